Context: an optimization exercise on an open-source flow, tuned for small area, a short achievable clock period and few clock cycles per item. The choices shown serve that exercise and are no tape-out recipe. The RTL was checked by simulation tests, not by an equivalence proof against the original design. Runs are listed by start time; runs that overlapped did not see each other's results, and the first one shown may already differ from the original design. Some runs may be left out. An edit can pass the tests and still lose a function that they never use. Power figures rest on the tool's default switching activity, not on a simulated workload.

### flow/design.v
module le_lane (
    input  wire        clk,
    input  wire        rst,           
    input  wire        start,
    input  wire [15:0] code,          
    input  wire [15:0] vref,          
    input  wire [15:0] sff,           
    input  wire [20:0] vlink_mv,      
    input  wire        vlink_ok,      
    input  wire        at_dmax,       
    input  wire [15:0] vscal,         
    input  wire [15:0] vlnom,         
    input  wire [31:0] kp,
    input  wire [31:0] ki,
    input  wire [31:0] kd,
    input  wire [31:0] dpole,
    input  wire [31:0] ll1_b0,
    input  wire [31:0] ll1_b1,
    input  wire [31:0] ll1_a1,
    input  wire [31:0] ll2_b0,
    input  wire [31:0] ll2_b1,
    input  wire [31:0] ll2_a1,
    input  wire [31:0] nb0,
    input  wire [31:0] nb1,
    input  wire [31:0] nb2,
    input  wire [31:0] na1,
    input  wire [31:0] na2,
    input  wire        nen,
    input  wire [15:0] dmax,
    input  wire [15:0] dmin,
    input  wire [15:0] imax,
    input  wire [15:0] llmax,
    input  wire [15:0] nmax,
    input  wire [15:0] ffmax,
    input  wire [14:0] emax,
    input  wire [5:0]  sat_clr,       
    output wire        ready,
    output reg         done,
    output reg  [15:0] duty,
    output reg  [16:0] vout,
    output reg  [15:0] err,
    output reg  [31:0] integ_out,
    output reg  [15:0] ratio,
    output reg  [5:0]  sat,
    output reg         frz_hi,
    output reg         frz_lo
);
    localparam signed [79:0] HI40 = 80'sh00_0000_007F_FFFF_FFFF;
    localparam signed [79:0] LO40 = -80'sh00_0000_0080_0000_0000;
    function signed [79:0] rnd;
        input signed [79:0] x;
        input integer       sh;
        reg   signed [79:0] h;
        begin
            h = 80'sd1 <<< (sh - 1);
            if (x >= 0)
                rnd = (x + h) >>> sh;
            else
                rnd = (x + h - 80'sd1) >>> sh;
        end
    endfunction
    function signed [79:0] lim;
        input signed [79:0] x;
        input signed [79:0] l;
        begin
            if (x > l)
                lim = l;
            else if (x < -l)
                lim = -l;
            else
                lim = x;
        end
    endfunction
    function signed [79:0] s40;
        input signed [79:0] x;
        begin
            if (x > HI40)
                s40 = HI40;
            else if (x < LO40)
                s40 = LO40;
            else
                s40 = x;
        end
    endfunction
    function signed [79:0] lim16;    
        input [15:0] l;
        begin
            lim16 = {51'd0, l, 13'd0};
        end
    endfunction
    localparam [5:0]
        S_IDLE  = 6'd0,
        S_VOUT  = 6'd1,    
        S_ERR   = 6'd2,    
        S_P     = 6'd3,    
        S_I     = 6'd4,    
        S_D1    = 6'd5,    
        S_D2    = 6'd6,    
        S_D3    = 6'd7,    
        S_U     = 6'd8,    
        S_L1A   = 6'd9,
        S_L1B   = 6'd10,
        S_L1C   = 6'd11,
        S_L1Y   = 6'd12,
        S_L2A   = 6'd13,
        S_L2B   = 6'd14,
        S_L2C   = 6'd15,
        S_L2Y   = 6'd16,
        S_N0    = 6'd17,
        S_N1    = 6'd18,
        S_N2    = 6'd19,
        S_N3    = 6'd20,
        S_N4    = 6'd21,
        S_NY    = 6'd22,
        S_FF    = 6'd23,   
        S_DIVI  = 6'd24,   
        S_DIV   = 6'd25,   
        S_RAT   = 6'd26,   
        S_W1    = 6'd27,   
        S_W2    = 6'd28;   
    reg [5:0] state;
    assign ready = (state == S_IDLE);
    reg [15:0] code_r, vref_r, sff_r;
    reg [20:0] vl_r;
    reg        vlok_r, atd_r;
    reg signed [39:0] integ, dst, l1x, l1y, l2x, l2y, nx1, nx2, ny1, ny2;
    reg signed [15:0] eprev;
    reg signed [15:0] e;
    reg        [16:0] vo;
    reg signed [47:0] p;
    reg signed [39:0] u;
    reg signed [79:0] acc;
    reg        [5:0]  fl;
    reg        [15:0] r;
    reg [38:0] dvd;      
    reg [22:0] rem;
    reg [38:0] quo;
    reg [5:0]  dcnt;
    reg signed [31:0] ma;
    reg signed [39:0] mb;
    wire signed [71:0] prod = ma * mb;
    always @(*) begin
        ma = 32'sd0;
        mb = 40'sd0;
        case (state)
            S_VOUT: begin ma = {16'd0, vscal};  mb = {24'd0, code_r}; end
            S_P:    begin ma = kp;     mb = {{24{e[15]}}, e}; end
            S_I:    begin ma = ki;     mb = {{24{e[15]}}, e}; end
            S_D1:   begin ma = kd;     mb = {{24{e[15]}}, e} - {{24{eprev[15]}}, eprev}; end
            S_D2:   begin ma = dpole;  mb = dst; end
            S_L1A:  begin ma = ll1_b0; mb = u;   end
            S_L1B:  begin ma = ll1_b1; mb = l1x; end
            S_L1C:  begin ma = ll1_a1; mb = l1y; end
            S_L2A:  begin ma = ll2_b0; mb = u;   end
            S_L2B:  begin ma = ll2_b1; mb = l2x; end
            S_L2C:  begin ma = ll2_a1; mb = l2y; end
            S_N0:   begin ma = nb0;    mb = u;   end
            S_N1:   begin ma = nb1;    mb = nx1; end
            S_N2:   begin ma = nb2;    mb = nx2; end
            S_N3:   begin ma = na1;    mb = ny1; end
            S_N4:   begin ma = na2;    mb = ny2; end
            S_W1:   begin ma = {16'd0, r}; mb = u; end
            default: ;
        endcase
    end
    wire signed [79:0] prod80 = {{8{prod[71]}}, prod};
    wire signed [79:0] vout_full = rnd(acc, 15);
    wire signed [17:0] e_raw     = $signed({2'b00, vref_r}) - $signed({1'b0, vout_full[16:0]});
    wire signed [17:0] emax_s    = {3'b000, emax};
    wire signed [17:0] e_sat     = (e_raw > emax_s) ? emax_s :
                                   (e_raw < -emax_s) ? -emax_s : e_raw;
    wire signed [79:0] kie       = prod80;
    wire signed [79:0] integ_sum = {{40{integ[39]}}, integ} + kie;
    wire signed [79:0] integ_lim = lim(integ_sum, lim16(imax));
    wire               frozen    = (frz_hi && kie > 0) || (frz_lo && kie < 0);
    wire signed [79:0] d_rnd     = rnd(acc, 29);
    wire signed [79:0] d_sat     = s40(d_rnd);
    wire signed [79:0] u_sum     = {{32{p[47]}}, p} + {{40{integ[39]}}, integ}
                                 + {{40{dst[39]}}, dst};
    wire signed [79:0] u_sat     = s40(u_sum);
    wire signed [79:0] y_rnd     = rnd(acc, 29);
    wire signed [79:0] y_ll      = lim(y_rnd, lim16(llmax));
    wire signed [79:0] y_n       = lim(y_rnd, lim16(nmax));
    wire signed [79:0] ff_sum    = {{40{u[39]}}, u} + ({{64{sff_r[15]}}, sff_r} <<< 13);
    wire signed [79:0] ff_lim    = lim(ff_sum, lim16(ffmax));
    wire        [22:0] dvs       = {1'b0, vl_r, 1'b0};       
    wire        [23:0] rem_sh    = {rem, dvd[38]};
    wire               rem_ge    = rem_sh >= {1'b0, dvs};
    wire signed [79:0] w_rnd     = rnd(acc, 14);
    wire signed [79:0] w_sat     = s40(w_rnd);
    wire               w_hi      = w_sat > lim16(dmax);
    wire               w_lo      = w_sat < lim16(dmin);
    wire signed [79:0] w_duty    = rnd(w_sat, 13);
    always @(posedge clk) begin
        if (rst) begin
            state     <= S_IDLE;
            done      <= 1'b0;
            code_r    <= 16'd0;
            vref_r    <= 16'd0;
            sff_r     <= 16'd0;
            vl_r      <= 21'd0;
            vlok_r    <= 1'b0;
            atd_r     <= 1'b0;
            integ     <= 40'sd0;
            dst       <= 40'sd0;
            l1x       <= 40'sd0;
            l1y       <= 40'sd0;
            l2x       <= 40'sd0;
            l2y       <= 40'sd0;
            nx1       <= 40'sd0;
            nx2       <= 40'sd0;
            ny1       <= 40'sd0;
            ny2       <= 40'sd0;
            eprev     <= 16'sd0;
            e         <= 16'sd0;
            vo        <= 17'd0;
            p         <= 48'sd0;
            u         <= 40'sd0;
            acc       <= 80'sd0;
            fl        <= 6'd0;
            r         <= 16'd0;
            dvd       <= 39'd0;
            rem       <= 23'd0;
            quo       <= 39'd0;
            dcnt      <= 6'd0;
            duty      <= 16'd0;
            vout      <= 17'd0;
            err       <= 16'd0;
            integ_out <= 32'd0;
            ratio     <= 16'd0;
            sat       <= 6'd0;
            frz_hi    <= 1'b0;
            frz_lo    <= 1'b0;
        end else begin
            done <= 1'b0;
            sat  <= sat & ~sat_clr;
            case (state)
                S_IDLE: begin
                    if (start) begin
                        code_r <= code;
                        vref_r <= vref;
                        sff_r  <= sff;
                        vl_r   <= vlink_mv;
                        vlok_r <= vlink_ok;
                        atd_r  <= at_dmax;
                        fl     <= 6'd0;
                        state  <= S_VOUT;
                    end
                end
                S_VOUT: begin
                    acc   <= prod80;
                    state <= S_ERR;
                end
                S_ERR: begin
                    vo    <= vout_full[16:0];
                    e     <= e_sat[15:0];
                    if (e_sat != e_raw)
                        fl[0] <= 1'b1;
                    state <= S_P;
                end
                S_P: begin
                    p     <= prod[47:0];
                    state <= S_I;
                end
                S_I: begin
                    if (!frozen) begin
                        integ <= integ_lim[39:0];
                        if (integ_lim != integ_sum)
                            fl[1] <= 1'b1;
                    end
                    state <= S_D1;
                end
                S_D1: begin
                    acc   <= prod80 <<< 29;
                    state <= S_D2;
                end
                S_D2: begin
                    acc   <= acc + prod80;
                    state <= S_D3;
                end
                S_D3: begin
                    dst   <= d_sat[39:0];
                    if (d_sat != d_rnd)
                        fl[1] <= 1'b1;
                    state <= S_U;
                end
                S_U: begin
                    u     <= u_sat[39:0];
                    if (u_sat != u_sum)
                        fl[1] <= 1'b1;
                    state <= S_L1A;
                end
                S_L1A: begin acc <= prod80;       state <= S_L1B; end
                S_L1B: begin acc <= acc + prod80; state <= S_L1C; end
                S_L1C: begin acc <= acc - prod80; state <= S_L1Y; end
                S_L1Y: begin
                    l1x <= u;
                    l1y <= y_ll[39:0];
                    u   <= y_ll[39:0];
                    if (y_ll != y_rnd)
                        fl[2] <= 1'b1;
                    state <= S_L2A;
                end
                S_L2A: begin acc <= prod80;       state <= S_L2B; end
                S_L2B: begin acc <= acc + prod80; state <= S_L2C; end
                S_L2C: begin acc <= acc - prod80; state <= S_L2Y; end
                S_L2Y: begin
                    l2x <= u;
                    l2y <= y_ll[39:0];
                    u   <= y_ll[39:0];
                    if (y_ll != y_rnd)
                        fl[2] <= 1'b1;
                    state <= nen ? S_N0 : S_FF;
                end
                S_N0: begin acc <= prod80;       state <= S_N1; end
                S_N1: begin acc <= acc + prod80; state <= S_N2; end
                S_N2: begin acc <= acc + prod80; state <= S_N3; end
                S_N3: begin acc <= acc - prod80; state <= S_N4; end
                S_N4: begin acc <= acc - prod80; state <= S_NY; end
                S_NY: begin
                    nx2 <= nx1;
                    nx1 <= u;
                    ny2 <= ny1;
                    ny1 <= y_n[39:0];
                    u   <= y_n[39:0];
                    if (y_n != y_rnd)
                        fl[3] <= 1'b1;
                    state <= S_FF;
                end
                S_FF: begin
                    u <= ff_lim[39:0];
                    if (ff_lim != ff_sum)
                        fl[4] <= 1'b1;
                    state <= S_DIVI;
                end
                S_DIVI: begin
                    dvd   <= ({23'd0, vlnom} * 39'd3276800) + {18'd0, vl_r};
                    rem   <= 23'd0;
                    quo   <= 39'd0;
                    dcnt  <= 6'd0;
                    if (vlok_r && vl_r != 21'd0)
                        state <= S_DIV;
                    else begin
                        r     <= 16'd16384;
                        state <= S_W1;
                    end
                end
                S_DIV: begin
                    if (rem_ge)
                        rem <= rem_sh[22:0] - dvs;
                    else
                        rem <= rem_sh[22:0];
                    quo  <= {quo[37:0], rem_ge};
                    dvd  <= {dvd[37:0], 1'b0};
                    dcnt <= dcnt + 6'd1;
                    if (dcnt == 6'd38)
                        state <= S_RAT;
                end
                S_RAT: begin
                    if (quo < 39'd8192) begin
                        r     <= 16'd8192;
                        fl[4] <= 1'b1;
                    end else if (quo > 39'd32768) begin
                        r     <= 16'd32768;
                        fl[4] <= 1'b1;
                    end else
                        r <= quo[15:0];
                    state <= S_W1;
                end
                S_W1: begin
                    acc   <= prod80;
                    state <= S_W2;
                end
                S_W2: begin
                    if (w_sat != w_rnd)
                        fl[4] <= 1'b1;
                    if (w_hi)
                        duty <= dmax;
                    else if (w_lo)
                        duty <= dmin;
                    else
                        duty <= w_duty[15:0];
                    frz_hi    <= w_hi || atd_r;
                    frz_lo    <= w_lo;
                    eprev     <= e;
                    err       <= e;
                    vout      <= vo;
                    integ_out <= integ[31:0];
                    ratio     <= r;
                    sat       <= (sat & ~sat_clr) | fl | {w_hi || w_lo, 5'd0};
                    done      <= 1'b1;
                    state     <= S_IDLE;
                end
                default: state <= S_IDLE;
            endcase
        end
    end
endmodule
### flow/run.sh
#!/bin/bash
# synth_recipe.tcl (not shown) runs the flow's synth.tcl, then flattens the netlist and writes it again
# the make line also repeats each setting of config.mk as NAME=value (left out here)
make -C /OpenROAD-flow-scripts/flow DESIGN_CONFIG=/design/flow/config.mk WORK_HOME=/design/flow/orfs CLKGATE_MAP_FILE= SYNTH_SCRIPT=/design/flow/synth_recipe.tcl finish
### flow/config.mk
export PLATFORM = sky130hd
export DESIGN_NAME = le_lane
export DESIGN_NICKNAME = le_lane
export VERILOG_FILES = /design/flow/design.v
export SDC_FILE = /design/flow/constraint.sdc
export NUM_CORES = 4
export LEC_CHECK = 0
export CAP_MARGIN = 20
export CORE_MARGIN = 2
export CORE_UTILIZATION = 30
export SLEW_MARGIN = 20
### flow/constraint.sdc
create_clock -name core_clock -period 25.0 [get_ports {clk}]
set_input_delay 5.0000 -clock core_clock [delete_from_list [all_inputs] [get_ports {clk}]]
set_output_delay 5.0000 -clock core_clock [all_outputs]
set_load 0.01 [all_outputs]
==> impl_metrics.py, run 1 <==
metrics = {
    "global_route": {
        "globalRoute.totalOverflow": 0,
        "use_met2": 0.4127,
        "busiest_layer": "met2",
        "grt_pass1_wl_mm": 872.2,
        "grt_util_all_layers": 0.2709,
        "met3_usage": 0.06181,
        "grt_pass1_vias": 123400,
        "grtUsageMet1": 0.3488,
        "grt_max_degree": 153,
        "grt_antenna_before_repair": 78,
    },
    "clocking": {
        "postCtsHoldBufs": 0,
        "path_clk_slew_ps": 70,
        "cts_tree": "done",
        "htreeDepth": 3,
        "post_cts_buffers": 0,
        "cts-resized-gates": 0,
        "cts_buffers": 106,
        "clk_latency_ps": 870,
        "clock_sinks": 911,
        "root_buffer": "clkbuf_16",
        "clk_path_buf_depth": 3,
    },
    "yosys": {
        "yosysWarningCount": 1,
        "synth-main-ff-cell": "dfxtp_1",
        "syn_inst": 16600,
        "netlist_area_mm2": 0.1280,
        "synth_seq_cells": 911,
        "synth_edf_count": 0,
        "ys_types": 116,
        "syn_area_per_cell_um2": 7.709,
        "syn-num-nets": 19600,
        "async_flop_share": 0,
        "ys_seq_area_frac": 0.1425,
    },
    "final_layout": {
        "drive_above_1_share": 0.04762,
        "fin_area_mm2": 0.1469,
        "final_nets": 19920,
        "seqCellArea_mm2": 0.01824,
        "area_delta_synth_final_pct": 14.81,
        "final_cell_mix": "nand2_1, inv_1, nor2_1, fa_1, a21oi_1",
        "fill_cells": 44770,
        "multi_input_area_mm2": 0.09932,
        "final_common_cell": "nand2_1",
    },
    "worst_setup_path": {
        "critical_path_class": "primary input to register",
        "end_kind": "register",
        "r2r_slack_ps": 4010,
        "r2r-end": "fl[1]$_SDFFE_PP0P_",
        "cp.arrival_ps": 22650,
        "reg2reg_from": "e[0]$_SDFFE_PP0P_",
        "crit_path_top_delay_cell": "nand4_1",
        "cp.required_ps": 25610,
        "worst-path-buf-inv": 7,
        "max_stage_delay_ps": 920,
        "cp_max_fo": 23,
        "critPathLaunchType": "primary input",
        "crit_path_frequent_cell": "fa_1",
        "path_delay_family": "adder cells",
        "r2r_cells": 66,
    },
    "timing": {
        "fin_crit_ps": 22040,
        "drv_slew": 0,
        "rsz0062_at_grt": "false",
        "finalSetupViolations": 0,
        "skew_ps": 151.7,
        "max_slew_margin": 0.1402,
        "tightest_slew_ps": 1276,
        "hold_viol_final": 0,
        "timing.fmax_mhz": 45.37,
        "hold_slack_ps": 409.8,
        "period_share": 0.8816,
        "finalSetupTns_ps": 0,
    },
    "route": {
        "drc": 0,
        "vias": 128800,
        "final_antenna_net_count": 0,
        "wl_per_cell_um": 26.51,
        "drt_iter0_drc": 14710,
        "first_pass_iters": 7,
        "routed_via_density": 5.672,
        "drt_wl_total_mm": 602.2,
    },
    "worst_hold_path": {
        "whs_endpoint": "nx2[3]$_SDFFE_PP0P_",
        "hold_depth": 2,
        "min_from": "nx1[3]$_SDFFE_PP0P_",
        "hp-class": "register to register",
    },
    "placement": {
        "dpl_cell_area_mm2": 0.1430,
        "place.gp.congestion": 1.019,
        "portBuffers": 810,
        "dpl.hpwl_mm": 477.7,
    },
    "floorplan": {
        "ios": 811,
        "rows": 239,
        "dieArea_mm2": 0.4317,
        "die_x_um": 657.1,
        "start_util": 0.3015,
        "fp.coreArea_mm2": 0.4243,
        "die_h_um": 657.1,
    },
    "status": {
        "status": "no timing/DRC/antenna violations",
    },
    "power_and_ir_drop": {
        "p_leak_nw": 63.38,
        "p_per_area_mw_per_mm2": 38.02,
        "power_mw": 5.585,
        "ir_worst_vdd_v": 0.00007386,
    },
    "flow_run": {
        "max-cap-violations": 0,
    },
}
-- power breakdown --
group | internal [mW] | total [mW] | switching (mW)
combinational | 0.846 | 2.34 | 1.49
sequential | 1.47 | 1.53 | 0.0601
clock | 0.953 | 1.71 | 0.761
total | 3.27 | 5.59 | 2.31
-- synth_stat cells (all sizes together) (144+ instances only) --
cell type  instances  area (µm²)
inv             1963        7368
clkbuf           834        3134
nand4            265        1715
xnor2            523        4588
a211oi           144        1099
nor4             152        1086
nand2           2284        8573
and3             174        1089
a21o             311        2335
and2             161        1007
ha               904       11310
a21oi           1337        6699
dfxtp            911       18240
xor2             214        1874
fa              1390       27830
nor2            1503        5644
nand3            320        1629
o21ai            509        2559
nor3             360        1828
a22oi            320        2402
-- cell type report --
cell class | count | area share
flip-flops and latches | 911 | 0.1242
well taps | 5663 | 0.04823
clock buffers | 138 | 0.02010
inverters | 1967 | 0.05026
repair buffers | 1186 | 0.07481
multi-input cells | 12750 | 0.6761
diodes | 40 | 0.0006814
clock inverters | 61 | 0.005630
-- per-stage QoR --
step / util / setup slack [ps] / instances
6_report: 0.3462 / 2959 / 22710
3_3_place_gp: 0.3368 / 2839 / 22470
4_1_cts: 0.3458 / 3367 / 22670
2_1_floorplan: - / 5431 / 16600
5_1_grt: 0.3461 / 2060 / 22700
3_5_place_dp: 0.3369 / 2691 / 22470
-- per-layer routing --
layer | routed length (µm) | up-vias | share of wire
li1 | - | 57060 | -
met3 | 62180 | 1382 | 0.10
met1 | 238800 | 63340 | 0.40
met4 | 42850 | 28 | 0.071
met2 | 258100 | 7029 | 0.43
met5 | 196 | - | 0.00033
-- worst max path at each step --
stage / start / endpoint / depth (start not counted)
floorplan: ll2_a1[0] / fl[1]$_SDFFE_PP0P_ / 59
global placement: ll2_a1[7] / integ[13]$_SDFFE_PP0P_ / 56
detailed placement: vscal[7] / fl[1]$_SDFFE_PP0P_ / 58
CTS: vscal[7] / fl[1]$_SDFFE_PP0P_ / 57
global route: na1[7] / integ[13]$_SDFFE_PP0P_ / 54
finish: nb1[24] / fl[1]$_SDFFE_PP0P_ / 52
-- cell families (layout without fill, tap and decap cells) --
family,count (synthesis),count (layout),share of synthesized area
flops,911,911,0.1425
other cells,0,40,0
compound gates,3825,3825,0.1971
xor+xnor,737,737,0.05051
mux,101,101,0.008146
fa+ha+maj,2294,2294,0.3059
simple gates,5790,5790,0.2084
buf+inv,2940,3352,0.08734
-- worst register-to-register path: cells and delay by family, from the launching register on --
kind	cells	cell delay, ps
AOI/OAI and AO/OA	31	7060
DFF	1	400
and+or+nand+nor	9	2110
buffers and inverters	12	2950
adders and majority gates	13	7470
xor gates and xnor gates	1	730
-- state kept, by name, indices dropped and copies added, names as in the netlist, 17 cells and up --
register,count
rem,23
l2y,40
dvd,39
p,48
dst,40
ny1,40
l1y,40
l1x,40
quo,39
integ_out,32
vo,17
nx1,40
integ,40
ny2,40
vl_r,21
l2x,40
nx2,40
acc,80
u,40
vout,17
Testbench counts, summed over its fixed seeds: cycles 200,380, items 3,200.
==> run 2: changes to the inputs <==
==> flow/design.v (replaced) <==
module le_lane (
    input  wire        clk,
    input  wire        rst,           
    input  wire        start,
    input  wire [15:0] code,
    input  wire [15:0] vref,
    input  wire [15:0] sff,
    input  wire [20:0] vlink_mv,
    input  wire        vlink_ok,
    input  wire        at_dmax,
    input  wire [15:0] vscal,
    input  wire [15:0] vlnom,
    input  wire [31:0] kp,
    input  wire [31:0] ki,
    input  wire [31:0] kd,
    input  wire [31:0] dpole,
    input  wire [31:0] ll1_b0,
    input  wire [31:0] ll1_b1,
    input  wire [31:0] ll1_a1,
    input  wire [31:0] ll2_b0,
    input  wire [31:0] ll2_b1,
    input  wire [31:0] ll2_a1,
    input  wire [31:0] nb0,
    input  wire [31:0] nb1,
    input  wire [31:0] nb2,
    input  wire [31:0] na1,
    input  wire [31:0] na2,
    input  wire        nen,
    input  wire [15:0] dmax,
    input  wire [15:0] dmin,
    input  wire [15:0] imax,
    input  wire [15:0] llmax,
    input  wire [15:0] nmax,
    input  wire [15:0] ffmax,
    input  wire [14:0] emax,
    input  wire [5:0]  sat_clr,
    output wire        ready,
    output reg         done,
    output reg  [15:0] duty,
    output reg  [16:0] vout,
    output wire [15:0] err,
    output wire [31:0] integ_out,
    output reg  [15:0] ratio,
    output reg  [5:0]  sat,
    output reg         frz_hi,
    output reg         frz_lo
);
    localparam W = 78;               
    reg  [4:0]         st;           
    assign ready = (st == 5'd0);
    reg  signed [29:0] integ;        
    reg  signed [39:0] dst;
    reg  signed [39:0] l1x;
    reg  signed [29:0] l1y;          
    reg  signed [29:0] l2y, nx1, nx2, ny1, ny2;
    reg  signed [15:0] eprev;        
    reg  signed [29:0] integ_o;
    reg  signed [15:0] e;
    reg         [16:0] vo;
    reg         [15:0] sff_r;
    reg                atd_r;
    reg  signed [39:0] u;
    reg  signed [72:0] acc;
    reg         [4:0]  fl;           
    reg         [20:0] vl_r;
    reg                rdef;         
    reg                ovf;          
    reg         [22:0] rem;
    reg         [15:0] qs;           
    assign err       = eprev;
    assign integ_out = {{2{integ_o[29]}}, integ_o};
    wire signed [16:0] de = {e[15], e} - {eprev[15], eprev};
    wire        q_lo  = (qs < 16'd8192);
    wire        q_hi  = ovf | (qs > 16'd32768);
    wire [15:0] r_val = rdef ? 16'd16384 : q_hi ? 16'd32768 : q_lo ? 16'd8192 : qs;
    wire        r_fl  = ~rdef & (q_hi | q_lo);
    reg  [31:0] ma;                  
    reg  [39:0] mb;
    reg         msub;                
    reg  [W-1:0] add_a, add_b;
    always @(*) begin
        ma    = 32'd0;
        mb    = 40'd0;
        msub  = 1'b0;
        add_a = {W{1'b0}};
        add_b = {W{1'b0}};
        case (st)
            5'd0:  begin ma = {16'd0, vscal}; mb = {24'd0, code}; end
            5'd1:  begin ma = kd;     mb = {{23{de[16]}}, de}; end
            5'd2:  begin ma = dpole;  mb = dst;
                         add_a = {acc[48:0], 29'd0}; end
            5'd3:  begin ma = ki;     mb = {{24{e[15]}}, e};
                         add_a = {{(W-30){integ[29]}}, integ}; end
            5'd4:  begin ma = kp;     mb = {{24{e[15]}}, e};
                         add_a = {{(W-30){integ[29]}}, integ};
                         add_b = {{(W-40){dst[39]}}, dst}; end
            5'd5:  begin ma = ll1_b1; mb = l1x; end
            5'd6:  begin ma = ll1_a1; mb = {{10{l1y[29]}}, l1y}; msub = 1'b1;
                         add_a = {{(W-73){acc[72]}}, acc}; end
            5'd7:  begin ma = ll1_b0; mb = u;
                         add_a = {{(W-73){acc[72]}}, acc}; end
            5'd8:  begin ma = ll2_b1; mb = {{10{l1y[29]}}, l1y}; end
            5'd9:  begin ma = ll2_a1; mb = {{10{l2y[29]}}, l2y}; msub = 1'b1;
                         add_a = {{(W-73){acc[72]}}, acc}; end
            5'd10: begin ma = ll2_b0; mb = u;
                         add_a = {{(W-73){acc[72]}}, acc}; end
            5'd11: begin ma = nb1;    mb = {{10{nx1[29]}}, nx1}; end
            5'd12: begin ma = nb2;    mb = {{10{nx2[29]}}, nx2};
                         add_a = {{(W-73){acc[72]}}, acc}; end
            5'd13: begin ma = na1;    mb = {{10{ny1[29]}}, ny1}; msub = 1'b1;
                         add_a = {{(W-73){acc[72]}}, acc}; end
            5'd14: begin ma = na2;    mb = {{10{ny2[29]}}, ny2}; msub = 1'b1;
                         add_a = {{(W-73){acc[72]}}, acc}; end
            5'd15: begin ma = nb0;    mb = u;
                         add_a = {{(W-73){acc[72]}}, acc}; end
            5'd16: begin ma = {16'd0, r_val}; mb = u; end
            default: ;
        endcase
    end
    localparam M = 41;               
    wire [W-1:0] pprow [0:15];
    wire [31:0]  negv;
    genvar gi;
    generate
        for (gi = 0; gi < 16; gi = gi + 1) begin : g_pp
            wire b0  = (gi == 0) ? 1'b0 : ma[2*gi-1];
            wire b1  = ma[2*gi];
            wire b2  = ma[2*gi+1];
            wire one = b1 ^ b0;
            wire two = (b2 & ~b1 & ~b0) | (~b2 & b1 & b0);
            wire neg = (b2 ^ msub) & (one | two);
            wire [M-1:0] mag = ({M{one}} & {mb[39], mb}) | ({M{two}} & {mb, 1'b0});
            wire [M-1:0] pp  = mag ^ {M{neg}};
            assign pprow[gi] = {{(W-M-1){1'b0}}, ~pp[M-1], pp[M-2:0]} << (2*gi);
            assign negv[2*gi]   = neg;
            assign negv[2*gi+1] = 1'b0;
        end
    endgenerate
    function [W-1:0] kconst;
        input integer dummy;
        integer k;
        begin
            kconst = {W{1'b0}};
            for (k = 0; k < 16; k = k + 1)
                kconst = kconst - ({{(W-1){1'b0}}, 1'b1} << (M-1+2*k));
        end
    endfunction
    localparam [W-1:0] KC = kconst(0);
    wire [W-1:0] s_u = pprow[0] + pprow[1] + pprow[2] + pprow[3]
                     + pprow[4] + pprow[5] + pprow[6] + pprow[7]
                     + pprow[8] + pprow[9] + pprow[10] + pprow[11]
                     + pprow[12] + pprow[13] + pprow[14] + pprow[15]
                     + {{(W-32){1'b0}}, negv} + KC + add_a + add_b;
    wire signed [W-1:0] s = s_u;
    wire        [16:0] vo_n   = s[31:15] + {16'd0, s[14]};
    wire signed [17:0] e_raw  = $signed({2'b00, vref}) - $signed({1'b0, vo_n});
    wire signed [17:0] emax_s = {3'b000, emax};
    wire               e_hi   = e_raw > emax_s;
    wire               e_lo   = e_raw < -emax_s;
    wire signed [15:0] e_n    = e_hi ? emax_s[15:0] : e_lo ? -emax_s[15:0] : e_raw[15:0];
    wire               c29    = s[28] & (~s[W-1] | (|s[27:0]));
    wire signed [48:0] t29    = s[W-1:29] + {48'd0, c29};
    wire               d_ok   = (&t29[48:39]) | ~(|t29[48:39]);
    wire signed [39:0] d_n    = d_ok ? t29[39:0] : {t29[48], {39{~t29[48]}}};
    wire               kz     = (ki == 32'd0) | (e == 16'sd0);
    wire               kpos   = ~kz & (ki[31] == e[15]);
    wire               kneg   = ~kz & (ki[31] != e[15]);
    wire               frozen = (frz_hi & kpos) | (frz_lo & kneg);
    wire signed [29:0] il     = {1'b0, imax, 13'd0};
    wire               i_hi   = $signed(s[48:0]) > $signed({20'd0, il[28:0]});
    wire               i_lo   = $signed(s[48:0]) < -$signed({20'd0, il[28:0]});
    wire signed [29:0] i_n    = i_hi ? il : i_lo ? -il : s[29:0];
    wire               u_ok   = (&s[48:39]) | ~(|s[48:39]);
    wire signed [39:0] u_n    = u_ok ? s[39:0] : {s[48], {39{~s[48]}}};
    wire        [15:0] ylim16 = (st == 5'd15) ? nmax : llmax;
    wire signed [29:0] yl     = {1'b0, ylim16, 13'd0};
    wire               y_hi   = t29 > $signed({19'd0, yl});
    wire               y_lo   = t29 < -$signed({19'd0, yl});
    wire signed [29:0] y_n    = y_hi ? yl : y_lo ? -yl : t29[29:0];
    wire signed [30:0] f_sum  = {y_n[29], y_n} + {{2{sff_r[15]}}, sff_r, 13'd0};
    wire signed [30:0] fl_l   = {2'b00, ffmax, 13'd0};
    wire               f_hi   = f_sum > fl_l;
    wire               f_lo   = f_sum < -fl_l;
    wire signed [29:0] f_n    = f_hi ? fl_l[29:0] : f_lo ? -fl_l[29:0] : f_sum[29:0];
    wire               c14    = s[13] & (~s[W-1] | (|s[12:0]));
    wire signed [31:0] w      = s[45:14] + {31'd0, c14};
    wire               w_hi   = w > $signed({3'd0, dmax, 13'd0});
    wire               w_lo   = w < $signed({3'd0, dmin, 13'd0});
    wire        [15:0] w_d    = w[28:13] + {15'd0, w[12]};
    wire [21:0] dvs   = {vl_r, 1'b0};
    wire [22:0] r1    = {rem[21:0], qs[15]};
    wire        g1    = r1 >= {1'b0, dvs};
    wire [22:0] r1n   = g1 ? r1 - {1'b0, dvs} : r1;
    wire [22:0] r2    = {r1n[21:0], qs[14]};
    wire        g2    = r2 >= {1'b0, dvs};
    wire [22:0] r2n   = g2 ? r2 - {1'b0, dvs} : r2;
    wire [22:0] n_hi  = {1'b0, vlnom, 5'd0} + {2'b0, vlnom, 4'd0} + {6'd0, vlnom, 1'b0}
                      + {18'd0, vlink_mv[20:16]};
    always @(posedge clk) begin
        if (rst) begin
            st     <= 5'd0;
            done   <= 1'b0;
            integ  <= 30'sd0;
            dst    <= 40'sd0;
            l1x    <= 40'sd0;
            l1y    <= 30'sd0;
            l2y    <= 30'sd0;
            nx1    <= 30'sd0;
            nx2    <= 30'sd0;
            ny1    <= 30'sd0;
            ny2    <= 30'sd0;
            eprev  <= 16'sd0;
            sat    <= 6'd0;
            frz_hi <= 1'b0;
            frz_lo <= 1'b0;
        end else begin
            done <= 1'b0;
            sat  <= sat & ~sat_clr;
            if (st != 5'd0)
                st <= st + 5'd1;
            case (st)
                5'd0: if (start) begin
                    st    <= 5'd1;
                    vo    <= vo_n;
                    e     <= e_n;
                    fl    <= {4'd0, e_hi | e_lo};
                    sff_r <= sff;
                    atd_r <= at_dmax;
                    vl_r  <= vlink_mv;
                    rdef  <= ~vlink_ok | (vlink_mv == 21'd0);
                    ovf   <= n_hi >= {vlink_mv, 1'b0};
                    rem   <= n_hi;
                    qs    <= vlink_mv[15:0];
                end
                5'd1: acc <= s[72:0];
                5'd2: begin
                    dst <= d_n;
                    if (!d_ok) fl[1] <= 1'b1;
                end
                5'd3: if (!frozen) begin
                    integ <= i_n;
                    if (i_hi | i_lo) fl[1] <= 1'b1;
                end
                5'd4: begin
                    u <= u_n;
                    if (!u_ok) fl[1] <= 1'b1;
                end
                5'd5, 5'd6, 5'd8, 5'd9, 5'd11, 5'd12, 5'd13, 5'd14:
                    acc <= s[72:0];
                5'd7: begin
                    l1x <= u;
                    u   <= {{10{y_n[29]}}, y_n};
                    if (y_hi | y_lo) fl[2] <= 1'b1;
                end
                5'd10: begin
                    l2y <= y_n;
                    if (y_hi | y_lo) fl[2] <= 1'b1;
                    if (nen)
                        u <= {{10{y_n[29]}}, y_n};
                    else begin
                        u  <= {{10{f_n[29]}}, f_n};
                        st <= 5'd16;
                        if (f_hi | f_lo) fl[4] <= 1'b1;
                    end
                end
                5'd15: begin
                    nx2 <= nx1;
                    nx1 <= u[29:0];
                    ny2 <= ny1;
                    ny1 <= y_n;
                    u   <= {{10{f_n[29]}}, f_n};
                    if (y_hi | y_lo) fl[3] <= 1'b1;
                    if (f_hi | f_lo) fl[4] <= 1'b1;
                end
                5'd16: begin
                    st      <= 5'd0;
                    done    <= 1'b1;
                    duty    <= w_hi ? dmax : w_lo ? dmin : w_d;
                    vout    <= vo;
                    integ_o <= integ;
                    ratio   <= r_val;
                    eprev   <= e;
                    frz_hi  <= w_hi | atd_r;
                    frz_lo  <= w_lo;
                    sat     <= (sat & ~sat_clr) | {w_hi | w_lo, fl[4] | r_fl, fl[3:0]};
                end
                default: ;
            endcase
            if (st == 5'd8)
                l1y <= u[29:0];
            if (st != 5'd0 && st <= 5'd8) begin
                rem <= r2n;
                qs  <= {qs[13:0], g1, g2};
            end
        end
    end
endmodule
==> impl_metrics.py, run 2 <==
metrics = {
    "worst_setup_path": {
        "critical_path_class": "primary input to register",
        "path_delay_family": "compound AO/OA/AOI/OAI gates",
        "worst-path-buf-inv": 35,
        "crit_path_top_delay_cell": "fa_2",
        "worstSetupStartpoint": "ki[11]",
        "reg2reg_from": "e[0]$_DFFE_PP_",
        "end_kind": "register",
        "crit_path_frequent_cell": "buf_4",
        "critPathLaunchType": "primary input",
        "max_stage_delay_ps": 640,
        "cp_max_fo": 8,
        "cp.required_ps": 25410,
        "cp.arrival_ps": 26580,
        "r2r_slack_ps": 770,
    },
    "placement": {
        "dpl.hpwl_mm": 476.8,
        "portBuffers": 810,
        "place.gp.congestion": 1.097,
        "place_inst": 17380,
    },
    "clocking": {
        "path_clk_slew_ps": 60,
        "root_buffer": "clkbuf_16",
        "cts_tree": "done",
        "clk_path_buf_depth": 3,
        "clk_latency_ps": 710,
        "clock_sinks": 628,
        "htreeDepth": 3,
        "cts_buffers": 69,
        "postCtsHoldBufs": 0,
    },
    "route": {
        "drc": 0,
        "drt_wl_total_mm": 579.3,
        "routed_via_density": 5.993,
        "final_antenna_net_count": 0,
        "wl_per_cell_um": 32.55,
        "vias": 106600,
        "first_pass_iters": 30,
        "drt_iter0_drc": 16010,
    },
    "yosys": {
        "yosysWarningCount": 1,
        "ys_seq_area_frac": 0.1768,
        "syn_area_per_cell_um2": 8.057,
        "yosysMostFrequentCell": "nand2_1",
        "synth_area_leader_cell": "fa_1",
        "synth_common_cells": "nand2_1, nor2_1, inv_1, a21oi_1, clkbuf_1",
        "synth_seq_cells": 628,
        "synth_edf_count": 308,
        "synthTopCellsByArea": "fa_1, edfxtp_1, ha_1, dfxtp_1, a21oi_1",
        "syn_inst": 10990,
        "netlist.area_leader.share": 0.1415,
        "ys_types": 117,
        "netlist_area_mm2": 0.08856,
        "syn-num-nets": 12990,
        "synth-main-ff-cell": "dfxtp_1",
        "async_flop_share": 0,
    },
    "status": {
        "status": "complete, but fails checks",
        "failed_checks": "negative setup slack",
    },
    "floorplan": {
        "rows": 199,
        "start_util": 0.3014,
        "ios": 811,
        "die_h_um": 547.3,
        "fp.coreArea_mm2": 0.2938,
        "die_x_um": 547.3,
        "dieArea_mm2": 0.2996,
    },
    "final_layout": {
        "drive_above_1_share": 0.2787,
        "area_delta_synth_final_pct": 47.20,
        "final_nets": 15780,
        "fill_cells": 29230,
        "seqCellArea_mm2": 0.01566,
        "final_common_cell": "buf_4",
        "stdcell_count": 17800,
        "regMostFlops": "acc",
        "largest_reg_flops": 73,
        "multi_input_area_mm2": 0.07164,
        "final_cell_mix": "buf_4, nand2_1, inv_1, nor2_1, a21oi_1",
    },
    "global_route": {
        "grt_util_all_layers": 0.3706,
        "globalRoute.totalOverflow": 0,
        "grt_pass1_wl_mm": 788.4,
        "grt_antenna_before_repair": 82,
        "grt_pass1_vias": 99820,
        "grt_max_degree": 133,
    },
    "worst_hold_path": {
        "hp-class": "register to register",
        "min_from": "vo[0]$_DFFE_PP_",
    },
    "timing": {
        "finalSetupViolations": 41,
        "setup_ws_ps": -1174,
        "hold_viol_final": 0,
        "skew_ps": 71.91,
        "fin_crit_ps": 26170,
        "tightest_slew_ps": 1291,
        "timing.fmax_mhz": 38.21,
        "period_share": 1.047,
        "rsz0062_at_grt": "true",
        "max_slew_margin": 0.1396,
        "drv_slew": 0,
    },
    "flow_run": {
        "max-cap-violations": 0,
    },
}
[run 2: cell count changes after synthesis, sizes merged, moves of 545 or more]
cell / previous run / this run
fa: 1390 / 626
dfxtp: 911 / 320
inv: 1963 / 866
nand2: 2284 / 973
nor2: 1503 / 877
a21oi: 1337 / 792
[run 2: kinds of logic after synthesis]
logic type                 Yosys count  synth area share
buffers and inverters             1740           0.07498
and+or+nand+nor                   3031            0.1588
AOI/OAI and AO/OA                 3526            0.2724
xor gates and xnor gates           549           0.05502
adders and majority gates         1293            0.2357
DFF                                628            0.1768
muxes                              224           0.02635
[run 2: worst paths after layout]
kind | end | cells past startpoint
worst max-delay path | u[26]$_DFFE_PP_ | 113
worst min-delay path | vout[0]$_DFFE_PP_ | 0
worst max register to register | u[26]$_DFFE_PP_ | 123
worst min register to register | vout[0]$_DFFE_PP_ | 0
[run 2: final cells by class]
| class | instances | area share |
|---|---|---|
| multi-input cells | 8626 | 0.5496 |
| repair buffers | 3594 | 0.2485 |
| flip-flops and latches | 628 | 0.1201 |
| well taps | 3919 | 0.03762 |
| inverters | 868 | 0.02503 |
| clock buffers | 91 | 0.01517 |
| clock inverters | 37 | 0.003359 |
| diodes | 33 | 0.0006335 |
[run 2: layer usage]
| metal | part of all wire | GRT usage | wire (µm) |
|---|---|---|---|
| met5 | 0.00041 | 0 | 237 |
| met4 | 0.078 | 0.2338 | 44890 |
| met3 | 0.12 | 0.1113 | 70430 |
| met1 | 0.40 | 0.4881 | 231000 |
| met2 | 0.40 | 0.5249 | 232700 |
[run 2: what timing repair did]
item,4_1_cts,5_1_grt
endpoints found under the setup margin,43,41
setup buffers,226,22
resized for setup,1037,171
pin swaps,497,131
gates cloned,18,1
[run 2: through the flow]
| stage | utilization | worst slack, ps | cell area, µm² | TNS (ps) | hold slack (ps) |
|---|---|---|---|---|---|
| 5_1_grt | 0.4435 | -1697 | 130300 | -64920 | 427.9 |
| 3_5_place_dp | 0.4105 | -4274 | 120600 | -182740 | 405.5 |
| 2_1_floorplan | - | 11.75 | 89060 | 0 | 400.3 |
| 3_3_place_gp | 0.4104 | -4226 | 120600 | -180350 | 402.3 |
| 6_report | 0.4437 | -1174 | 130400 | -43590 | 420.5 |
| 4_1_cts | 0.4401 | -592.3 | 129300 | -20780 | 421.7 |
Testbench counts for the RTL of run 2, summed over its fixed seeds: cycles 48,650, items 3,200.
Power of run 2 is left out: the tool's default activity adds up to more than one toggle a clock period on the data nets, which glitch-free logic cannot reach.
==> run 3: changes to the inputs <==
==> flow/design.v (replaced) <==
module le_lane (
    input  wire        clk,
    input  wire        rst,           
    input  wire        start,
    input  wire [15:0] code,
    input  wire [15:0] vref,
    input  wire [15:0] sff,
    input  wire [20:0] vlink_mv,
    input  wire        vlink_ok,
    input  wire        at_dmax,
    input  wire [15:0] vscal,
    input  wire [15:0] vlnom,
    input  wire [31:0] kp,
    input  wire [31:0] ki,
    input  wire [31:0] kd,
    input  wire [31:0] dpole,
    input  wire [31:0] ll1_b0,
    input  wire [31:0] ll1_b1,
    input  wire [31:0] ll1_a1,
    input  wire [31:0] ll2_b0,
    input  wire [31:0] ll2_b1,
    input  wire [31:0] ll2_a1,
    input  wire [31:0] nb0,
    input  wire [31:0] nb1,
    input  wire [31:0] nb2,
    input  wire [31:0] na1,
    input  wire [31:0] na2,
    input  wire        nen,
    input  wire [15:0] dmax,
    input  wire [15:0] dmin,
    input  wire [15:0] imax,
    input  wire [15:0] llmax,
    input  wire [15:0] nmax,
    input  wire [15:0] ffmax,
    input  wire [14:0] emax,
    input  wire [5:0]  sat_clr,
    output wire        ready,
    output reg         done,
    output reg  [15:0] duty,
    output reg  [16:0] vout,
    output wire [15:0] err,
    output wire [31:0] integ_out,
    output reg  [15:0] ratio,
    output reg  [5:0]  sat,
    output reg         frz_hi,
    output reg         frz_lo
);
    localparam W = 78;               
    function [77:0] kconst;
        input integer dummy;
        integer k;
        begin
            kconst = 78'd0;
            for (k = 0; k < 16; k = k + 1)
                kconst = kconst - (78'd1 << (40 + 2*k));
        end
    endfunction
    localparam [77:0] KC = kconst(0);
    function integer nrows;
        input integer n0;
        input integer lv;
        integer k, n;
        begin
            n = n0;
            for (k = 0; k < lv; k = k + 1)
                n = 2 * (n / 3) + (n % 3);
            nrows = n;
        end
    endfunction
    reg  [4:0]         st;           
    assign ready = (st == 5'd0);
    reg  signed [29:0] integ;        
    reg  signed [39:0] dst;
    reg  signed [39:0] l1x;
    reg  signed [29:0] l1y;          
    reg  signed [29:0] l2y, nx1, nx2, ny1, ny2;
    reg  signed [15:0] eprev;        
    reg  signed [29:0] integ_o;
    reg  signed [15:0] ev;           
    reg         [16:0] vo;           
    reg         [15:0] sff_r;
    reg                atd_r;
    reg                frz_r;        
    reg                nen_r;
    reg         [15:0] lim_r;        
    reg                d_r28, d_stk;  
    reg  signed [39:0] u;
    reg         [W-1:0] acc;
    reg         [4:0]  fl;           
    reg         [31:0] ma_r;         
    reg         [39:0] mb_r;
    reg         [20:0] vl_r;
    reg                rdef;         
    reg                ovf;          
    reg         [22:0] rem;
    reg         [15:0] qs;           
    assign err       = eprev;
    assign integ_out = {{2{integ_o[29]}}, integ_o};
    reg  msub;                       
    reg  a_hi, a_int, a_d, a_acc;    
    wire [W-1:0] add_a = ({W{a_hi}}  & {{29{acc[W-1]}}, acc[W-1:29]})
                       | ({W{a_int}} & {{(W-30){integ[29]}}, integ})
                       | ({W{a_d}}   & {{(W-40){dst[39]}}, dst})
                       | ({W{a_acc}} & acc);
    localparam M = 41;               
    localparam R = 18;               
    localparam NL = 6;               
    wire [W-1:0] rw [0:NL][0:R-1];
    wire [15:0]  negb;
    genvar gi, gl, gj;
    generate
        for (gi = 0; gi < 16; gi = gi + 1) begin : g_pp
            wire b0  = (gi == 0) ? 1'b0 : ma_r[2*gi-1];
            wire b1  = ma_r[2*gi];
            wire b2  = ma_r[2*gi+1];
            wire one = b1 ^ b0;
            wire two = (b2 & ~b1 & ~b0) | (~b2 & b1 & b0);
            wire neg = (b2 ^ msub) & (one | two);
            wire [M-1:0] mag = ({M{one}} & {mb_r[39], mb_r}) | ({M{two}} & {mb_r, 1'b0});
            wire [M-1:0] pp  = mag ^ {M{neg}};
            assign negb[gi] = neg;
            if (gi == 0) begin : g_r0
                assign rw[0][0] = {{(W-M){1'b0}}, ~pp[M-1], pp[M-2:0]};
            end else begin : g_ri
                assign rw[0][gi] = ({{(W-M){1'b0}}, ~pp[M-1], pp[M-2:0]} << (2*gi))
                                 | ({{(W-1){1'b0}}, negb[gi-1]} << (2*gi-2));
            end
        end
        assign rw[0][16] = KC | ({{(W-1){1'b0}}, negb[15]} << 30);
        assign rw[0][17] = add_a;
        for (gl = 0; gl < NL; gl = gl + 1) begin : g_lv
            localparam integer N = nrows(R, gl);
            localparam integer T = N / 3;
            for (gj = 0; gj < T; gj = gj + 1) begin : g_c
                wire [W-1:0] x = rw[gl][3*gj];
                wire [W-1:0] y = rw[gl][3*gj+1];
                wire [W-1:0] z = rw[gl][3*gj+2];
                assign rw[gl+1][2*gj]   = x ^ y ^ z;
                assign rw[gl+1][2*gj+1] = {(x & y) | (x & z) | (y & z), 1'b0};
            end
            for (gj = 3*T; gj < N; gj = gj + 1) begin : g_p
                assign rw[gl+1][2*T+gj-3*T] = rw[gl][gj];
            end
        end
    endgenerate
    wire [W-1:0] s = rw[NL][0] + rw[NL][1];
    wire signed [W-1:0] sa = acc;
    wire        [16:0] vo_n   = acc[31:15] + {16'd0, acc[14]};
    wire signed [17:0] e_dif  = $signed({2'b00, ev}) - $signed({1'b0, vo_n});
    wire signed [17:0] emax_s = {3'b000, vo[14:0]};
    wire               e_hi   = e_dif > emax_s;
    wire               e_lo   = e_dif < -emax_s;
    wire signed [15:0] e_n    = e_hi ? emax_s[15:0] : e_lo ? -emax_s[15:0] : e_dif[15:0];
    wire signed [16:0] de_n   = {e_n[15], e_n} - {eprev[15], eprev};
    wire               c29    = acc[28] & (~acc[W-1] | (|acc[27:0]));
    wire signed [48:0] t29    = acc[W-1:29] + {48'd0, c29};
    wire               cd     = d_r28 & (~acc[48] | d_stk);
    wire signed [48:0] td     = acc[48:0] + {48'd0, cd};
    wire               d_ok   = (&td[48:39]) | ~(|td[48:39]);
    wire signed [39:0] d_n    = d_ok ? td[39:0] : {td[48], {39{~td[48]}}};
    wire signed [29:0] il     = {1'b0, u[15:0], 13'd0};      
    wire               i_hi   = $signed(acc[48:0]) > $signed({20'd0, il[28:0]});
    wire               i_lo   = $signed(acc[48:0]) < -$signed({20'd0, il[28:0]});
    wire signed [29:0] i_n    = i_hi ? il : i_lo ? -il : acc[29:0];
    wire               kz     = (ma_r == 32'd0) | (ev == 16'sd0);
    wire               kpos   = ~kz & (ma_r[31] == ev[15]);
    wire               kneg   = ~kz & (ma_r[31] != ev[15]);
    wire signed [48:0] u_sum  = $signed(acc[48:0]) + {{19{integ[29]}}, integ};
    wire               u_ok   = (&u_sum[48:39]) | ~(|u_sum[48:39]);
    wire signed [39:0] u_n    = u_ok ? u_sum[39:0] : {u_sum[48], {39{~u_sum[48]}}};
    wire        [15:0] ylim16 = lim_r;
    wire signed [29:0] yl     = {1'b0, ylim16, 13'd0};
    wire signed [W-1:0] ykk   = {{(W-58){1'b0}}, yl[28:0], 1'b1, 28'd0};
    wire               y_hi   = $signed(acc) >= ykk;
    wire               y_lo   = $signed(acc) <= -ykk;
    wire signed [29:0] y_n    = y_hi ? yl : y_lo ? -yl : t29[29:0];
    wire signed [30:0] sffx   = {{2{sff_r[15]}}, sff_r, 13'd0};
    wire signed [30:0] f_t    = acc[59:29] + sffx + {30'd0, c29};
    wire signed [30:0] f_p    = {1'b0, yl} + sffx;
    wire signed [30:0] f_m    = sffx - {1'b0, yl};
    wire signed [30:0] f_sum  = y_hi ? f_p : y_lo ? f_m : f_t;
    wire signed [30:0] fl_l   = {2'b00, rem[15:0], 13'd0};    
    wire               f_hi   = f_sum > fl_l;
    wire               f_lo   = f_sum < -fl_l;
    wire signed [29:0] f_n    = f_hi ? fl_l[29:0] : f_lo ? -fl_l[29:0] : f_sum[29:0];
    wire               c14    = acc[13] & (~acc[W-1] | (|acc[12:0]));
    wire signed [31:0] w      = acc[45:14] + {31'd0, c14};
    wire        [15:0] dmax_r = u[31:16];
    wire        [15:0] dmin_r = u[15:0];
    wire               w_hi   = w > $signed({3'd0, dmax_r, 13'd0});
    wire               w_lo   = w < $signed({3'd0, dmin_r, 13'd0});
    wire        [15:0] w_d    = w[28:13] + {15'd0, w[12]};
    wire        q_lo  = (qs < 16'd8192);
    wire        q_hi  = ovf | (qs > 16'd32768);
    wire [15:0] r_val = rdef ? 16'd16384 : q_hi ? 16'd32768 : q_lo ? 16'd8192 : qs;
    wire        r_fl  = ~rdef & (q_hi | q_lo);
    wire [21:0] dvs   = {vl_r, 1'b0};
    wire [22:0] r1    = {rem[21:0], qs[15]};
    wire        g1    = r1 >= {1'b0, dvs};
    wire [22:0] r1n   = g1 ? r1 - {1'b0, dvs} : r1;
    wire [22:0] r2    = {r1n[21:0], qs[14]};
    wire        g2    = r2 >= {1'b0, dvs};
    wire [22:0] r2n   = g2 ? r2 - {1'b0, dvs} : r2;
    wire [22:0] n_hi  = {rem[17:0], 5'd0} + {rem[18:0], 4'd0} + {rem[21:0], 1'b0}
                      + {18'd0, vl_r[20:16]};
    reg  [31:0] ma_n;
    reg  [39:0] mb_n;
    always @(*) begin
        ma_n = 32'd0;
        mb_n = 40'd0;
        case (st)
            5'd0:  begin ma_n = {16'd0, vscal}; mb_n = {24'd0, code}; end
            5'd1:  begin ma_n = dpole;  mb_n = dst; end
            5'd2:  begin ma_n = kd;     mb_n = {{23{de_n[16]}}, de_n}; end
            5'd3:  begin ma_n = ki;     mb_n = {{24{ev[15]}}, ev}; end
            5'd4:  begin ma_n = kp;     mb_n = {{24{ev[15]}}, ev}; end
            5'd5:  begin ma_n = ll1_b1; mb_n = l1x; end
            5'd6:  begin ma_n = ll1_a1; mb_n = {{10{l1y[29]}}, l1y}; end
            5'd7:  begin ma_n = ll1_b0; mb_n = u; end
            5'd8:  begin ma_n = ll2_b1; mb_n = {{10{l1y[29]}}, l1y}; end
            5'd9:  begin ma_n = ll2_a1; mb_n = {{10{l2y[29]}}, l2y}; end
            5'd10: begin ma_n = ll2_b0; mb_n = u; end
            5'd11: begin ma_n = nb1;    mb_n = {{10{nx1[29]}}, nx1}; end
            5'd12: begin
                       if (nen_r) begin ma_n = nb2; mb_n = {{10{nx2[29]}}, nx2}; end
                       else     begin ma_n = {16'd0, r_val}; mb_n = {{10{f_n[29]}}, f_n}; end
                   end
            5'd13: begin ma_n = na1;    mb_n = {{10{ny1[29]}}, ny1}; end
            5'd14: begin ma_n = na2;    mb_n = {{10{ny2[29]}}, ny2}; end
            5'd15: begin ma_n = nb0;    mb_n = u; end
            5'd17: begin ma_n = {16'd0, r_val}; mb_n = {{10{f_n[29]}}, f_n}; end
            default: ;
        endcase
    end
    wire last = (st == 5'd19) | (st == 5'd14 && !nen_r);
    always @(posedge clk) begin
        ma_r <= ma_n;
        msub  <= (st == 5'd6) | (st == 5'd9) | (st == 5'd13) | (st == 5'd14);
        a_hi  <= (st == 5'd2);
        a_int <= (st == 5'd3);
        a_d   <= (st == 5'd4);
        a_acc <= (st == 5'd6) | (st == 5'd7) | (st == 5'd9) | (st == 5'd10)
               | (st == 5'd12 && nen_r) | (st == 5'd13) | (st == 5'd14) | (st == 5'd15);
        mb_r <= mb_n;
        acc <= s;
        if (st == 5'd3) begin
            d_r28 <= acc[28];
            d_stk <= |acc[27:0];
        end
        if (rst) begin
            st     <= 5'd0;
            done   <= 1'b0;
            integ  <= 30'sd0;
            dst    <= 40'sd0;
            l1x    <= 40'sd0;
            l1y    <= 30'sd0;
            l2y    <= 30'sd0;
            nx1    <= 30'sd0;
            nx2    <= 30'sd0;
            ny1    <= 30'sd0;
            ny2    <= 30'sd0;
            eprev  <= 16'sd0;
            sat    <= 6'd0;
            frz_hi <= 1'b0;
            frz_lo <= 1'b0;
        end else begin
            done <= 1'b0;
            sat  <= sat & ~sat_clr;
            if (st != 5'd0)
                st <= st + 5'd1;
            case (st)
                5'd0: if (start) begin
                    st    <= 5'd1;
                    ev    <= vref;
                    vo    <= {2'd0, emax};
                    u     <= {24'd0, imax};
                    sff_r <= sff;
                    atd_r <= at_dmax;
                    nen_r <= nen;
                    lim_r <= llmax;
                    vl_r  <= vlink_mv;
                    rdef  <= ~vlink_ok | (vlink_mv == 21'd0);
                    rem   <= {7'd0, vlnom};
                    qs    <= vlink_mv[15:0];
                end
                5'd1: rem <= n_hi;
                5'd10: rem[15:0] <= ffmax;
                5'd13: lim_r <= nmax;
                5'd2: begin
                    vo  <= vo_n;
                    ev  <= e_n;
                    fl  <= {4'd0, e_hi | e_lo};
                    ovf <= rem >= {1'b0, dvs};
                end
                5'd4: begin
                    dst   <= d_n;
                    frz_r <= (frz_hi & kpos) | (frz_lo & kneg);
                    if (!d_ok) fl[1] <= 1'b1;
                end
                5'd5: if (!frz_r) begin
                    integ <= i_n;
                    if (i_hi | i_lo) fl[1] <= 1'b1;
                end
                5'd6: begin
                    u <= u_n;
                    if (!u_ok) fl[1] <= 1'b1;
                end
                5'd9: begin
                    l1x <= u;
                    l1y <= y_n;
                    u   <= {{10{y_n[29]}}, y_n};
                    if (y_hi | y_lo) fl[2] <= 1'b1;
                end
                5'd12: begin
                    l2y <= y_n;
                    if (nen_r)
                        u <= {{10{y_n[29]}}, y_n};
                    else
                        u <= {8'd0, dmax, dmin};
                    if (y_hi | y_lo) fl[2] <= 1'b1;
                    if (!nen_r && (f_hi | f_lo)) fl[4] <= 1'b1;
                end
                5'd17: begin
                    nx2 <= nx1;
                    nx1 <= u[29:0];
                    ny2 <= ny1;
                    ny1 <= y_n;
                    u   <= {8'd0, dmax, dmin};
                    if (y_hi | y_lo) fl[3] <= 1'b1;
                    if (f_hi | f_lo) fl[4] <= 1'b1;
                end
                default: ;
            endcase
            if (st >= 5'd2 && st <= 5'd9) begin
                rem <= r2n;
                qs  <= {qs[13:0], g1, g2};
            end
            if (last) begin
                st      <= 5'd0;
                done    <= 1'b1;
                duty    <= w_hi ? dmax_r : w_lo ? dmin_r : w_d;
                vout    <= vo;
                integ_o <= integ;
                ratio   <= r_val;
                eprev   <= ev;
                frz_hi  <= w_hi | atd_r;
                frz_lo  <= w_lo;
                sat     <= (sat & ~sat_clr) | {w_hi | w_lo, fl[4] | r_fl, fl[3:0]};
            end
        end
    end
endmodule
==> impl_metrics.py, run 3 <==
metrics = {
    "status": {
        "status": "no timing/DRC/antenna violations",
    },
    "timing": {
        "period_share": 0.4227,
        "timing.fmax_mhz": 94.63,
        "hold_viol_final": 0,
        "drv_slew": 0,
        "fin_crit_ps": 10570,
        "finalSetupViolations": 0,
        "max_slew_margin": 0.05096,
        "finalSetupTns_ps": 0,
        "rsz0062_at_grt": "false",
        "skew_ps": 67.46,
        "tightest_slew_ps": 1424,
    },
    "yosys": {
        "syn_inst": 9986,
        "synth_comb_area_leader": "adder cells",
        "yosysWarningCount": 1,
        "synth-main-ff-cell": "dfxtp_1",
        "netlist_area_mm2": 0.08503,
        "synth_edf_count": 256,
        "synth_compound_area_frac": 0.2297,
        "ys_seq_area_frac": 0.2023,
        "synthTopCellsByArea": "fa_1, dfxtp_1, ha_1, edfxtp_1, a22oi_1",
        "synth_seq_cells": 731,
        "yosysMostFrequentCell": "nand2_1",
        "synth-adder-area-share": 0.2473,
        "syn_area_per_cell_um2": 8.514,
        "async_flop_share": 0,
        "synthMuxAreaShare": 0.01017,
        "synth_common_cells": "nand2_1, inv_1, a22oi_1, ha_1, clkbuf_1",
        "synth_simple_gate_area_frac": 0.1254,
        "synthXorXnorAreaFrac": 0.1120,
        "synth_area_leader_cell": "fa_1",
        "netlist.area_leader.share": 0.1460,
        "ys_types": 96,
        "syn-num-nets": 11990,
    },
    "final_layout": {
        "final_nets": 12360,
        "drive_above_1_share": 0.06166,
        "seqCellArea_mm2": 0.01722,
        "final_cell_mix": "nand2_1, inv_1, clkdlybuf4s50_1, a22oi_1, ha_1",
        "fill_cells": 29490,
        "area_delta_synth_final_pct": 18.67,
        "regMostFlops": "acc",
        "final_common_cell": "nand2_1",
        "multi_input_area_mm2": 0.06247,
        "largest_reg_flops": 78,
    },
    "worst_setup_path": {
        "r2r_slack_ps": 14430,
        "cp.required_ps": 25680,
        "max_stage_delay_ps": 820,
        "critPathLaunchType": "register",
        "crit_path_top_delay_cell": "o41a_1",
        "r2r_cells": 39,
        "r2r-end": "mb_r[33]$_DFF_P_",
        "reg2reg_from": "acc[15]$_DFF_P_",
        "worst-path-buf-inv": 1,
        "critical_path_class": "register to register",
        "worstSetupStartpoint": "acc[15]$_DFF_P_",
        "cp.arrival_ps": 11240,
        "path_delay_family": "compound AO/OA/AOI/OAI gates",
        "crit_path_frequent_cell": "a21oi_1",
        "end_kind": "register",
        "cp_max_fo": 28,
    },
    "clocking": {
        "post_cts_buffers": 0,
        "clk_path_buf_depth": 3,
        "cts-resized-gates": 0,
        "path_clk_slew_ps": 70,
        "clock_sinks": 731,
        "cts_buffers": 89,
        "postCtsHoldBufs": 0,
        "root_buffer": "clkbuf_16",
        "htreeDepth": 3,
        "cts_tree": "done",
        "clk_latency_ps": 790,
    },
    "floorplan": {
        "dieArea_mm2": 0.2877,
        "rows": 195,
        "die_h_um": 536.4,
        "ios": 811,
        "fp.coreArea_mm2": 0.2820,
        "die_x_um": 536.4,
        "start_util": 0.3015,
    },
    "route": {
        "final_antenna_net_count": 0,
        "drc": 0,
        "vias": 84690,
        "drt_wl_total_mm": 476.0,
        "first_pass_iters": 8,
        "wl_per_cell_um": 33.51,
        "routed_via_density": 5.962,
        "drt_iter0_drc": 12440,
    },
    "placement": {
        "place.gp.congestion": 1.060,
        "dpl.hpwl_mm": 368.5,
        "portBuffers": 810,
    },
    "worst_hold_path": {
        "hp-class": "register to register",
        "whs_endpoint": "ny2[22]$_SDFFE_PP0P_",
        "min_from": "ny1[22]$_SDFFE_PP0P_",
        "hold_depth": 2,
    },
    "global_route": {
        "grt_pass1_vias": 80700,
        "globalRoute.totalOverflow": 0,
        "grt_antenna_before_repair": 93,
        "grt_max_degree": 161,
        "grt_util_all_layers": 0.3215,
        "grt_pass1_wl_mm": 655.0,
    },
    "flow_run": {
        "max-cap-violations": 0,
    },
}
[run 3: cell families (layout without fill, tap and decap cells)]
| logic type | count (synthesis) | in the layout |
|---|---|---|
| buffers and inverters | 1647 | 2090 |
| xor gates and xnor gates | 1085 | 1085 |
| DFF | 731 | 731 |
| other | 0 | 34 |
| muxes | 82 | 82 |
| AOI/OAI and AO/OA | 2819 | 2819 |
| and+or+nand+nor | 2312 | 2312 |
| adders and majority gates | 1310 | 1310 |
[run 3: worst max path at each step]
stage	slack [ps]	cells after the start	end
after floorplan	15570	4	duty[0]$_DFFE_PP_
after global placement	14930	39	mb_r[31]$_DFF_P_
after detailed placement	14820	39	mb_r[33]$_DFF_P_
after CTS	14710	39	mb_r[33]$_DFF_P_
after global routing	13760	39	mb_r[31]$_DFF_P_
final	14430	39	mb_r[33]$_DFF_P_
[run 3: worst register-to-register path, delay by kind of cell, from the launching register on]
family                   cells  cell delay [ps]
AO/OA/AOI/OAI               21             4480
XOR/XNOR                     2              490
adder cells (fa/ha/maj)      7             2460
buffers and inverters        1              220
flip-flops                   1              640
multiplexers                 1              410
AND/OR/NAND/NOR              7             1750
[run 3: final cells by class]
| class | instances | share of cell area |
|---|---|---|
| timing repair buffer | 1088 | 0.1013 |
| antenna | 34 | 0.0008432 |
| clock inverter | 51 | 0.006039 |
| multi-input combinational | 7608 | 0.6191 |
| sequential | 731 | 0.1707 |
| tap | 3743 | 0.04642 |
| inverter | 836 | 0.03116 |
| clock buffer | 115 | 0.02447 |
[run 3: metrics by stage]
step,worst slack (ps),cell area [µm²],hold slack [ps],utilization,cells
2_1_floorplan,15570,85030,400.3,-,9986
3_3_place_gp,14930,97660,441.0,0.3463,14000
3_5_place_dp,14820,97680,421.2,0.3463,14010
4_1_cts,14710,100800,397.5,0.3573,14170
5_1_grt,13760,100800,454.5,0.3575,14180
6_report,14430,100900,406.5,0.3577,14210
[run 3: layer usage]
metal / global-route usage / up-vias / part of all wire
li1: - / 36120 / -
met1: 0.4282 / 41890 / 0.40
met2: 0.4491 / 5528 / 0.40
met3: 0.1371 / 1108 / 0.15
met4: 0.1357 / 52 / 0.052
met5: 0.002467 / - / 0.00090
Testbench counts for the RTL of run 3, summed over its fixed seeds: cycles 58,250, items 3,200.
Power of run 3 is left out for the same reason.
## Run 4: large edit since run 3, in outline
flow/design.v: 352 -> 1880 lines; modules unchanged: 0
  le_lane: edited, 352 -> 365 lines
  le_csa: new, 1515 lines, shown in part
==> module le_lane as of run 4 <==
module le_lane (
    input  wire        clk,
    input  wire        rst,           
    input  wire        start,
    input  wire [15:0] code,
    input  wire [15:0] vref,
    input  wire [15:0] sff,
    input  wire [20:0] vlink_mv,
    input  wire        vlink_ok,
    input  wire        at_dmax,
    input  wire [15:0] vscal,
    input  wire [15:0] vlnom,
    input  wire [31:0] kp,
    input  wire [31:0] ki,
    input  wire [31:0] kd,
    input  wire [31:0] dpole,
    input  wire [31:0] ll1_b0,
    input  wire [31:0] ll1_b1,
    input  wire [31:0] ll1_a1,
    input  wire [31:0] ll2_b0,
    input  wire [31:0] ll2_b1,
    input  wire [31:0] ll2_a1,
    input  wire [31:0] nb0,
    input  wire [31:0] nb1,
    input  wire [31:0] nb2,
    input  wire [31:0] na1,
    input  wire [31:0] na2,
    input  wire        nen,
    input  wire [15:0] dmax,
    input  wire [15:0] dmin,
    input  wire [15:0] imax,
    input  wire [15:0] llmax,
    input  wire [15:0] nmax,
    input  wire [15:0] ffmax,
    input  wire [14:0] emax,
    input  wire [5:0]  sat_clr,
    output wire        ready,
    output reg         done,
    output reg  [15:0] duty,
    output reg  [16:0] vout,
    output wire [15:0] err,
    output wire [31:0] integ_out,
    output reg  [15:0] ratio,
    output reg  [5:0]  sat,
    output reg         frz_hi,
    output reg         frz_lo
);
    localparam W = 73;               
    function [15:0] enc1;
        input [31:0] a;
        integer k;
        reg lo;
        begin
            for (k = 0; k < 16; k = k + 1) begin
                lo = (k == 0) ? 1'b0 : a[2*k-1];
                enc1[k] = a[2*k] ^ lo;
            end
        end
    endfunction
    function [15:0] enc2;
        input [31:0] a;
        integer k;
        reg lo;
        begin
            for (k = 0; k < 16; k = k + 1) begin
                lo = (k == 0) ? 1'b0 : a[2*k-1];
                enc2[k] = (a[2*k+1] & ~a[2*k] & ~lo) | (~a[2*k+1] & a[2*k] & lo);
            end
        end
    endfunction
    function [15:0] encn;
        input [31:0] a;
        input        sub;
        integer k;
        reg lo;
        begin
            for (k = 0; k < 16; k = k + 1) begin
                lo = (k == 0) ? 1'b0 : a[2*k-1];
                encn[k] = (a[2*k+1] ^ sub) & ~((a[2*k+1] & a[2*k] & lo) | (~a[2*k+1] & ~a[2*k] & ~lo));
            end
        end
    endfunction
    reg  [4:0]         st;           
    reg                ready_r;      
    assign ready = ready_r;
    reg  signed [29:0] integ;        
    reg  signed [42:0] dst;          
    reg  signed [39:0] l1x;
    reg  signed [29:0] l1y;          
    reg  signed [29:0] l2y, nx1, nx2, ny1, ny2;
    reg  signed [15:0] eprev;        
    reg  signed [29:0] integ_o;
    reg  signed [15:0] ev;           
    reg         [16:0] vo;           
    reg         [15:0] sff_r;
    reg                atd_r;
    reg                frz_r;        
    reg                nen_r;
    reg         [15:0] lim_r;        
    reg                d_r28, d_stk;  
    reg  signed [39:0] u;
    reg         [W-1:0] acc;
    reg         [4:0]  fl;           
    reg         [15:0] bo1, bo2, bon;  
    reg                ki_z, ki_s;   
    reg         [39:0] mb_r;
    reg         [39:0] mb_rn;        
    reg         [20:0] vl_r;
    reg                rdef;         
    reg                ovf;          
    reg         [22:0] rem;
    reg         [15:0] qs;           
    assign err       = eprev;
    assign integ_out = {{2{integ_o[29]}}, integ_o};
    reg  a_int, a_d, a_acc;          
    reg  a_rv, a_rw;                 
    wire [W-1:0] add_a = ({W{a_int}} & {{(W-30){integ[29]}}, integ})
                       | ({W{a_d}}   & {{(W-43){dst[42]}}, dst})
                       | ({W{a_acc}} & acc)
                       | {{(W-15){1'b0}}, a_rv, 14'd0}
                       | {{(W-14){1'b0}}, a_rw & ~mb_r[39], {13{a_rw & mb_r[39]}}};
    localparam M = 41;               
    wire [M-1:0] ppr [0:15];
    genvar gi;
    generate
        for (gi = 0; gi < 16; gi = gi + 1) begin : g_pp
            wire [39:0]  mbx = (gi < 8) ? mb_r : ~mb_rn;
            wire [M-1:0] mag = ({M{bo1[gi]}} & {mbx[39], mbx}) | ({M{bo2[gi]}} & {mbx, 1'b0});
            wire [M-1:0] pp  = mag ^ {M{bon[gi]}};
            assign ppr[gi] = {~pp[M-1], pp[M-2:0]};
        end
    endgenerate
    wire [W-1:0] csa_a, csa_b;
    le_csa u_csa (
        .pp0(ppr[0]),   .pp1(ppr[1]),   .pp2(ppr[2]),   .pp3(ppr[3]),
        .pp4(ppr[4]),   .pp5(ppr[5]),   .pp6(ppr[6]),   .pp7(ppr[7]),
        .pp8(ppr[8]),   .pp9(ppr[9]),   .pp10(ppr[10]), .pp11(ppr[11]),
        .pp12(ppr[12]), .pp13(ppr[13]), .pp14(ppr[14]), .pp15(ppr[15]),
        .negb(bon), .adda(add_a), .sa(csa_a), .sb(csa_b)
    );
    wire [W-1:0] s = csa_a + csa_b;
    wire        [16:0] vo_n   = acc[31:15];                  
    wire signed [17:0] e_dif  = {2'b00, ev} - {1'b0, acc[31:15]};
    wire signed [17:0] emax_s = {3'b000, vo[14:0]};
    wire               e_hi   = e_dif > emax_s;
    wire               e_lo   = e_dif < -emax_s;
    wire signed [15:0] e_n    = e_hi ? emax_s[15:0] : e_lo ? -emax_s[15:0] : e_dif[15:0];
    wire signed [16:0] de     = {ev[15], ev} - {eprev[15], eprev};
    wire               c29    = acc[28] & (~acc[W-1] | (|acc[27:0]));
    wire signed [W-30:0] t29  = acc[W-1:29] + {{(W-30){1'b0}}, c29};
    wire               cd     = d_r28 & (~acc[48] | d_stk);
    wire signed [48:0] td     = acc[48:0] + {48'd0, cd};
    wire               d_ok   = (&td[48:39]) | ~(|td[48:39]);
    wire signed [39:0] d_n    = d_ok ? td[39:0] : {td[48], {39{~td[48]}}};
    wire signed [29:0] il     = {1'b0, u[15:0], 13'd0};      
    wire        [29:0] i_df   = {1'b0, il[28:0]} - {1'b0, acc[28:0]};
    wire        [29:0] i_sm   = {1'b0, il[28:0]} + {1'b0, acc[28:0]};
    wire               i_hi   = ~acc[48] & ((|acc[47:29]) | i_df[29]);
    wire               i_lo   = acc[48] & (~(&acc[47:29]) | ~i_sm[29]);
    wire signed [29:0] i_n    = i_hi ? il : i_lo ? -il : acc[29:0];
    wire               kz     = ki_z | (ev == 16'sd0);
    wire               kpos   = ~kz & (ki_s == ev[15]);
    wire               kneg   = ~kz & (ki_s != ev[15]);
    wire signed [48:0] u_sum  = $signed(acc[48:0]) + {{9{dst[39]}}, dst[39:0]};
    wire               u_ok   = (&u_sum[48:39]) | ~(|u_sum[48:39]);
    wire signed [39:0] u_n    = u_ok ? u_sum[39:0] : {u_sum[48], {39{~u_sum[48]}}};
    wire        [15:0] ylim16 = lim_r;
    wire signed [29:0] yl     = {1'b0, ylim16, 13'd0};
    wire signed [W-1:0] ykk   = {{(W-58){1'b0}}, yl[28:0], 1'b1, 28'd0};
    wire               y_hi   = $signed(acc) >= ykk;
    wire               y_lo   = $signed(acc) <= -ykk;
    wire signed [29:0] y_n    = y_hi ? yl : y_lo ? -yl : t29[29:0];
    wire signed [30:0] sffx   = {{2{sff_r[15]}}, sff_r, 13'd0};
    wire signed [30:0] f_t    = acc[59:29] + sffx + {30'd0, c29};
    wire signed [30:0] f_p    = {1'b0, yl} + sffx;
    wire signed [30:0] f_m    = sffx - {1'b0, yl};
    wire signed [30:0] f_sum  = y_hi ? f_p : y_lo ? f_m : f_t;
    wire signed [30:0] fl_l   = {2'b00, rem[15:0], 13'd0};    
    wire               f_hi   = f_sum > fl_l;
    wire               f_lo   = f_sum < -fl_l;
    wire signed [29:0] f_n    = f_hi ? fl_l[29:0] : f_lo ? -fl_l[29:0] : f_sum[29:0];
    wire signed [31:0] w      = acc[45:14];                  
    wire        [15:0] dmax_r = u[31:16];
    wire        [15:0] dmin_r = u[15:0];
    wire               w_hi   = w > $signed({3'd0, dmax_r, 13'd0});
    wire               w_lo   = w < $signed({3'd0, dmin_r, 13'd0});
    wire        [15:0] w_d    = w[28:13] + {15'd0, w[12]};
    wire        q_lo  = (qs < 16'd8192);
    wire        q_hi  = ovf | (qs > 16'd32768);
    wire [15:0] r_val = rdef ? 16'd16384 : q_hi ? 16'd32768 : q_lo ? 16'd8192 : qs;
    wire        r_fl  = ~rdef & (q_hi | q_lo);
    wire [21:0] dvs   = {vl_r, 1'b0};
    wire [22:0] r1    = {rem[21:0], qs[15]};
    wire [23:0] d1    = {1'b0, r1} - {2'b00, dvs};
    wire        g1    = ~d1[23];
    wire [22:0] r1n   = g1 ? d1[22:0] : r1;
    wire [22:0] r2    = {r1n[21:0], qs[14]};
    wire [23:0] d2    = {1'b0, r2} - {2'b00, dvs};
    wire        g2    = ~d2[23];
    wire [22:0] r2n   = g2 ? d2[22:0] : r2;
    wire [22:0] n_hi  = {rem[17:0], 5'd0} + {rem[18:0], 4'd0} + {rem[21:0], 1'b0}
                      + {18'd0, vl_r[20:16]};
    reg  [31:0] ma_n;
    reg  [39:0] mb_n;
    always @(*) begin
        ma_n = 32'd0;
        mb_n = 40'd0;
        case (st)
            5'd0:  begin ma_n = {16'd0, vscal}; mb_n = {24'd0, code}; end
            5'd1:  begin ma_n = dpole;  mb_n = dst[39:0]; end
            5'd2:  begin ma_n = ki;     mb_n = {{24{e_n[15]}}, e_n}; end
            5'd3:  begin ma_n = kd;     mb_n = {{23{de[16]}}, de}; end
            5'd4:  begin ma_n = kp;     mb_n = {{24{ev[15]}}, ev}; end
            5'd5:  begin ma_n = ll1_b1; mb_n = l1x; end
            5'd6:  begin ma_n = ll1_a1; mb_n = {{10{l1y[29]}}, l1y}; end
            5'd7:  begin ma_n = ll1_b0; mb_n = u; end
            5'd8:  begin ma_n = ll2_b1; mb_n = {{10{l1y[29]}}, l1y}; end
            5'd9:  begin ma_n = ll2_a1; mb_n = {{10{l2y[29]}}, l2y}; end
            5'd10: begin ma_n = ll2_b0; mb_n = u; end
            5'd11: begin ma_n = nb1;    mb_n = {{10{nx1[29]}}, nx1}; end
            5'd12: begin
                       if (nen_r) begin ma_n = nb2; mb_n = {{10{nx2[29]}}, nx2}; end
                       else     begin ma_n = {16'd0, r_val}; mb_n = {{10{f_n[29]}}, f_n}; end
                   end
            5'd13: begin ma_n = na1;    mb_n = {{10{ny1[29]}}, ny1}; end
            5'd14: begin ma_n = na2;    mb_n = {{10{ny2[29]}}, ny2}; end
            5'd15: begin ma_n = nb0;    mb_n = u; end
            5'd17: begin ma_n = {16'd0, r_val}; mb_n = {{10{f_n[29]}}, f_n}; end
            default: ;
        endcase
    end
    wire last = (st == 5'd19) | (st == 5'd14 && !nen_r);
    always @(posedge clk) begin
        bo1   <= enc1(ma_n);
        bo2   <= enc2(ma_n);
        bon   <= encn(ma_n, (st == 5'd6) | (st == 5'd9) | (st == 5'd13) | (st == 5'd14));
        if (st == 5'd2) begin
            ki_z <= (ki == 32'd0);
            ki_s <= ki[31];
        end
        a_rv  <= (st == 5'd0);
        a_rw  <= (st == 5'd17) | (st == 5'd12 && !nen_r);
        a_int <= (st == 5'd2) | (st == 5'd4);
        a_d   <= (st == 5'd3);
        a_acc <= (st == 5'd6) | (st == 5'd7) | (st == 5'd9) | (st == 5'd10)
               | (st == 5'd12 && nen_r) | (st == 5'd13) | (st == 5'd14) | (st == 5'd15);
        mb_r <= mb_n;
        mb_rn <= ~mb_n;
        acc <= s;
        if (st == 5'd3) begin
            d_r28 <= acc[28];
            d_stk <= |acc[27:0];
        end
        if (rst)
            ready_r <= 1'b1;
        else if (st == 5'd0 && start)
            ready_r <= 1'b0;
        else if (last)
            ready_r <= 1'b1;
        if (rst) begin
            st     <= 5'd0;
            done   <= 1'b0;
            integ  <= 30'sd0;
            dst    <= 43'sd0;
            l1x    <= 40'sd0;
            l1y    <= 30'sd0;
            l2y    <= 30'sd0;
            nx1    <= 30'sd0;
            nx2    <= 30'sd0;
            ny1    <= 30'sd0;
            ny2    <= 30'sd0;
            eprev  <= 16'sd0;
            sat    <= 6'd0;
            frz_hi <= 1'b0;
            frz_lo <= 1'b0;
        end else begin
            done <= 1'b0;
            sat  <= sat & ~sat_clr;
            if (st != 5'd0)
                st <= st + 5'd1;
            case (st)
                5'd0: if (start) begin
                    st    <= 5'd1;
                    ev    <= vref;
                    vo    <= {2'd0, emax};
                    u     <= {24'd0, imax};
                    sff_r <= sff;
                    atd_r <= at_dmax;
                    nen_r <= nen;
                    lim_r <= llmax;
                    vl_r  <= vlink_mv;
                    rdef  <= ~vlink_ok | (vlink_mv == 21'd0);
                    rem   <= {7'd0, vlnom};
                    qs    <= vlink_mv[15:0];
                end
                5'd1: rem <= n_hi;
                5'd10: rem[15:0] <= ffmax;
                5'd13: lim_r <= nmax;
                5'd2: begin
                    vo  <= vo_n;
                    ev  <= e_n;
                    fl  <= {4'd0, e_hi | e_lo};
                    ovf <= rem >= {1'b0, dvs};
                end
                5'd3: begin
                    dst   <= acc[71:29];
                    frz_r <= (frz_hi & kpos) | (frz_lo & kneg);
                end
                5'd4: if (!frz_r) begin
                    integ <= i_n;
                    if (i_hi | i_lo) fl[1] <= 1'b1;
                end
                5'd5: begin
                    dst   <= {{3{d_n[39]}}, d_n};
                    if (!d_ok) fl[1] <= 1'b1;
                end
                5'd6: begin
                    u <= u_n;
                    if (!u_ok) fl[1] <= 1'b1;
                end
                5'd9: begin
                    l1x <= u;
                    l1y <= y_n;
                    u   <= {{10{y_n[29]}}, y_n};
                    if (y_hi | y_lo) fl[2] <= 1'b1;
                end
                5'd12: begin
                    l2y <= y_n;
                    if (nen_r)
                        u <= {{10{y_n[29]}}, y_n};
                    else
                        u <= {8'd0, dmax, dmin};
                    if (y_hi | y_lo) fl[2] <= 1'b1;
                    if (!nen_r && (f_hi | f_lo)) fl[4] <= 1'b1;
                end
                5'd17: begin
                    nx2 <= nx1;
                    nx1 <= u[29:0];
                    ny2 <= ny1;
                    ny1 <= y_n;
                    u   <= {8'd0, dmax, dmin};
                    if (y_hi | y_lo) fl[3] <= 1'b1;
                    if (f_hi | f_lo) fl[4] <= 1'b1;
                end
                default: ;
            endcase
            if (st >= 5'd2 && st <= 5'd9) begin
                rem <= r2n;
                qs  <= {qs[13:0], g1, g2};
            end
            if (last) begin
                st      <= 5'd0;
                done    <= 1'b1;
                duty    <= w_hi ? dmax_r : w_lo ? dmin_r : w_d;
                vout    <= vo;
                integ_o <= integ;
                ratio   <= r_val;
                eprev   <= ev;
                frz_hi  <= w_hi | atd_r;
                frz_lo  <= w_lo;
                sat     <= (sat & ~sat_clr) | {w_hi | w_lo, fl[4] | r_fl, fl[3:0]};
            end
        end
    end
endmodule
==> module le_csa as of run 4, first 47 of 1515 lines <==
module le_csa (
    input  wire [40:0] pp0,
    input  wire [40:0] pp1,
    input  wire [40:0] pp2,
    input  wire [40:0] pp3,
    input  wire [40:0] pp4,
    input  wire [40:0] pp5,
    input  wire [40:0] pp6,
    input  wire [40:0] pp7,
    input  wire [40:0] pp8,
    input  wire [40:0] pp9,
    input  wire [40:0] pp10,
    input  wire [40:0] pp11,
    input  wire [40:0] pp12,
    input  wire [40:0] pp13,
    input  wire [40:0] pp14,
    input  wire [40:0] pp15,
    input  wire [15:0] negb,
    input  wire [72:0] adda,
    output wire [72:0] sa,
    output wire [72:0] sb
);
    wire s1 = pp0[22] ^ pp1[20];
    wire c2 = pp0[22] & pp1[20];
    wire s3 = pp0[23] ^ pp1[21];
    wire c4 = pp0[23] & pp1[21];
    wire s5 = pp0[24] ^ pp1[22] ^ pp2[20];
    wire c6 = (pp0[24] & pp1[22]) | (pp0[24] & pp2[20]) | (pp1[22] & pp2[20]);
    wire s7 = pp3[18] ^ pp4[16];
    wire c8 = pp3[18] & pp4[16];
    wire s9 = pp0[25] ^ pp1[23] ^ pp2[21];
    wire c10 = (pp0[25] & pp1[23]) | (pp0[25] & pp2[21]) | (pp1[23] & pp2[21]);
    wire s11 = pp3[19] ^ pp4[17];
    wire c12 = pp3[19] & pp4[17];
    wire s13 = pp0[26] ^ pp1[24] ^ pp2[22];
    wire c14 = (pp0[26] & pp1[24]) | (pp0[26] & pp2[22]) | (pp1[24] & pp2[22]);
    wire s15 = pp3[20] ^ pp4[18] ^ pp5[16];
    wire c16 = (pp3[20] & pp4[18]) | (pp3[20] & pp5[16]) | (pp4[18] & pp5[16]);
    wire s17 = pp6[14] ^ pp7[12];
    wire c18 = pp6[14] & pp7[12];
    wire s19 = pp0[27] ^ pp1[25] ^ pp2[23];
    wire c20 = (pp0[27] & pp1[25]) | (pp0[27] & pp2[23]) | (pp1[25] & pp2[23]);
    wire s21 = pp3[21] ^ pp4[19] ^ pp5[17];
    wire c22 = (pp3[21] & pp4[19]) | (pp3[21] & pp5[17]) | (pp4[19] & pp5[17]);
    wire s23 = pp6[15] ^ pp7[13];
    wire c24 = pp6[15] & pp7[13];
    wire s25 = pp0[28] ^ pp1[26] ^ pp2[24];
--- a/flow/config.mk
+++ b/flow/config.mk
@@ -7,5 +7,5 @@
 export LEC_CHECK = 0
 export CAP_MARGIN = 20
 export CORE_MARGIN = 2
-export CORE_UTILIZATION = 30
+export CORE_UTILIZATION = 45
 export SLEW_MARGIN = 20
==> impl_metrics.py, run 4 <==
metrics = {
    "clocking": {
        "cts_buffers": 96,
        "post_cts_buffers": 0,
        "htreeDepth": 3,
        "cts-resized-gates": 0,
        "clk_latency_ps": 770,
        "clock_sinks": 788,
        "path_clk_slew_ps": 70,
        "clk_path_buf_depth": 3,
        "cts_tree": "done",
        "root_buffer": "clkbuf_16",
        "postCtsHoldBufs": 0,
    },
    "global_route": {
        "grt_antenna_before_repair": 111,
        "grt_pass1_wl_mm": 626.8,
        "grt_pass1_vias": 80720,
        "grt_util_all_layers": 0.4622,
        "grt_max_degree": 156,
        "globalRoute.totalOverflow": 0,
    },
    "timing": {
        "timing.fmax_mhz": 114.5,
        "tightest_slew_ps": 1332,
        "period_share": 0.3493,
        "rsz0062_at_grt": "false",
        "drv_slew": 0,
        "finalSetupTns_ps": 0,
        "skew_ps": 52.32,
        "finalSetupViolations": 0,
        "hold_viol_final": 0,
        "max_slew_margin": 0.1042,
        "fin_crit_ps": 8733,
    },
    "worst_setup_path": {
        "critical_path_class": "register to register",
        "cp_max_fo": 22,
        "critPathLaunchType": "register",
        "max_stage_delay_ps": 990,
        "crit_path_top_delay_cell": "and3_1",
        "r2r_cells": 29,
        "cp.arrival_ps": 9270,
        "crit_path_frequent_cell": "nor2_1",
        "r2r_slack_ps": 16270,
        "r2r-end": "mb_rn[11]$_DFF_P_",
        "reg2reg_from": "acc[15]$_DFF_P_",
        "cp.required_ps": 25540,
        "end_kind": "register",
    },
    "yosys": {
        "netlist.area_leader.share": 0.1484,
        "syn_inst": 9813,
        "ys_seq_area_frac": 0.2195,
        "yosysMostFrequentCell": "inv_1",
        "netlist_area_mm2": 0.08364,
        "ys_types": 97,
        "synthTopCellsByArea": "fa_1, dfxtp_1, edfxtp_1, ha_1, xnor2_1",
        "synth_area_leader_cell": "fa_1",
        "async_flop_share": 0,
        "synth_common_cells": "inv_1, nand2_1, clkbuf_1, fa_1, a21oi_1",
        "synth_seq_cells": 788,
        "synth_edf_count": 258,
        "syn_area_per_cell_um2": 8.523,
        "yosysWarningCount": 1,
        "synth-main-ff-cell": "dfxtp_1",
        "syn-num-nets": 11680,
    },
    "route": {
        "wl_met2_mm": 184.6,
        "drt_wl_total_mm": 452.4,
        "vias": 84950,
        "routed_via_density": 6.641,
        "drt_iter0_drc": 13760,
        "drc": 0,
        "highest_layer": "met5",
        "drt-met1-wl_mm": 176.9,
        "met3_length_mm": 57.79,
        "final_antenna_net_count": 0,
        "wl_per_cell_um": 35.36,
        "first_pass_iters": 9,
    },
    "floorplan": {
        "die_x_um": 435.1,
        "ios": 811,
        "dieArea_mm2": 0.1893,
        "rows": 158,
        "start_util": 0.4520,
        "die_h_um": 435.1,
        "fp.coreArea_mm2": 0.1850,
    },
    "final_layout": {
        "drive_above_1_share": 0.05725,
        "area_delta_synth_final_pct": 16.46,
        "largest_reg_flops": 73,
        "final_nets": 12040,
        "regMostFlops": "acc",
        "final_cell_mix": "inv_1, nand2_1, clkdlybuf4s50_1, fa_1, a21oi_1",
        "top_regs": "acc (73), dst (43)",
        "final_common_cell": "inv_1",
    },
    "flow_run": {
        "max-cap-violations": 0,
    },
    "placement": {
        "dpl.hpwl_mm": 357.7,
        "place.gp.congestion": 1.113,
        "portBuffers": 810,
    },
    "worst_hold_path": {
        "hp-class": "register to register",
        "hold_depth": 0,
        "min_from": "vo[16]$_SDFFCE_PN0P_",
        "whs_endpoint": "vout[16]$_DFFE_PP_",
    },
    "status": {
        "status": "no timing/DRC/antenna violations",
    },
}
==> run 4: cell families after synthesis <==
logic type               Yosys count  synth area share
AO/OA/AOI/OAI                   2759            0.2258
AND/OR/NAND/NOR                 2221            0.1247
buffers and inverters           1752           0.07927
adder cells (fa/ha/maj)         1162            0.2295
XOR/XNOR                         981            0.1027
flip-flops                       788            0.2195
multiplexers                     150           0.01850
==> run 4: how the worst max path moves through the flow <==
stage | start | end | cells after the start
floorplan | rst | duty[0]$_DFFE_PP_ | 4
global placement | mb_r[17]$_DFF_P_ | acc[70]$_DFF_P_ | 24
detailed placement | mb_r[16]$_DFF_P_ | acc[70]$_DFF_P_ | 24
CTS | mb_r[16]$_DFF_P_ | acc[70]$_DFF_P_ | 24
global route | mb_r[15]$_DFF_P_ | acc[70]$_DFF_P_ | 24
finish | acc[15]$_DFF_P_ | mb_rn[11]$_DFF_P_ | 29
==> run 4: layout make-up <==
cell class / count / area, µm²
Antenna cell: 59 / 147.6
Clock buffer: 121 / 2580
Clock inverter: 59 / 705.7
Fill cell: 17400 / 87630
Inverter: 965 / 3625
Multi-Input combinational cell: 7273 / 58950
Sequential cell: 788 / 18380
Tap cell: 2480 / 3103
Timing Repair Buffer: 1048 / 9912
==> run 4: metrics by stage <==
| stage | setup WS (ps) | instance area [µm²] | util | hold slack (ps) | std cells |
|---|---|---|---|---|---|
| global placement | 16560 | 93940 | 0.5077 | 407.9 | 12550 |
| finish | 16270 | 97400 | 0.5264 | 434.5 | 12790 |
| floorplan | 15570 | 83640 | - | 400.3 | 9813 |
| global route | 15900 | 97340 | 0.5261 | 446.5 | 12770 |
| detailed placement | 16450 | 93970 | 0.5078 | 420.6 | 12550 |
| CTS | 16390 | 97250 | 0.5256 | 433.1 | 12730 |
==> run 4: metal layers <==
layer  vias up  track usage
met1     41700       0.6156
met3      1324       0.1388
met2      6551       0.6562
li1      35350            -
met4        32       0.2783
met5         -            0
==> run 4: worst max-delay path: cells and delay by family, from the launching register on <==
kind                     cells  cell delay, ps
flip-flops                   1             300
buffers and inverters        2             510
XOR/XNOR                     1             100
AND/OR/NAND/NOR             15            4390
AO/OA/AOI/OAI                9            2480
adder cells (fa/ha/maj)      2             690
Testbench counts for the RTL of run 4, summed over its fixed seeds: cycles 58,250, items 3,200.
Power of run 4 is left out for the same reason.
==> run 5: changes to the inputs <==
==> flow/flow/run.sh (new file) <==
#!/bin/bash
# The standard layout (standard.sh, the standard flow's own ORFS run with the standard synthesis), with one
# change: the buffers that buffer_ports puts on every input and output port are plain
# sky130_fd_sc_hd__buf_2 cells instead of the delay buffers it picks by default.
# make's full output goes to standard.log here; ORFS keeps each step's log under orfs/logs.
set -euo pipefail
export BUFFER_PORTS_ARGS="-buffer_cell sky130_fd_sc_hd__buf_2"
bash standard.sh > standard.log 2>&1
==> flow/standard.sh (new file) <==
#!/bin/bash
# synth_recipe.tcl (not shown) runs the flow's synth.tcl, then flattens the netlist and writes it again
# the make line also repeats each setting of config.mk as NAME=value (left out here)
make -C /OpenROAD-flow-scripts/flow DESIGN_CONFIG=/design/flow/config.mk WORK_HOME=/design/flow/orfs CLKGATE_MAP_FILE= SYNTH_SCRIPT=/design/flow/synth_recipe.tcl "${@:-finish}"
--- a/flow/config.mk
+++ b/flow/config.mk
@@ -7,5 +7,5 @@
 export LEC_CHECK = 0
 export CAP_MARGIN = 20
 export CORE_MARGIN = 2
-export CORE_UTILIZATION = 45
+export CORE_UTILIZATION = 50
 export SLEW_MARGIN = 20
removed: flow/run.sh
==> impl_metrics.py, run 5 <==
metrics = {
    "final_layout": {
        "regMostFlops": "acc",
        "final_common_cell": "inv_1",
        "fill_cells": 15160,
        "final_cell_mix": "inv_1, nand2_1, buf_2, fa_1, a21oi_1",
        "top_regs": "acc (73), dst (43)",
        "largest_reg_flops": 73,
        "final_nets": 12020,
        "area_delta_synth_final_pct": 11.03,
        "post-route-util": 0.5572,
        "drive_above_1_share": 0.1361,
    },
    "yosys": {
        "synth_edf_count": 258,
        "netlist.area_leader.share": 0.1484,
        "yosysMostFrequentCell": "inv_1",
        "synth_area_leader_cell": "fa_1",
        "synth-main-ff-cell": "dfxtp_1",
        "synth_seq_cells": 788,
        "ys_types": 97,
        "synthTopCellsByArea": "fa_1, dfxtp_1, edfxtp_1, ha_1, xnor2_1",
        "syn-num-nets": 11680,
        "async_flop_share": 0,
        "yosysWarningCount": 1,
        "ys_seq_area_frac": 0.2195,
        "syn_inst": 9813,
        "synth_common_cells": "inv_1, nand2_1, clkbuf_1, fa_1, a21oi_1",
        "netlist_area_mm2": 0.08364,
        "syn_area_per_cell_um2": 8.523,
    },
    "worst_setup_path": {
        "cp_max_fo": 20,
        "end_kind": "register",
        "critical_path_class": "register to register",
        "cp.arrival_ps": 10180,
        "critPathLaunchType": "register",
        "cp.required_ps": 25510,
    },
    "route": {
        "routed_via_density": 6.837,
        "final_antenna_net_count": 0,
        "drt_iter0_drc": 15450,
        "drc": 0,
        "first_pass_iters": 10,
        "wl_per_cell_um": 35.09,
        "vias": 85360,
        "drt_wl_total_mm": 438.2,
    },
    "floorplan": {
        "dieArea_mm2": 0.1706,
        "die_h_um": 413,
        "die_x_um": 413,
        "ios": 811,
        "start_util": 0.5019,
        "rows": 150,
        "fp.coreArea_mm2": 0.1667,
    },
    "clocking": {
        "cts-resized-gates": 0,
        "htreeDepth": 3,
        "cts_tree": "done",
        "root_buffer": "clkbuf_16",
        "post_cts_buffers": 0,
        "clock_sinks": 788,
        "postCtsHoldBufs": 0,
        "clk_path_buf_depth": 3,
        "clk_latency_ps": 770,
        "cts_buffers": 92,
        "path_clk_slew_ps": 60,
    },
    "timing": {
        "skew_ps": 42.03,
        "timing.fmax_mhz": 103.4,
        "hold_viol_final": 0,
        "drv_slew": 0,
        "finalSetupTns_ps": 0,
        "setup_ws_ps": 15330,
        "finalSetupViolations": 0,
        "period_share": 0.3868,
        "max_slew_margin": 0.1555,
        "tightest_slew_ps": 1267,
        "rsz0062_at_grt": "false",
        "fin_crit_ps": 9670,
    },
    "placement": {
        "portBuffers": 810,
        "dpl.hpwl_mm": 345.3,
        "dp_slack_ps": 16250,
        "place.gp.congestion": 1.164,
    },
    "global_route": {
        "grt_pass1_vias": 79980,
        "grt_max_degree": 78,
        "grt_util_all_layers": 0.5004,
        "grt_pass1_wl_mm": 606.7,
        "globalRoute.totalOverflow": 0,
        "grt_antenna_before_repair": 118,
    },
    "worst_hold_path": {
        "hp-class": "register to register",
    },
    "status": {
        "status": "no timing/DRC/antenna violations",
    },
    "flow_run": {
        "max-cap-violations": 0,
    },
}
run 5: cell counts after synthesis:
Identical to the previous run, type by type.
run 5: path summary, 6_finish.rpt:
path,from,endpoint,slack (ps),cells after the start
setup / recovery,acc[28]$_DFF_P_,mb_rn[14]$_DFF_P_,15330,23
hold / removal,vo[16]$_SDFFCE_PN0P_,vout[16]$_DFFE_PP_,430,0
setup reg to reg,acc[28]$_DFF_P_,mb_rn[14]$_DFF_P_,15330,23
hold reg to reg,vo[16]$_SDFFCE_PN0P_,vout[16]$_DFFE_PP_,430,0
run 5: per-layer routing:
layer	global-route usage	share of wire	wire length, µm
met2	0.6891	0.40	173600
met1	0.6580	0.38	165200
met4	0.3250	0.082	36050
met5	0	0.00079	346
met3	0.1772	0.14	62980
run 5: worst max-delay path: stages, from the launching register on:
cell and delay (ps):
dfxtp_1 310, buf_4 270, clkinv_1 820, a41oi_1 550, ha_1 320, nand4_1 350, nor4_2 740, a31oi_1 230
o21ai_0 430, a31o_2 230, a21oi_1 70, xor2_1 150, a221oi_1 750, ha_1 250, nand3_1 100, nand4b_1 540
nor4_1 450, a31oi_1 390, o221a_2 270, nor3_1 240, or2_1 150, buf_4 340, mux2i_1 1000, a211oi_1 450
run 5: cells by family after synthesis:
logic type,after synthesis,share of synthesized area
AOI/OAI and AO/OA,2759,0.2258
xor gates and xnor gates,981,0.1027
adders and majority gates,1162,0.2295
buffers and inverters,1752,0.07927
DFF,788,0.2195
muxes,150,0.01850
and+or+nand+nor,2221,0.1247
run 5: area by class of cell:
type	instances	area, µm²	share of cell area
multi-input cells	7273	58960	0.6349
diodes	46	115.1	0.001240
clock inverters	59	745.7	0.008030
clock buffers	114	2476	0.02666
flip-flops and latches	788	18380	0.1979
repair buffers	1036	5809	0.06255
inverters	965	3625	0.03903
well taps	2204	2758	0.02969
run 5: stage by stage:
step	hold slack [ps]	instances	cell area [µm²]
floorplan	400.3	9813	83640
global placement	405.2	12260	89390
detailed placement	414.7	12260	89450
CTS	428.5	12440	92670
global route	427.9	12460	92800
finish	430.3	12490	92870
Power of run 5 is left out for the same reason.
==> run 6: changes to the inputs <==
--- a/flow/design.v
+++ b/flow/design.v
@@ -98,6 +98,7 @@
     reg                nen_r;
     reg         [15:0] lim_r;        
     reg                d_r28, d_stk;  
+    reg                stk;          
     reg  signed [39:0] u;
     reg         [W-1:0] acc;
     reg         [4:0]  fl;           
@@ -139,6 +140,9 @@
         .negb(bon), .adda(add_a), .sa(csa_a), .sb(csa_b)
     );
     wire [W-1:0] s = csa_a + csa_b;
+    wire [27:0] zp = csa_a[27:0] ^ csa_b[27:0];
+    wire [27:0] zo = {csa_a[26:0] | csa_b[26:0], 1'b0};
+    wire        s_z28 = ~(|(zp ^ zo));
     wire        [16:0] vo_n   = acc[31:15];                  
     wire signed [17:0] e_dif  = {2'b00, ev} - {1'b0, acc[31:15]};
     wire signed [17:0] emax_s = {3'b000, vo[14:0]};
@@ -146,7 +150,7 @@
     wire               e_lo   = e_dif < -emax_s;
     wire signed [15:0] e_n    = e_hi ? emax_s[15:0] : e_lo ? -emax_s[15:0] : e_dif[15:0];
     wire signed [16:0] de     = {ev[15], ev} - {eprev[15], eprev};
-    wire               c29    = acc[28] & (~acc[W-1] | (|acc[27:0]));
+    wire               c29    = acc[28] & (~acc[W-1] | stk);
     wire signed [W-30:0] t29  = acc[W-1:29] + {{(W-30){1'b0}}, c29};
     wire               cd     = d_r28 & (~acc[48] | d_stk);
     wire signed [48:0] td     = acc[48:0] + {48'd0, cd};
@@ -247,9 +251,10 @@
         mb_r <= mb_n;
         mb_rn <= ~mb_n;
         acc <= s;
+        stk <= ~s_z28;
         if (st == 5'd3) begin
             d_r28 <= acc[28];
-            d_stk <= |acc[27:0];
+            d_stk <= stk;
         end
         if (rst)
             ready_r <= 1'b1;
==> impl_metrics.py, run 6 <==
metrics = {
    "final_layout": {
        "final_nets": 12090,
        "area_delta_synth_final_pct": 10.86,
        "stdcell_count": 12540,
        "drive_above_1_share": 0.1331,
        "largest_reg_flops": 73,
        "final_cell_mix": "inv_1, nand2_1, buf_2, fa_1, a21oi_1",
        "top_regs": "acc (73), dst (43)",
        "regMostFlops": "acc",
        "final_common_cell": "inv_1",
    },
    "route": {
        "routed_via_density": 6.835,
        "first_pass_iters": 10,
        "drt_wl_total_mm": 436.8,
        "vias": 85680,
        "drt_iter0_drc": 15630,
        "final_antenna_net_count": 0,
        "drc": 0,
        "wl_per_cell_um": 34.85,
    },
    "yosys": {
        "synthXorXnorAreaFrac": 0.1057,
        "netlist.area_leader.share": 0.1484,
        "ys_types": 97,
        "synth-adder-area-share": 0.2336,
        "ys_seq_area_frac": 0.2198,
        "synthTopCellsByArea": "fa_1, dfxtp_1, edfxtp_1, ha_1, xnor2_1",
        "yosysWarningCount": 1,
        "syn-num-nets": 11750,
        "async_flop_share": 0,
        "yosysMostFrequentCell": "inv_1",
        "synth_edf_count": 258,
        "synth_comb_area_leader": "adder cells",
        "synth_compound_area_frac": 0.2275,
        "synth_simple_gate_area_frac": 0.1201,
        "synthMuxAreaShare": 0.01214,
        "synth_area_leader_cell": "fa_1",
        "syn_inst": 9857,
        "netlist_area_mm2": 0.08362,
        "synth-main-ff-cell": "dfxtp_1",
        "syn_area_per_cell_um2": 8.483,
        "synth_common_cells": "inv_1, nand2_1, clkbuf_1, fa_1, a21oi_1",
        "synth_seq_cells": 789,
    },
    "worst_setup_path": {
        "worst-path-buf-inv": 4,
        "max_stage_delay_ps": 1150,
        "worstSetupStartpoint": "mb_r[22]$_DFF_P_",
        "crit_path_frequent_cell": "fa_1",
        "cp-endpoint": "acc[72]$_DFF_P_",
        "crit_path_top_delay_cell": "dfxtp_1",
        "cp.arrival_ps": 9030,
        "critical_path_class": "register to register",
        "cp_max_fo": 16,
        "cp_num_cells": 26,
        "critPathLaunchType": "register",
        "cp.required_ps": 25600,
        "path_delay_family": "compound AO/OA/AOI/OAI gates",
        "r2r_slack_ps": 16570,
        "r2r_cells": 26,
        "end_kind": "register",
        "reg2reg_from": "mb_r[22]$_DFF_P_",
        "r2r-end": "acc[72]$_DFF_P_",
    },
    "clocking": {
        "clk_path_buf_depth": 3,
        "cts-resized-gates": 0,
        "htreeDepth": 3,
        "cts_tree": "done",
        "cts_buffers": 88,
        "path_clk_slew_ps": 60,
        "post_cts_buffers": 0,
        "root_buffer": "clkbuf_16",
        "clk_latency_ps": 780,
        "clock_sinks": 789,
        "postCtsHoldBufs": 0,
    },
    "timing": {
        "finalSetupTns_ps": 0,
        "finalSetupViolations": 0,
        "rsz0062_at_grt": "false",
        "setup_ws_ps": 16570,
        "tightest_slew_ps": 1266,
        "period_share": 0.3373,
        "hold_slack_ps": 453.3,
        "hold_viol_final": 0,
        "max_slew_margin": 0.1468,
        "drv_slew": 0,
        "timing.fmax_mhz": 118.6,
        "skew_ps": 63.53,
        "fin_crit_ps": 8432,
    },
    "floorplan": {
        "die_x_um": 412.9,
        "ios": 811,
        "start_util": 0.5017,
        "dieArea_mm2": 0.1705,
        "rows": 150,
        "fp.coreArea_mm2": 0.1667,
        "die_h_um": 412.9,
    },
    "placement": {
        "place.gp.congestion": 1.098,
        "dp_slack_ps": 16720,
        "portBuffers": 810,
        "dpl.hpwl_mm": 337.4,
        "place_inst": 12310,
    },
    "status": {
        "status": "no timing/DRC/antenna violations",
    },
    "worst_hold_path": {
        "hp-class": "register to register",
        "min_from": "l1x[0]$_SDFFE_PP0P_",
    },
    "global_route": {
        "grt_pass1_vias": 80060,
        "globalRoute.totalOverflow": 0,
        "grt_util_all_layers": 0.4959,
        "grt_max_degree": 162,
        "grt_pass1_wl_mm": 602.9,
        "grt_antenna_before_repair": 82,
    },
    "flow_run": {
        "max-cap-violations": 0,
    },
}
## run 6: changes by cell type after synthesis, moves of 42 or more
cell / before / now
mux2i_1: 116 / 53
nand3_1: 215 / 152
a211oi_1: 112 / 160
nand2_1: 852 / 912
a222oi_1: 83 / 125
## run 6: cells by family (layout without fill, tap and decap cells)
family	after synthesis	count (layout)
buffers and inverters	1789	2208
xor gates and xnor gates	1009	1009
DFF	789	789
muxes	96	96
adders and majority gates	1189	1189
other	0	55
and+or+nand+nor	2185	2185
AOI/OAI and AO/OA	2800	2800
## run 6: per-stage QoR
| stage | utilization | cell area [µm²] |
|---|---|---|
| 2_1_floorplan | - | 83620 |
| 6_report | 0.5562 | 92700 |
| 5_1_grt | 0.5556 | 92600 |
| 3_3_place_gp | 0.5363 | 89380 |
| 3_5_place_dp | 0.5366 | 89430 |
| 4_1_cts | 0.5551 | 92510 |
## run 6: worst min-delay path by stage
stage | cells past startpoint | endpoint
after floorplan | 0 | vout[15]$_DFFE_PP_
after global placement | 0 | vout[16]$_DFFE_PP_
after detailed placement | 0 | vout[16]$_DFFE_PP_
after CTS | 0 | vout[16]$_DFFE_PP_
after global routing | 0 | vout[15]$_DFFE_PP_
final | 2 | l1x[0]$_SDFFE_PP0P_
## run 6: routing by layer
metal / share of wire / global-route usage
met1: 0.38 / 0.6634
met4: 0.071 / 0.2808
met2: 0.40 / 0.6902
met3: 0.15 / 0.1732
met5: 0.00054 / 0.001979
## run 6: final cells by class
cell class	instances	area (µm²)
diodes	55	137.6
well taps	2204	2758
multi-input cells	7279	58740
flip-flops and latches	789	18410
repair buffers	1042	5811
inverters	1001	3761
fillers	15310	73960
clock inverters	43	536.8
clock buffers	122	2547
## run 6: worst reg2reg max path, cell delays in order (launching register included)
cell and delay [ps]:
dfxtp_1 1150, a22oi_1 330, xnor2_1 200, ha_1 330, inv_1 50, fa_1 480
inv_1 60, fa_1 500, inv_1 50, fa_1 410, fa_1 520, inv_1 50
fa_1 470, ha_1 400, and3_1 250, a2111o_1 440, a221o_1 340, a21oi_1 130
a31o_2 270, a2111o_1 330, a21oi_1 170, o211ai_1 310, nor2_1 100, a211oi_1 470
o221ai_1 180, a21oi_1 210, xnor2_1 90
Testbench counts for the RTL of run 6, summed over its fixed seeds: cycles 58,250, items 3,200.
Power of run 6 is left out for the same reason.
==> run 7: changes to the inputs <==
--- a/flow/config.mk
+++ b/flow/config.mk
@@ -8,4 +8,4 @@
 export CAP_MARGIN = 20
 export CORE_MARGIN = 2
 export CORE_UTILIZATION = 50
-export SLEW_MARGIN = 20
+export SLEW_MARGIN = 60
==> impl_metrics.py, run 7 <==
metrics = {
    "worst_setup_path": {
        "reg2reg_from": "bo1[9]$_DFF_P_",
        "cp.required_ps": 25590,
        "r2r-end": "acc[72]$_DFF_P_",
        "max_stage_delay_ps": 660,
        "critical_path_class": "register to register",
        "r2r_slack_ps": 16560,
        "crit_path_frequent_cell": "inv_1",
        "cp.arrival_ps": 9030,
        "r2r_cells": 29,
        "cp_max_fo": 32,
        "critPathLaunchType": "register",
        "end_kind": "register",
        "crit_path_top_delay_cell": "dfxtp_1",
    },
    "placement": {
        "place.gp.congestion": 1.098,
        "dpl.hpwl_mm": 339.7,
        "portBuffers": 810,
        "dp_slack_ps": 16840,
        "place_inst": 12400,
    },
    "final_layout": {
        "largest_reg_flops": 73,
        "final_common_cell": "inv_1",
        "regMostFlops": "acc",
        "area_delta_synth_final_pct": 13.11,
        "top_regs": "acc (73), dst (43)",
        "drive_above_1_share": 0.1525,
        "fill_cells": 15280,
        "final_cell_mix": "inv_1, nand2_1, buf_2, fa_1, a21oi_1",
        "stdcell_count": 12620,
        "final_nets": 12200,
    },
    "worst_hold_path": {
        "hold_depth": 2,
        "min_from": "l1x[6]$_SDFFE_PP0P_",
        "hp-class": "register to register",
        "whs_endpoint": "l1x[6]$_SDFFE_PP0P_",
    },
    "floorplan": {
        "ios": 811,
        "start_util": 0.5017,
        "fp.coreArea_mm2": 0.1667,
        "die_x_um": 412.9,
        "rows": 150,
        "die_h_um": 412.9,
        "dieArea_mm2": 0.1705,
    },
    "yosys": {
        "syn-num-nets": 11750,
        "ys_seq_area_frac": 0.2198,
        "synth-main-ff-cell": "dfxtp_1",
        "netlist_area_mm2": 0.08362,
        "synth_area_leader_cell": "fa_1",
        "synth_common_cells": "inv_1, nand2_1, clkbuf_1, fa_1, a21oi_1",
        "netlist.area_leader.share": 0.1484,
        "synthTopCellsByArea": "fa_1, dfxtp_1, edfxtp_1, ha_1, xnor2_1",
        "yosysMostFrequentCell": "inv_1",
        "syn_inst": 9857,
        "async_flop_share": 0,
        "synth_seq_cells": 789,
        "yosysWarningCount": 1,
        "syn_area_per_cell_um2": 8.483,
        "synth_edf_count": 258,
        "ys_types": 97,
    },
    "global_route": {
        "grt_pass1_wl_mm": 606.1,
        "use_met2": 0.7002,
        "grt_antenna_before_repair": 76,
        "grt_max_degree": 92,
        "globalRoute.totalOverflow": 0,
        "grt_pass1_vias": 80370,
        "grtUsageMet1": 0.6727,
        "met3_usage": 0.1618,
        "grt_util_all_layers": 0.4980,
        "busiest_layer": "met2",
    },
    "timing": {
        "max_slew_margin": 0.5118,
        "fin_crit_ps": 8435,
        "skew_ps": 55.02,
        "tightest_slew_ps": 724.6,
        "setup_ws_ps": 16560,
        "finalSetupViolations": 0,
        "rsz0062_at_grt": "false",
        "timing.fmax_mhz": 118.6,
        "finalSetupTns_ps": 0,
        "period_share": 0.3374,
        "drv_slew": 0,
        "hold_viol_final": 0,
    },
    "clocking": {
        "cts_tree": "done",
        "cts_buffers": 89,
        "post_cts_buffers": 0,
        "cts-resized-gates": 0,
        "clk_latency_ps": 760,
        "root_buffer": "clkbuf_16",
        "clock_sinks": 789,
        "htreeDepth": 3,
        "path_clk_slew_ps": 60,
        "postCtsHoldBufs": 0,
        "clk_path_buf_depth": 3,
    },
    "status": {
        "status": "no timing/DRC/antenna violations",
    },
    "flow_run": {
        "max-cap-violations": 0,
    },
    "route": {
        "drt_wl_total_mm": 438.4,
        "drc": 0,
        "first_pass_iters": 13,
        "wl_per_cell_um": 34.73,
        "final_antenna_net_count": 0,
        "vias": 86370,
        "routed_via_density": 6.842,
        "drt_iter0_drc": 15260,
    },
}
[run 7: changes by cell type in the layout (fill, tap and decap cells not counted), moves of 12 or more]
cell	before	now
buf_8	1	16
buf_1	0	26
dfxtp_1	508	442
dfxtp_2	23	74
nor2_2	2	19
buf_2	811	838
buf_4	227	180
o21ai_0	293	275
diode_2	55	40
nor2_1	470	452
buf_16	0	12
a211oi_1	157	145
buf_6	0	53
dfxtp_4	0	15
[run 7: final cells by class]
| type | count | area (µm²) | share of cell area |
|---|---|---|---|
| antenna | 40 | 100.1 | 0.001058 |
| clock inverter | 43 | 526.8 | 0.005569 |
| inverter | 1001 | 3761 | 0.03977 |
| clock buffer | 124 | 2544 | 0.02689 |
| sequential | 789 | 18530 | 0.1959 |
| multi-input combinational | 7279 | 59290 | 0.6269 |
| tap | 2204 | 2758 | 0.02916 |
| timing repair buffer | 1144 | 7072 | 0.07477 |
[run 7: layer usage]
layer / share of wire / wire length [µm]
met1: 0.38 / 167200
met2: 0.40 / 177100
met4: 0.070 / 30590
met5: 0.00050 / 221
met3: 0.14 / 63370
[run 7: critical path, delay by kind of cell (launching register included)]
family	cells	cell delay, ps
fa+ha+maj	7	3290
compound gates	10	2690
buf+inv	8	1130
flops	1	660
simple gates	2	250
xor+xnor	2	210
[run 7: logic make-up (layout without fill, tap and decap cells)]
| family | Yosys count | after routing | synth area share |
|---|---|---|---|
| other cells | 0 | 40 | 0 |
| xor+xnor | 1009 | 1009 | 0.1057 |
| buf+inv | 1789 | 2312 | 0.08113 |
| mux | 96 | 96 | 0.01214 |
| compound gates | 2800 | 2800 | 0.2275 |
| fa+ha+maj | 1189 | 1189 | 0.2336 |
| simple gates | 2185 | 2185 | 0.1201 |
| flops | 789 | 789 | 0.2198 |
[run 7: worst max path at each step]
stage	from	to	slack (ps)	depth (start not counted)
5_1_grt	bo1[9]$_DFF_P_	acc[72]$_DFF_P_	16400	27
3_3_place_gp	ll2_b0[1]	bon[1]$_DFF_P_	16450	8
6_report	bo1[9]$_DFF_P_	acc[72]$_DFF_P_	16560	29
2_1_floorplan	rst	duty[0]$_DFFE_PP_	15800	3
3_5_place_dp	bo1[9]$_DFF_P_	acc[72]$_DFF_P_	16840	29
4_1_cts	bo1[9]$_DFF_P_	acc[72]$_DFF_P_	16750	29
[run 7: per-stage QoR]
step,instance area [µm²],utilization,hold WS [ps]
2_1_floorplan,83620,-,400.3
3_3_place_gp,89380,0.5363,404.3
3_5_place_dp,90930,0.5456,439.1
4_1_cts,94000,0.5640,453.5
5_1_grt,94520,0.5672,461.8
6_report,94580,0.5675,454.6
Power of run 7 is left out for the same reason.
==> run 8: changes to the inputs <==
--- a/flow/config.mk
+++ b/flow/config.mk
@@ -7,5 +7,5 @@
 export LEC_CHECK = 0
 export CAP_MARGIN = 20
 export CORE_MARGIN = 2
-export CORE_UTILIZATION = 50
-export SLEW_MARGIN = 60
+export CORE_UTILIZATION = 53
+export SLEW_MARGIN = 20
==> impl_metrics.py, run 8 <==
metrics = {
    "placement": {
        "place_inst": 12130,
        "place.gp.congestion": 1.150,
        "dpl.hpwl_mm": 330.0,
        "portBuffers": 810,
        "dp_slack_ps": 16770,
    },
    "yosys": {
        "synthTopCellsByArea": "fa_1, dfxtp_1, edfxtp_1, ha_1, xnor2_1",
        "synthXorXnorAreaFrac": 0.1057,
        "synth_comb_area_leader": "adder cells",
        "synth_simple_gate_area_frac": 0.1201,
        "syn_area_per_cell_um2": 8.483,
        "synth-adder-area-share": 0.2336,
        "async_flop_share": 0,
        "syn-num-nets": 11750,
        "ys_types": 97,
        "yosysWarningCount": 1,
        "synth_compound_area_frac": 0.2275,
        "synth_area_leader_cell": "fa_1",
        "netlist.area_leader.share": 0.1484,
        "synth-main-ff-cell": "dfxtp_1",
        "yosysMostFrequentCell": "inv_1",
        "synth_edf_count": 258,
        "synth_common_cells": "inv_1, nand2_1, clkbuf_1, fa_1, a21oi_1",
        "netlist_area_mm2": 0.08362,
        "ys_seq_area_frac": 0.2198,
        "syn_inst": 9857,
        "synthMuxAreaShare": 0.01214,
        "synth_seq_cells": 789,
    },
    "status": {
        "status": "no timing/DRC/antenna violations",
    },
    "timing": {
        "max_slew_margin": 0.08237,
        "tightest_slew_ps": 1376,
        "setup_ws_ps": 16270,
        "hold_viol_final": 0,
        "finalSetupViolations": 0,
        "timing.fmax_mhz": 114.5,
        "rsz0062_at_grt": "false",
        "drv_slew": 0,
        "fin_crit_ps": 8730,
        "skew_ps": 59.98,
        "period_share": 0.3492,
        "finalSetupTns_ps": 0,
    },
    "final_layout": {
        "final_nets": 12060,
        "drive_above_1_share": 0.1309,
        "seqCellArea_mm2": 0.01841,
        "fill_cells": 14070,
        "stdcell_count": 12330,
        "area_delta_synth_final_pct": 10.20,
        "multi_input_area_mm2": 0.05874,
        "post-route-util": 0.5892,
        "top_regs": "acc (73), dst (43)",
        "final_cell_mix": "inv_1, nand2_1, buf_2, fa_1, a21oi_1",
        "final_common_cell": "inv_1",
        "largest_reg_flops": 73,
        "regMostFlops": "acc",
    },
    "clocking": {
        "root_buffer": "clkbuf_16",
        "postCtsHoldBufs": 0,
        "cts_buffers": 86,
        "clock_sinks": 789,
        "path_clk_slew_ps": 70,
        "cts_tree": "done",
        "clk_latency_ps": 750,
        "htreeDepth": 3,
        "post_cts_buffers": 0,
        "cts-resized-gates": 0,
        "clk_path_buf_depth": 3,
    },
    "worst_hold_path": {
        "hp-class": "register to register",
        "min_from": "vo[15]$_SDFFCE_PN0P_",
        "hold_depth": 0,
    },
    "route": {
        "routed_via_density": 6.953,
        "drc": 0,
        "final_antenna_net_count": 0,
        "vias": 85760,
        "first_pass_iters": 14,
        "drt_wl_total_mm": 428.1,
        "drt_iter0_drc": 15850,
        "wl_per_cell_um": 34.71,
    },
    "worst_setup_path": {
        "critPathLaunchType": "register",
        "path_delay_family": "adder cells",
        "worst-path-buf-inv": 5,
        "cp.required_ps": 25590,
        "end_kind": "register",
        "critical_path_class": "register to register",
        "cp.arrival_ps": 9320,
        "crit_path_top_delay_cell": "dfxtp_1",
        "reg2reg_from": "bo1[1]$_DFF_P_",
        "cp_num_cells": 26,
        "worstSetupStartpoint": "bo1[1]$_DFF_P_",
        "cp_max_fo": 41,
        "max_stage_delay_ps": 670,
        "crit_path_frequent_cell": "fa_1",
        "r2r_cells": 26,
    },
    "global_route": {
        "grt_max_degree": 77,
        "grt_pass1_vias": 79940,
        "globalRoute.totalOverflow": 0,
        "grt_util_all_layers": 0.5117,
        "grt_antenna_before_repair": 70,
        "grt_pass1_wl_mm": 593.4,
    },
    "floorplan": {
        "start_util": 0.5347,
        "ios": 811,
        "fp.coreArea_mm2": 0.1564,
        "rows": 145,
        "die_x_um": 401.2,
        "die_h_um": 401.2,
        "dieArea_mm2": 0.1610,
    },
    "flow_run": {
        "max-cap-violations": 0,
    },
}
[run 8: cell counts after synthesis]
No cell type changed its count.
[run 8: worst paths after layout]
path                                           end  slack [ps]
worst min register to register  vout[15]$_DFFE_PP_         430
worst min-delay path            vout[15]$_DFFE_PP_         430
worst max-delay path               acc[71]$_DFF_P_       16270
worst max register to register     acc[71]$_DFF_P_       16270
[run 8: area by class of cell]
class,count,area share
antenna,33,0.0008962
inverter,1001,0.04082
clock inverter,44,0.005214
timing repair buffer,1014,0.06068
multi-input combinational,7279,0.6375
tap,2058,0.02795
sequential,789,0.1998
clock buffer,116,0.02719
[run 8: metal layers]
metal	track usage	routed length, µm
met1	0.6646	156200
met2	0.7000	167800
met3	0.2228	71240
met4	0.2964	32470
met5	0.01041	404
[run 8: logic make-up after synthesis]
logic type | count (synthesis)
compound gates | 2800
xor+xnor | 1009
simple gates | 2185
fa+ha+maj | 1189
mux | 96
buf+inv | 1789
flops | 789
[run 8: stage by stage]
stage	hold slack (ps)	instance area, µm²
global route	438.2	92100
CTS	424.9	91980
detailed placement	409.7	88990
floorplan	400.3	83620
finish	427.5	92140
global placement	404.3	88970
Power of run 8 is left out for the same reason.

==> re-timing with driven ports <==
In the flow no input, the clock included, has a driving cell. The finished layouts below were timed again as built, in two steps. Step 1 sets driving cells, clkbuf_16 on the clock port and buf_2 on the other inputs (assumed; they add their load-dependent delay and slew). Step 2 also shifts input and output timing later by t, the mid clock arrival at the registers, as if the neighbouring blocks saw the same clock. Slacks: ideal ports / drivers / drivers and shift; pairs: ideal ports / drivers.
run	t (ns)	setup slack, ns	worst data-port slew with drivers (ns)	cell pins on the clock port's net
run 1	0.883	2.959 / 3.006 / 2.122	0.28	1
run 2	0.788	-1.174 / -1.102 / -1.891	0.38	1
run 3	0.867	14.433 / 14.433 / 14.433	0.49	1
run 4	0.836	16.267 / 16.267 / 16.267	0.25	1
run 5	0.834	15.331 / 15.331 / 15.331	0.29	1
run 6	0.832	16.568 / 16.568 / 16.568	0.26	1
run 7	0.826	16.565 / 16.565 / 16.565	0.28	1
run 8	0.814	16.270 / 16.270 / 16.270	0.27	1
For run 1, which loses most, drivers alone change the setup slack by +0.047 ns; drivers and shift together by -0.837 ns.
